Context: an optimization exercise on an open-source flow, tuned for small area and few clock cycles. The choices shown serve that exercise and are no tape-out recipe.
Function was checked by simulation only, so behaviour that the tests miss may differ from the original.
The runs stand in the order in which they began. Some may have run side by side, so a run need not build on the results above it, and the first need not be the original design.
The series may have gaps, and a smaller design here may also do less where the tests do not look.
Power is estimated from default activity; no workload was simulated.

--- design/flow/design.v ---
module ferik_core (
    input  wire         clk,
    input  wire         rst,             
    input  wire         start,           
    input  wire         insn_valid,
    input  wire [63:0]  insn,
    output wire         insn_ready,
    input  wire [63:0]  agreed,          
    input  wire [63:0]  avalid,          
    input  wire [3:0]   yflags,          
    input  wire [255:0] dwords,          
    input  wire [15:0]  z_dt,
    input  wire [15:0]  z_tcyc,
    input  wire [15:0]  z_cycle,
    input  wire [31:0]  z_now,
    output reg          rec_valid,
    output wire [63:0]  rec,
    output reg          done,
    output reg  [63:0]  misr,
    output wire [127:0] cmd              
);
    localparam [63:0] MISR_SEED = 64'hFFFF_FFFF_FFFF_FFFF;
    localparam [63:0] MISR_POLY = 64'hB000_0000_0000_0001;
    reg [127:0] flags;
    reg [511:0] words;           
    reg [7:1]   pred;
    reg [11:0]  idx;             
    reg [11:0]  ncommit;         
    reg [127:0] cmd_q;
    reg [49:22] rec_hi;          
    reg [15:0]  rec_lo;          
    reg        pv;               
    reg [6:0]  pidx;
    reg        pval;
    assign cmd = cmd_q;
    assign rec = {2'b00, idx, rec_hi, 6'd0, rec_lo};
    wire [5:0]  op   = insn[63:58];
    wire [2:0]  gp   = insn[57:55];
    wire        gn   = insn[54];
    wire [7:0]  predv = {pred, 1'b1};
    wire        en   = predv[gp] ^ gn;
    wire        go;
    wire op_lo    = ~op[5] & ~op[4] & ~op[3];             
    wire is_log   = op_lo & op[0];
    wire is_pdef  = op_lo & op[1];
    wire is_word  = ~op[5] & (op[4] ^ op[3]);             
    wire is_cmp   = ~op[5] & op[4] & op[3];               
    wire is_cmpf  = is_cmp & op[0];
    wire is_cmpp  = is_cmp & ~op[0];
    wire is_el    = op[5] & ~op[4];                       
    wire is_edge  = is_el & ~op[1];
    wire is_latch = is_el & op[1];
    wire is_hi    = op[5] & op[4];                        
    wire is_out   = is_hi & ~op[2];
    wire is_end   = is_hi & op[2] & op[0];
    wire       stall = pv & is_edge & en;
    assign insn_ready = ~stall;
    assign go = insn_valid & ~start & ~stall;
    wire w_add    = ~op[4] & (op[2:0] == 3'd0);
    wire w_sub    = ~op[4] & (op[2:0] == 3'd1);
    wire w_mul    = ~op[4] & (op[2:0] == 3'd2);
    wire w_minmax = ~op[4] & ((op[2:0] == 3'd3) | (op[2:0] == 3'd4));
    wire w_max    = ~op[4] & (op[2:0] == 3'd4);
    wire w_and    = ~op[4] & (op[2:0] == 3'd5);
    wire w_or     = ~op[4] & (op[2:0] == 3'd6);
    wire w_xor    = ~op[4] & (op[2:0] == 3'd7);
    wire w_shl    = op[4] & (op[1:0] == 2'd0);
    wire w_shr    = op[4] & (op[1:0] == 2'd1);
    wire w_shift  = op[4] & ~op[1];
    wire w_movw   = op[4] & (op[1:0] == 2'd2);
    wire w_absd   = op[4] & (op[1:0] == 2'd3);
    wire [15:0] opa = insn[31:16];
    wire [15:0] opb = insn[15:0];
    wire [127:0] ispace = {avalid, agreed};
    wire bit_a0, bit_b0, bit_a, bit_b;
    ferik_bread u_bra (.o(opa), .f(flags), .iv(ispace), .yf(yflags), .pv(predv), .v(bit_a0));
    ferik_bread u_brb (.o(opb), .f(flags), .iv(ispace), .yf(yflags), .pv(predv), .v(bit_b0));
    assign bit_a = (pv & (opa[15:13] == 3'b000) & (opa[6:0] == pidx)) ? pval : bit_a0;
    assign bit_b = (pv & (opb[15:13] == 3'b000) & (opb[6:0] == pidx)) ? pval : bit_b0;
    wire [6:0] dst7 = insn[47:41];
    wire [6:0] mem7 = insn[34:28];
    wire [6:0] own_idx = op[1] ? dst7 : mem7;
    wire       own_bit0;
    ferik_fread u_own (.ix(own_idx), .f(flags), .v(own_bit0));
    wire       own_bit = (pv & (own_idx == pidx)) ? pval : own_bit0;
    wire        imm = is_cmp ? insn[37] : insn[42];     
    wire [847:0] wsrc = {z_now, z_cycle, z_tcyc, z_dt, dwords, words};
    wire [15:0] word_a, word_b;
    ferik_wread #(.IMM(0)) u_wra (.o(opa), .imm(1'b0), .src(wsrc), .v(word_a));
    ferik_wread #(.IMM(1)) u_wrb (.o(opb), .imm(imm), .src(wsrc), .v(word_b));
    wire [2:0] fn = insn[40:38];
    wire la = bit_a ^ insn[37];
    wire lb = bit_b ^ insn[36];
    reg  lfn;
    always @* begin
        case (fn)
            3'd0:    lfn = la;
            3'd1:    lfn = la & lb;
            3'd2:    lfn = la | lb;
            3'd3:    lfn = la ^ lb;
            3'd4:    lfn = 1'b1;
            default: lfn = 1'b0;
        endcase
    end
    wire log_r = lfn ^ insn[35];
    wire        sgn = is_cmp ? insn[36] : insn[40];
    wire [15:0] wa  = word_a;
    wire [15:0] wb  = word_b;
    wire        inv_b = ~(is_word & w_add);
    wire [17:0] ax  = {{2{sgn & wa[15]}}, wa};
    wire [17:0] bx  = {{2{sgn & wb[15]}}, wb} ^ {18{inv_b}};
    wire [17:0] r0, r1;
    ferik_add18 u_add (.x(ax), .y(bx), .r0(r0), .r1(r1));
    wire        lt   = r1[17];                   
    wire        zero = (r1[16:0] == 17'd0);      
    wire [2:0] rel = insn[40:38];
    reg cmp_r;
    always @* begin
        case (rel)
            3'd0:    cmp_r = zero;
            3'd1:    cmp_r = ~zero;
            3'd2:    cmp_r = lt;
            3'd3:    cmp_r = lt | zero;
            3'd4:    cmp_r = ~(lt | zero);
            default: cmp_r = ~lt;
        endcase
    end
    wire [3:0]  shn  = wb[3:0] ^ {4{w_shr}};
    wire [15:0] shoh = 16'd1 << shn;
    wire [15:0] mb   = w_shift ? shoh : wb;
    wire [31:0] p;
    ferik_mul16 u_mul (.a(wa), .b(mb), .sa(sgn), .sb(sgn & ~w_shift), .p(p));
    wire [15:0] w_res;
    ferik_res u_res (.op(op), .word(is_word & ~rst), .sgn(sgn), .sat(insn[41]), .wa(wa), .wb(wb),
                     .r0(r0), .r1(r1), .p(p), .y(w_res));
    wire edge_d  = op[0] ? (~bit_b & own_bit) : (bit_b & ~own_bit);
    wire latch_q = op[0] ? (~bit_b & (bit_a | own_bit)) : (bit_a | (own_bit & ~bit_b));
    wire [1:0] form = insn[47:46];
    wire [1:0] out_code = form[1] ? insn[45:44] : {form[0] & bit_b, ~form[0] & bit_b};
    wire p_r = is_pdef ? log_r : cmp_r;
    wire [2:0] pd = insn[53:51];
    wire [1:0] cmb = insn[50:49];
    wire p_old = predv[pd];
    wire p_new = cmb[1] ? (p_old | p_r) : cmb[0] ? (p_old & p_r) : p_r;
    wire f_val = is_log ? log_r : is_cmpf ? cmp_r : is_latch ? latch_q : edge_d;
    wire f_wr  = go & en & (is_log | is_cmpf | is_el);
    wire m_wr  = go & en & is_edge;
    wire w_wr  = go & en & is_word;
    wire o_wr  = go & en & is_out;
    wire p_wr  = go & en & (is_pdef | is_cmpp);
    wire commit = en & (is_log | is_cmpf | is_el | is_word | is_out);
    wire fl  = is_log | is_cmpf | is_el;     
    wire [11:0] idx_n, ncommit_n;
    ferik_inc12 u_inci (.x(idx), .y(idx_n));
    ferik_inc12 u_incc (.x(ncommit), .y(ncommit_n));
    reg  [49:22] rhi_n;
    reg  [15:0]  rlo_n;
    always @* begin
        rhi_n = 28'd0;
        if (is_end) begin
            rhi_n[46:35] = ncommit;
        end else begin
            if (fl | is_word | is_out) rhi_n[49:44] = insn[53:48];
            if (fl | is_word)          rhi_n[43:39] = insn[47:43];
            if (is_out)                rhi_n[43:42] = out_code;
            if (fl)                    rhi_n[38:37] = insn[42:41];
            if (fl)                    rhi_n[36]    = f_val;
            if (is_edge)               rhi_n[35:23] = insn[40:28];
            if (is_edge)               rhi_n[22]    = bit_b;
        end
    end
    always @* rlo_n = w_res;
    wire [63:0] rec_n = {2'b00, idx_n, rhi_n, 6'd0, rlo_n};
    wire [63:0] misr_n = ({misr[62:0], 1'b0} ^ (misr[63] ? MISR_POLY : 64'd0)) ^ rec_n;
    wire [15:0] w_d   = w_res;
    wire        fv_d  = f_val & ~rst;
    wire        fb_d  = bit_b & ~rst;
    wire [1:0]  oc_d  = out_code & {2{~start}};
    wire        pn_d  = p_new & ~start;
    wire        fp_wr  = pv | f_wr;
    wire [6:0]  fp_idx = pv ? pidx : dst7;
    wire        fp_val = pv ? pval : f_val;
    wire        pv_n   = ~rst & (pv ? f_wr : m_wr);
    wire [6:0]  pidx_n = pv ? dst7 : mem7;
    wire        pval_n = pv ? f_val : bit_b;
    wire [127:0] f_en;
    ferik_fwrite u_fw (.rst(rst), .wr(fp_wr), .idx(fp_idx), .en(f_en));
    wire        f_d = fp_val & ~rst;
    wire [63:0] c_en;
    wire [31:0] w_en;
    ferik_dec6 u_cdec (.clr(start), .wr(o_wr), .idx(insn[53:48]), .en(c_en));
    ferik_dec5 u_wdec (.clr(rst), .wr(w_wr), .idx(insn[47:43]), .en(w_en));
    integer i;
    always @(posedge clk) begin
        pv <= pv_n;
        if (pv_n) begin
            pidx <= pidx_n;
            pval <= pval_n;
        end
        rec_hi <= rhi_n;
        rec_lo <= rlo_n;
        if (rst) begin
            rec_valid <= 1'b0;
            done      <= 1'b0;
        end else begin
            rec_valid <= go & (commit | is_end);
            done      <= go & is_end;
        end
        if (start | go)
            idx <= idx_n | {12{start}};
        if (start | (go & commit))
            ncommit <= ncommit_n & {12{~start}};
        if (start | (go & (commit | is_end)))
            misr <= misr_n | {64{start}};
        for (i = 1; i < 8; i = i + 1)
            if (start | (p_wr && pd == i)) pred[i] <= pn_d;
        for (i = 0; i < 64; i = i + 1)
            if (c_en[i]) cmd_q[2*i +: 2] <= oc_d;
        for (i = 0; i < 128; i = i + 1)
            if (f_en[i]) flags[i] <= f_d;
        for (i = 0; i < 32; i = i + 1)
            if (w_en[i]) words[16*i +: 16] <= w_d;
    end
endmodule
module ferik_res (
    input  wire [5:0]  op,
    input  wire        word,
    input  wire        sgn,
    input  wire        sat,
    input  wire [15:0] wa,
    input  wire [15:0] wb,
    input  wire [17:0] r0,
    input  wire [17:0] r1,
    input  wire [31:0] p,
    output wire [15:0] y
);
    wire w_add  = ~op[4] & (op[2:0] == 3'd0);
    wire w_sub  = ~op[4] & (op[2:0] == 3'd1);
    wire w_mul  = ~op[4] & (op[2:0] == 3'd2);
    wire w_min  = ~op[4] & (op[2:0] == 3'd3);
    wire w_max  = ~op[4] & (op[2:0] == 3'd4);
    wire w_and  = ~op[4] & (op[2:0] == 3'd5);
    wire w_or   = ~op[4] & (op[2:0] == 3'd6);
    wire w_xor  = ~op[4] & (op[2:0] == 3'd7);
    wire w_shl  = op[4] & (op[1:0] == 2'd0);
    wire w_shr  = op[4] & (op[1:0] == 2'd1);
    wire w_movw = op[4] & (op[1:0] == 2'd2);
    wire w_absd = op[4] & (op[1:0] == 2'd3);
    wire lt     = r1[17];
    wire absneg = w_absd & lt;
    wire pass_a = (w_min & lt) | (w_max & ~lt);
    wire pass_b = (w_min & ~lt) | (w_max & lt) | w_movw;
    wire [3:0] tt = {w_and | w_or | pass_a | pass_b,     
                     w_or | w_xor | pass_a,              
                     w_or | w_xor | pass_b,              
                     1'b0};                               
    wire sel_lu = w_and | w_or | w_xor | w_movw | w_min | w_max;
    wire ovf_as = sgn ? ~((r1[17] == r1[16]) & (r1[16] == r1[15])) : (r1[17] | r1[16]);
    wire ovf_a0 = sgn ? ~((r0[17] == r0[16]) & (r0[16] == r0[15])) : (r0[17] | r0[16]);
    wire ovf_m  = sgn ? ~((p[31:15] == 17'h1FFFF) | (p[31:15] == 17'h0)) : (p[31:16] != 16'd0);
    wire abs15  = lt ? ~r0[15] : r1[15];
    wire ovf    = sat & ((w_add & ovf_a0) | (w_sub & ovf_as) | (w_mul & ovf_m) | (w_absd & sgn & abs15));
    wire neg    = (w_add & r0[17]) | (w_sub & r1[17]) | (w_mul & sgn & p[31]);
    wire [15:0] clamp = {sgn ? neg : ~neg, {15{~neg}}};
    wire ok     = word & ~ovf;
    wire g_t    = ok & (w_add | absneg);
    wire g_r1   = ok & (w_sub | (w_absd & ~lt));
    wire g_lu   = ok & sel_lu;
    wire g_plo  = ok & (w_mul | w_shl);
    wire g_phi  = ok & w_shr;
    wire g_cl   = word & ovf;
    genvar k;
    generate
        for (k = 0; k < 16; k = k + 1) begin : g_bit
            wire t  = r0[k] ^ absneg;
            wire lu, n0, n1;
            ferik_lu u_lu (.a(wa[k]), .b(wb[k]), .t(tt), .y(lu));
            ferik_aoi222 u_a0 (.a1(g_t), .b1(t), .a2(g_r1), .b2(r1[k]), .a3(g_lu), .b3(lu), .y(n0));
            ferik_aoi222 u_a1 (.a1(g_plo), .b1(p[k]), .a2(g_phi), .b2(p[k+15]), .a3(g_cl), .b3(clamp[k]), .y(n1));
            assign y[k] = ~(n0 & n1);
        end
    endgenerate
endmodule
module ferik_lu (
    input  wire       a,
    input  wire       b,
    input  wire [3:0] t,
    output wire       y
);
    assign y = t[{a, b}];
endmodule
module ferik_bread (
    input  wire [15:0]  o,
    input  wire [127:0] f,
    input  wire [127:0] iv,
    input  wire [3:0]   yf,
    input  wire [7:0]   pv,
    output wire         v
);
    wire [12:0] ix = o[12:0];
    wire fv, ivv;
    ferik_mux128 u_f (.d(f), .s(ix[6:0]), .y(fv));
    ferik_mux128 u_i (.d(iv), .s(ix[6:0]), .y(ivv));
    reg yv;
    always @* begin
        if (ix[12:4] != 9'd0)      yv = 1'b0;
        else if (ix[3])            yv = pv[ix[2:0]];
        else case (ix[2:0])
            3'd1:    yv = 1'b1;
            3'd2:    yv = yf[0];
            3'd3:    yv = yf[1];
            3'd4:    yv = yf[2];
            3'd5:    yv = yf[3];
            default: yv = 1'b0;
        endcase
    end
    wire isf = (o[15:13] == 3'b000);
    wire isi = (o[15:13] == 3'b001) & (ix[12:7] == 6'd0);
    wire isy = (o[15:13] == 3'b101);
    assign v = (isf & fv) | (isi & ivv) | (isy & yv);
endmodule
module ferik_fread (
    input  wire [6:0]   ix,
    input  wire [127:0] f,
    output wire         v
);
    ferik_mux128 u (.d(f), .s(ix), .y(v));
endmodule
module ferik_mux128 (
    input  wire [127:0] d,
    input  wire [6:0]   s,
    output wire         y
);
    wire [31:0] l1;
    wire [7:0]  l2;
    wire [1:0]  l3;
    genvar k;
    generate
        for (k = 0; k < 32; k = k + 1) begin : g1
            ferik_mux4 u (.d(d[4*k +: 4]), .s(s[1:0]), .y(l1[k]));
        end
        for (k = 0; k < 8; k = k + 1) begin : g2
            ferik_mux4 u (.d(l1[4*k +: 4]), .s(s[3:2]), .y(l2[k]));
        end
        for (k = 0; k < 2; k = k + 1) begin : g3
            ferik_mux4 u (.d(l2[4*k +: 4]), .s(s[5:4]), .y(l3[k]));
        end
    endgenerate
    assign y = s[6] ? l3[1] : l3[0];
endmodule
module ferik_mux4 (
    input  wire [3:0] d,
    input  wire [1:0] s,
    output wire       y
);
    assign y = d[s];
endmodule
module ferik_fwrite (
    input  wire         rst,
    input  wire         wr,
    input  wire [6:0]   idx,
    output wire [127:0] en
);
    wire [7:0]  hn;              
    wire [15:0] ln;
    genvar k;
    generate
        for (k = 0; k < 8; k = k + 1) begin : g_h
            assign hn[k] = ~((wr & (idx[6:4] == k)) | rst);
        end
        for (k = 0; k < 16; k = k + 1) begin : g_l
            assign ln[k] = ~((idx[3:0] == k) | rst);
        end
        for (k = 0; k < 128; k = k + 1) begin : g_f
            ferik_nor2 u (.a(hn[k/16]), .b(ln[k%16]), .y(en[k]));
        end
    endgenerate
endmodule
module ferik_dec6 (
    input  wire        clr,
    input  wire        wr,
    input  wire [5:0]  idx,
    output wire [63:0] en
);
    wire [7:0] hn, ln;
    genvar k;
    generate
        for (k = 0; k < 8; k = k + 1) begin : g_p
            assign hn[k] = ~((wr & (idx[5:3] == k)) | clr);
            assign ln[k] = ~((idx[2:0] == k) | clr);
        end
        for (k = 0; k < 64; k = k + 1) begin : g_e
            ferik_nor2 u (.a(hn[k/8]), .b(ln[k%8]), .y(en[k]));
        end
    endgenerate
endmodule
module ferik_dec5 (
    input  wire        clr,
    input  wire        wr,
    input  wire [4:0]  idx,
    output wire [31:0] en
);
    wire [3:0] hn;
    wire [7:0] ln;
    genvar k;
    generate
        for (k = 0; k < 4; k = k + 1) begin : g_h
            assign hn[k] = ~((wr & (idx[4:3] == k)) | clr);
        end
        for (k = 0; k < 8; k = k + 1) begin : g_l
            assign ln[k] = ~((idx[2:0] == k) | clr);
        end
        for (k = 0; k < 32; k = k + 1) begin : g_e
            ferik_nor2 u (.a(hn[k/8]), .b(ln[k%8]), .y(en[k]));
        end
    endgenerate
endmodule
module ferik_wread #(
    parameter IMM = 0
) (
    input  wire [15:0]  o,
    input  wire         imm,
    input  wire [847:0] src,
    output wire [15:0]  v
);
    wire ni  = (IMM == 0) | ~imm;
    wire isw = ni & (o[15:13] == 3'b000);
    wire isd = ni & (o[15:13] == 3'b001) & (o[12:4] == 9'd0);
    wire isz = ni & (o[15:13] == 3'b010) & (o[12:3] == 10'd0);
    wire [52:0] sel;
    genvar k, b;
    generate
        for (k = 0; k < 32; k = k + 1) begin : g_sw
            assign sel[k] = isw & (o[4:0] == k);
        end
        for (k = 0; k < 16; k = k + 1) begin : g_sd
            assign sel[32+k] = isd & (o[3:0] == k);
        end
        for (k = 0; k < 5; k = k + 1) begin : g_sz
            assign sel[48+k] = isz & (o[2:0] == k);
        end
        for (b = 0; b < 16; b = b + 1) begin : g_bit
            wire [52:0] x;
            wire [17:0] n;
            for (k = 0; k < 53; k = k + 1) begin : g_x
                assign x[k] = src[16*k + b];
            end
            for (k = 0; k < 17; k = k + 1) begin : g_a
                ferik_aoi222 u_a (.a1(x[3*k]), .b1(sel[3*k]), .a2(x[3*k+1]), .b2(sel[3*k+1]),
                                  .a3(x[3*k+2]), .b3(sel[3*k+2]), .y(n[k]));
            end
            if (IMM) begin : g_i
                ferik_aoi222 u_b (.a1(x[51]), .b1(sel[51]), .a2(x[52]), .b2(sel[52]),
                                  .a3(o[b]), .b3(imm), .y(n[17]));
            end else begin : g_n
                ferik_aoi22 u_b (.a1(x[51]), .b1(sel[51]), .a2(x[52]), .b2(sel[52]), .y(n[17]));
            end
            assign v[b] = ~&n;
        end
    endgenerate
endmodule
module ferik_add18 (
    input  wire [17:0] x,
    input  wire [17:0] y,
    output wire [17:0] r0,
    output wire [17:0] r1
);
    wire [9:0] cl0, cl1;
    wire [8:0] sl0, sl1;
    assign sl0[0] = x[0] ^ y[0];
    assign cl0[1] = x[0] & y[0];
    assign sl1[0] = ~(x[0] ^ y[0]);
    assign cl1[1] = x[0] | y[0];
    wire [9:0] ch0, ch1;
    wire [8:0] sh0, sh1;
    assign sh0[0] = x[9] ^ y[9];
    assign ch0[1] = x[9] & y[9];
    assign sh1[0] = ~(x[9] ^ y[9]);
    assign ch1[1] = x[9] | y[9];
    genvar k;
    generate
        for (k = 1; k < 9; k = k + 1) begin : g_lo
            ferik_fa u0 (.a(x[k]), .b(y[k]), .c(cl0[k]), .s(sl0[k]), .co(cl0[k+1]));
            ferik_fa u1 (.a(x[k]), .b(y[k]), .c(cl1[k]), .s(sl1[k]), .co(cl1[k+1]));
        end
        for (k = 1; k < 8; k = k + 1) begin : g_hi
            ferik_fa u0 (.a(x[9+k]), .b(y[9+k]), .c(ch0[k]), .s(sh0[k]), .co(ch0[k+1]));
            ferik_fa u1 (.a(x[9+k]), .b(y[9+k]), .c(ch1[k]), .s(sh1[k]), .co(ch1[k+1]));
        end
    endgenerate
    assign sh0[8] = x[17] ^ y[17] ^ ch0[8];
    assign sh1[8] = x[17] ^ y[17] ^ ch1[8];
    assign r0 = {cl0[9] ? sh1 : sh0, sl0};
    assign r1 = {cl1[9] ? sh1 : sh0, sl1};
endmodule
module ferik_inc12 (
    input  wire [11:0] x,
    output wire [11:0] y
);
    wire [12:0] c;
    assign y[0] = ~x[0];
    assign c[1] = x[0];
    genvar k;
    generate
        for (k = 1; k < 12; k = k + 1) begin : g_h
            ferik_ha u (.a(x[k]), .b(c[k]), .s(y[k]), .co(c[k+1]));
        end
    endgenerate
endmodule
module ferik_fa (
    input  wire a,
    input  wire b,
    input  wire c,
    output wire s,
    output wire co
);
    assign s  = a ^ b ^ c;
    assign co = (a & b) | (a & c) | (b & c);
endmodule
module ferik_ha (
    input  wire a,
    input  wire b,
    output wire s,
    output wire co
);
    assign s  = a ^ b;
    assign co = a & b;
endmodule
module ferik_aoi222 (
    input  wire a1, b1, a2, b2, a3, b3,
    output wire y
);
    assign y = ~((a1 & b1) | (a2 & b2) | (a3 & b3));
endmodule
module ferik_nor2 (
    input  wire a, b,
    output wire y
);
    assign y = ~(a | b);
endmodule
module ferik_ao22 (
    input  wire a1, a2, b1, b2,
    output wire y
);
    assign y = (a1 & a2) | (b1 & b2);
endmodule
module ferik_aoi22 (
    input  wire a1, b1, a2, b2,
    output wire y
);
    assign y = ~((a1 & b1) | (a2 & b2));
endmodule
module ferik_mul16 (
    input  wire [15:0] a,
    input  wire [15:0] b,
    input  wire        sa,
    input  wire        sb,
    output wire [31:0] p
);
    wire inv_c = sa & ~sb;
    wire sa_n  = ~sa;
    wire k16_n = ~(sa & sb);
    wire k15_n = ~(sa & ~sb);
    wire pp0_0, pp0_1, pp0_2, pp0_3, pp0_4, pp0_5, pp0_6, pp0_7, pp0_8, pp0_9, pp0_10, pp0_11;
    wire pp0_12, pp0_13, pp0_14, pp0_15, pp1_0, pp1_1, pp1_2, pp1_3, pp1_4, pp1_5, pp1_6, pp1_7;
    wire pp1_8, pp1_9, pp1_10, pp1_11, pp1_12, pp1_13, pp1_14, pp1_15, pp2_0, pp2_1, pp2_2, pp2_3;
    wire pp2_4, pp2_5, pp2_6, pp2_7, pp2_8, pp2_9, pp2_10, pp2_11, pp2_12, pp2_13, pp2_14, pp2_15;
    wire pp3_0, pp3_1, pp3_2, pp3_3, pp3_4, pp3_5, pp3_6, pp3_7, pp3_8, pp3_9, pp3_10, pp3_11;
    wire pp3_12, pp3_13, pp3_14, pp3_15, pp4_0, pp4_1, pp4_2, pp4_3, pp4_4, pp4_5, pp4_6, pp4_7;
    wire pp4_8, pp4_9, pp4_10, pp4_11, pp4_12, pp4_13, pp4_14, pp4_15, pp5_0, pp5_1, pp5_2, pp5_3;
    wire pp5_4, pp5_5, pp5_6, pp5_7, pp5_8, pp5_9, pp5_10, pp5_11, pp5_12, pp5_13, pp5_14, pp5_15;
    wire pp6_0, pp6_1, pp6_2, pp6_3, pp6_4, pp6_5, pp6_6, pp6_7, pp6_8, pp6_9, pp6_10, pp6_11;
    wire pp6_12, pp6_13, pp6_14, pp6_15, pp7_0, pp7_1, pp7_2, pp7_3, pp7_4, pp7_5, pp7_6, pp7_7;
    wire pp7_8, pp7_9, pp7_10, pp7_11, pp7_12, pp7_13, pp7_14, pp7_15, pp8_0, pp8_1, pp8_2, pp8_3;
    wire pp8_4, pp8_5, pp8_6, pp8_7, pp8_8, pp8_9, pp8_10, pp8_11, pp8_12, pp8_13, pp8_14, pp8_15;
    wire pp9_0, pp9_1, pp9_2, pp9_3, pp9_4, pp9_5, pp9_6, pp9_7, pp9_8, pp9_9, pp9_10, pp9_11;
    wire pp9_12, pp9_13, pp9_14, pp9_15, pp10_0, pp10_1, pp10_2, pp10_3, pp10_4, pp10_5, pp10_6, pp10_7;
    wire pp10_8, pp10_9, pp10_10, pp10_11, pp10_12, pp10_13, pp10_14, pp10_15, pp11_0, pp11_1, pp11_2, pp11_3;
    wire pp11_4, pp11_5, pp11_6, pp11_7, pp11_8, pp11_9, pp11_10, pp11_11, pp11_12, pp11_13, pp11_14, pp11_15;
    wire pp12_0, pp12_1, pp12_2, pp12_3, pp12_4, pp12_5, pp12_6, pp12_7, pp12_8, pp12_9, pp12_10, pp12_11;
    wire pp12_12, pp12_13, pp12_14, pp12_15, pp13_0, pp13_1, pp13_2, pp13_3, pp13_4, pp13_5, pp13_6, pp13_7;
    wire pp13_8, pp13_9, pp13_10, pp13_11, pp13_12, pp13_13, pp13_14, pp13_15, pp14_0, pp14_1, pp14_2, pp14_3;
    wire pp14_4, pp14_5, pp14_6, pp14_7, pp14_8, pp14_9, pp14_10, pp14_11, pp14_12, pp14_13, pp14_14, pp14_15;
    wire pp15_0, pp15_1, pp15_2, pp15_3, pp15_4, pp15_5, pp15_6, pp15_7, pp15_8, pp15_9, pp15_10, pp15_11;
    wire pp15_12, pp15_13, pp15_14, pp15_15, s1, c2, s3, c4, s5, c6, s7, c8;
    wire s9, c10, s11, c12, s13, c14, s15, c16, s17, c18, s19, c20;
    wire s21, c22, s23, c24, s25, c26, s27, c28, s29, c30, s31, c32;
    wire s33, c34, s35, c36, s37, c38, s39, c40, s41, c42, s43, c44;
    wire s45, c46, s47, c48, s49, c50, s51, c52, s53, c54, s55, c56;
    wire s57, c58, s59, c60, s61, c62, s63, c64, s65, c66, s67, c68;
    wire s69, c70, s71, c72, s73, c74, s75, c76, s77, c78, s79, c80;
    wire s81, c82, s83, c84, s85, c86, s87, c88, s89, c90, s91, c92;
    wire s93, c94, s95, c96, s97, c98, s99, c100, s101, c102, s103, c104;
    wire s105, c106, s107, c108, s109, c110, s111, c112, s113, c114, s115, c116;
    wire s117, c118, s119, c120, s121, c122, s123, c124, s125, c126, s127, c128;
    wire s129, c130, s131, c132, s133, c134, s135, c136, s137, c138, s139, c140;
    wire s141, c142, s143, c144, s145, c146, s147, c148, s149, c150, s151, c152;
    wire s153, c154, s155, c156, s157, c158, s159, c160, s161, c162, s163, c164;
    wire s165, c166, s167, c168, s169, c170, s171, c172, s173, c174, s175, c176;
    wire s177, c178, s179, c180, s181, c182, s183, c184, s185, c186, s187, c188;
    wire s189, c190, s191, c192, s193, c194, s195, c196, s197, c198, s199, c200;
    wire s201, c202, s203, c204, s205, c206, s207, c208, s209, c210, s211, c212;
    wire s213, c214, s215, c216, s217, c218, s219, c220, s221, c222, s223, c224;
    wire s225, c226, s227, c228, s229, c230, s231, c232, s233, c234, s235, c236;
    wire s237, c238, s239, c240, s241, c242, s243, c244, s245, c246, s247, c248;
    wire s249, c250, s251, c252, s253, c254, s255, c256, s257, c258, s259, c260;
    wire s261, c262, s263, c264, s265, c266, s267, c268, s269, c270, s271, c272;
    wire s273, c274, s275, c276, s277, c278, s279, c280, s281, c282, s283, c284;
    wire s285, c286, s287, c288, s289, c290, s291, c292, s293, c294, s295, c296;
    wire s297, c298, s299, c300, s301, c302, s303, c304, s305, c306, s307, c308;
    wire s309, c310, s311, c312, s313, c314, s315, c316, s317, c318, s319, c320;
    wire s321, c322, s323, c324, s325, c326, s327, c328, s329, c330, s331, c332;
    wire s333, c334, s335, c336, s337, c338, s339, c340, s341, c342, s343, c344;
    wire s345, c346, s347, c348, s349, c350, s351, c352, s353, c354, s355, c356;
    wire s357, c358, s359, c360, s361, c362, s363, c364, s365, c366, s367, c368;
    wire s369, c370, s371, c372, s373, c374, s375, c376, s377, c378, s379, c380;
    wire s381, c382, s383, c384, s385, c386, s387, c388, s389, c390, s391, c392;
    wire s393, c394, s395, c396, s397, c398, s399, c400, s401, c402, s403, c404;
    wire s405, c406, s407, c408, s409, c410, s411, c412, s413, c414, s415, c416;
    wire s417, c418, s419, c420, s421, c422, s423, c424, s425, c426, s427, c428;
    wire s429, c430, s431, c432, s433, c434, s435, c436, s437, c438, s439, c440;
    wire s441, c442, s443, c444, s445, c446, s447, c448, s449, c450, s451, c452;
    wire s453, c454, s455, c456, s457, c458, o459, o460, o461, o462, k463, s464;
    wire c465, s466, c467, s468, c469, s470, c471, s472, c473, s474, c475, s476;
    wire c477, s478, c479, o480, o481, o482, o483, k484, s485, c486, s487, c488;
    wire s489, c490, s491, c492, s493, c494, s495, c496, s497, c498, s499, c500;
    wire o501, o502, o503, o504, k505, s506, c507, s508, c509, s510, c511, s512;
    wire c513, s514, c515, s516, c517, s518, c519, s520, c521, o522, o523, o524;
    wire o525, k526, s527, c528, s529, c530, s531, c532, s533, c534, s535, c536;
    wire s537, c538, s539, c540, s541, c542, o543, o544, o545, o546;
    assign pp0_0 = ~(a[0] & b[0]);
    assign pp0_1 = ~(a[0] & b[1]);
    assign pp0_2 = ~(a[0] & b[2]);
    assign pp0_3 = ~(a[0] & b[3]);
    assign pp0_4 = ~(a[0] & b[4]);
    assign pp0_5 = ~(a[0] & b[5]);
    assign pp0_6 = ~(a[0] & b[6]);
    assign pp0_7 = ~(a[0] & b[7]);
    assign pp0_8 = ~(a[0] & b[8]);
    assign pp0_9 = ~(a[0] & b[9]);
    assign pp0_10 = ~(a[0] & b[10]);
    assign pp0_11 = ~(a[0] & b[11]);
    assign pp0_12 = ~(a[0] & b[12]);
    assign pp0_13 = ~(a[0] & b[13]);
    assign pp0_14 = ~(a[0] & b[14]);
    assign pp0_15 = ~(a[0] & b[15]) ^ sb;
    assign pp1_0 = ~(a[1] & b[0]);
    assign pp1_1 = ~(a[1] & b[1]);
    assign pp1_2 = ~(a[1] & b[2]);
    assign pp1_3 = ~(a[1] & b[3]);
    assign pp1_4 = ~(a[1] & b[4]);
    assign pp1_5 = ~(a[1] & b[5]);
    assign pp1_6 = ~(a[1] & b[6]);
    assign pp1_7 = ~(a[1] & b[7]);
    assign pp1_8 = ~(a[1] & b[8]);
    assign pp1_9 = ~(a[1] & b[9]);
    assign pp1_10 = ~(a[1] & b[10]);
    assign pp1_11 = ~(a[1] & b[11]);
    assign pp1_12 = ~(a[1] & b[12]);
    assign pp1_13 = ~(a[1] & b[13]);
    assign pp1_14 = ~(a[1] & b[14]);
    assign pp1_15 = ~(a[1] & b[15]) ^ sb;
    assign pp2_0 = ~(a[2] & b[0]);
    assign pp2_1 = ~(a[2] & b[1]);
    assign pp2_2 = ~(a[2] & b[2]);
    assign pp2_3 = ~(a[2] & b[3]);
    assign pp2_4 = ~(a[2] & b[4]);
    assign pp2_5 = ~(a[2] & b[5]);
    assign pp2_6 = ~(a[2] & b[6]);
    assign pp2_7 = ~(a[2] & b[7]);
    assign pp2_8 = ~(a[2] & b[8]);
    assign pp2_9 = ~(a[2] & b[9]);
    assign pp2_10 = ~(a[2] & b[10]);
    assign pp2_11 = ~(a[2] & b[11]);
    assign pp2_12 = ~(a[2] & b[12]);
    assign pp2_13 = ~(a[2] & b[13]);
    assign pp2_14 = ~(a[2] & b[14]);
    assign pp2_15 = ~(a[2] & b[15]) ^ sb;
    assign pp3_0 = ~(a[3] & b[0]);
    assign pp3_1 = ~(a[3] & b[1]);
    assign pp3_2 = ~(a[3] & b[2]);
    assign pp3_3 = ~(a[3] & b[3]);
    assign pp3_4 = ~(a[3] & b[4]);
    assign pp3_5 = ~(a[3] & b[5]);
    assign pp3_6 = ~(a[3] & b[6]);
    assign pp3_7 = ~(a[3] & b[7]);
    assign pp3_8 = ~(a[3] & b[8]);
    assign pp3_9 = ~(a[3] & b[9]);
    assign pp3_10 = ~(a[3] & b[10]);
    assign pp3_11 = ~(a[3] & b[11]);
    assign pp3_12 = ~(a[3] & b[12]);
    assign pp3_13 = ~(a[3] & b[13]);
    assign pp3_14 = ~(a[3] & b[14]);
    assign pp3_15 = ~(a[3] & b[15]) ^ sb;
    assign pp4_0 = ~(a[4] & b[0]);
    assign pp4_1 = ~(a[4] & b[1]);
    assign pp4_2 = ~(a[4] & b[2]);
    assign pp4_3 = ~(a[4] & b[3]);
    assign pp4_4 = ~(a[4] & b[4]);
    assign pp4_5 = ~(a[4] & b[5]);
    assign pp4_6 = ~(a[4] & b[6]);
    assign pp4_7 = ~(a[4] & b[7]);
    assign pp4_8 = ~(a[4] & b[8]);
    assign pp4_9 = ~(a[4] & b[9]);
    assign pp4_10 = ~(a[4] & b[10]);
    assign pp4_11 = ~(a[4] & b[11]);
    assign pp4_12 = ~(a[4] & b[12]);
    assign pp4_13 = ~(a[4] & b[13]);
    assign pp4_14 = ~(a[4] & b[14]);
    assign pp4_15 = ~(a[4] & b[15]) ^ sb;
    assign pp5_0 = ~(a[5] & b[0]);
    assign pp5_1 = ~(a[5] & b[1]);
    assign pp5_2 = ~(a[5] & b[2]);
    assign pp5_3 = ~(a[5] & b[3]);
    assign pp5_4 = ~(a[5] & b[4]);
    assign pp5_5 = ~(a[5] & b[5]);
    assign pp5_6 = ~(a[5] & b[6]);
    assign pp5_7 = ~(a[5] & b[7]);
    assign pp5_8 = ~(a[5] & b[8]);
    assign pp5_9 = ~(a[5] & b[9]);
    assign pp5_10 = ~(a[5] & b[10]);
    assign pp5_11 = ~(a[5] & b[11]);
    assign pp5_12 = ~(a[5] & b[12]);
    assign pp5_13 = ~(a[5] & b[13]);
    assign pp5_14 = ~(a[5] & b[14]);
    assign pp5_15 = ~(a[5] & b[15]) ^ sb;
    assign pp6_0 = ~(a[6] & b[0]);
    assign pp6_1 = ~(a[6] & b[1]);
    assign pp6_2 = ~(a[6] & b[2]);
    assign pp6_3 = ~(a[6] & b[3]);
    assign pp6_4 = ~(a[6] & b[4]);
    assign pp6_5 = ~(a[6] & b[5]);
    assign pp6_6 = ~(a[6] & b[6]);
    assign pp6_7 = ~(a[6] & b[7]);
    assign pp6_8 = ~(a[6] & b[8]);
    assign pp6_9 = ~(a[6] & b[9]);
    assign pp6_10 = ~(a[6] & b[10]);
    assign pp6_11 = ~(a[6] & b[11]);
    assign pp6_12 = ~(a[6] & b[12]);
    assign pp6_13 = ~(a[6] & b[13]);
    assign pp6_14 = ~(a[6] & b[14]);
    assign pp6_15 = ~(a[6] & b[15]) ^ sb;
    assign pp7_0 = ~(a[7] & b[0]);
    assign pp7_1 = ~(a[7] & b[1]);
    assign pp7_2 = ~(a[7] & b[2]);
    assign pp7_3 = ~(a[7] & b[3]);
    assign pp7_4 = ~(a[7] & b[4]);
    assign pp7_5 = ~(a[7] & b[5]);
    assign pp7_6 = ~(a[7] & b[6]);
    assign pp7_7 = ~(a[7] & b[7]);
    assign pp7_8 = ~(a[7] & b[8]);
    assign pp7_9 = ~(a[7] & b[9]);
    assign pp7_10 = ~(a[7] & b[10]);
    assign pp7_11 = ~(a[7] & b[11]);
    assign pp7_12 = ~(a[7] & b[12]);
    assign pp7_13 = ~(a[7] & b[13]);
    assign pp7_14 = ~(a[7] & b[14]);
    assign pp7_15 = ~(a[7] & b[15]) ^ sb;
    assign pp8_0 = ~(a[8] & b[0]);
    assign pp8_1 = ~(a[8] & b[1]);
    assign pp8_2 = ~(a[8] & b[2]);
    assign pp8_3 = ~(a[8] & b[3]);
    assign pp8_4 = ~(a[8] & b[4]);
    assign pp8_5 = ~(a[8] & b[5]);
    assign pp8_6 = ~(a[8] & b[6]);
    assign pp8_7 = ~(a[8] & b[7]);
    assign pp8_8 = ~(a[8] & b[8]);
    assign pp8_9 = ~(a[8] & b[9]);
    assign pp8_10 = ~(a[8] & b[10]);
    assign pp8_11 = ~(a[8] & b[11]);
    assign pp8_12 = ~(a[8] & b[12]);
    assign pp8_13 = ~(a[8] & b[13]);
    assign pp8_14 = ~(a[8] & b[14]);
    assign pp8_15 = ~(a[8] & b[15]) ^ sb;
    assign pp9_0 = ~(a[9] & b[0]);
    assign pp9_1 = ~(a[9] & b[1]);
    assign pp9_2 = ~(a[9] & b[2]);
    assign pp9_3 = ~(a[9] & b[3]);
    assign pp9_4 = ~(a[9] & b[4]);
    assign pp9_5 = ~(a[9] & b[5]);
    assign pp9_6 = ~(a[9] & b[6]);
    assign pp9_7 = ~(a[9] & b[7]);
    assign pp9_8 = ~(a[9] & b[8]);
    assign pp9_9 = ~(a[9] & b[9]);
    assign pp9_10 = ~(a[9] & b[10]);
    assign pp9_11 = ~(a[9] & b[11]);
    assign pp9_12 = ~(a[9] & b[12]);
    assign pp9_13 = ~(a[9] & b[13]);
    assign pp9_14 = ~(a[9] & b[14]);
    assign pp9_15 = ~(a[9] & b[15]) ^ sb;
    assign pp10_0 = ~(a[10] & b[0]);
    assign pp10_1 = ~(a[10] & b[1]);
    assign pp10_2 = ~(a[10] & b[2]);
    assign pp10_3 = ~(a[10] & b[3]);
    assign pp10_4 = ~(a[10] & b[4]);
    assign pp10_5 = ~(a[10] & b[5]);
    assign pp10_6 = ~(a[10] & b[6]);
    assign pp10_7 = ~(a[10] & b[7]);
    assign pp10_8 = ~(a[10] & b[8]);
    assign pp10_9 = ~(a[10] & b[9]);
    assign pp10_10 = ~(a[10] & b[10]);
    assign pp10_11 = ~(a[10] & b[11]);
    assign pp10_12 = ~(a[10] & b[12]);
    assign pp10_13 = ~(a[10] & b[13]);
    assign pp10_14 = ~(a[10] & b[14]);
    assign pp10_15 = ~(a[10] & b[15]) ^ sb;
    assign pp11_0 = ~(a[11] & b[0]);
    assign pp11_1 = ~(a[11] & b[1]);
    assign pp11_2 = ~(a[11] & b[2]);
    assign pp11_3 = ~(a[11] & b[3]);
    assign pp11_4 = ~(a[11] & b[4]);
    assign pp11_5 = ~(a[11] & b[5]);
    assign pp11_6 = ~(a[11] & b[6]);
    assign pp11_7 = ~(a[11] & b[7]);
    assign pp11_8 = ~(a[11] & b[8]);
    assign pp11_9 = ~(a[11] & b[9]);
    assign pp11_10 = ~(a[11] & b[10]);
    assign pp11_11 = ~(a[11] & b[11]);
    assign pp11_12 = ~(a[11] & b[12]);
    assign pp11_13 = ~(a[11] & b[13]);
    assign pp11_14 = ~(a[11] & b[14]);
    assign pp11_15 = ~(a[11] & b[15]) ^ sb;
    assign pp12_0 = ~(a[12] & b[0]);
    assign pp12_1 = ~(a[12] & b[1]);
    assign pp12_2 = ~(a[12] & b[2]);
    assign pp12_3 = ~(a[12] & b[3]);
    assign pp12_4 = ~(a[12] & b[4]);
    assign pp12_5 = ~(a[12] & b[5]);
    assign pp12_6 = ~(a[12] & b[6]);
    assign pp12_7 = ~(a[12] & b[7]);
    assign pp12_8 = ~(a[12] & b[8]);
    assign pp12_9 = ~(a[12] & b[9]);
    assign pp12_10 = ~(a[12] & b[10]);
    assign pp12_11 = ~(a[12] & b[11]);
    assign pp12_12 = ~(a[12] & b[12]);
    assign pp12_13 = ~(a[12] & b[13]);
    assign pp12_14 = ~(a[12] & b[14]);
    assign pp12_15 = ~(a[12] & b[15]) ^ sb;
    assign pp13_0 = ~(a[13] & b[0]);
    assign pp13_1 = ~(a[13] & b[1]);
    assign pp13_2 = ~(a[13] & b[2]);
    assign pp13_3 = ~(a[13] & b[3]);
    assign pp13_4 = ~(a[13] & b[4]);
    assign pp13_5 = ~(a[13] & b[5]);
    assign pp13_6 = ~(a[13] & b[6]);
    assign pp13_7 = ~(a[13] & b[7]);
    assign pp13_8 = ~(a[13] & b[8]);
    assign pp13_9 = ~(a[13] & b[9]);
    assign pp13_10 = ~(a[13] & b[10]);
    assign pp13_11 = ~(a[13] & b[11]);
    assign pp13_12 = ~(a[13] & b[12]);
    assign pp13_13 = ~(a[13] & b[13]);
    assign pp13_14 = ~(a[13] & b[14]);
    assign pp13_15 = ~(a[13] & b[15]) ^ sb;
    assign pp14_0 = ~(a[14] & b[0]);
    assign pp14_1 = ~(a[14] & b[1]);
    assign pp14_2 = ~(a[14] & b[2]);
    assign pp14_3 = ~(a[14] & b[3]);
    assign pp14_4 = ~(a[14] & b[4]);
    assign pp14_5 = ~(a[14] & b[5]);
    assign pp14_6 = ~(a[14] & b[6]);
    assign pp14_7 = ~(a[14] & b[7]);
    assign pp14_8 = ~(a[14] & b[8]);
    assign pp14_9 = ~(a[14] & b[9]);
    assign pp14_10 = ~(a[14] & b[10]);
    assign pp14_11 = ~(a[14] & b[11]);
    assign pp14_12 = ~(a[14] & b[12]);
    assign pp14_13 = ~(a[14] & b[13]);
    assign pp14_14 = ~(a[14] & b[14]);
    assign pp14_15 = ~(a[14] & b[15]) ^ sb;
    assign pp15_0 = ~(a[15] & b[0]) ^ sa;
    assign pp15_1 = ~(a[15] & b[1]) ^ sa;
    assign pp15_2 = ~(a[15] & b[2]) ^ sa;
    assign pp15_3 = ~(a[15] & b[3]) ^ sa;
    assign pp15_4 = ~(a[15] & b[4]) ^ sa;
    assign pp15_5 = ~(a[15] & b[5]) ^ sa;
    assign pp15_6 = ~(a[15] & b[6]) ^ sa;
    assign pp15_7 = ~(a[15] & b[7]) ^ sa;
    assign pp15_8 = ~(a[15] & b[8]) ^ sa;
    assign pp15_9 = ~(a[15] & b[9]) ^ sa;
    assign pp15_10 = ~(a[15] & b[10]) ^ sa;
    assign pp15_11 = ~(a[15] & b[11]) ^ sa;
    assign pp15_12 = ~(a[15] & b[12]) ^ sa;
    assign pp15_13 = ~(a[15] & b[13]) ^ sa;
    assign pp15_14 = ~(a[15] & b[14]) ^ sa;
    assign pp15_15 = ~(a[15] & b[15]) ^ inv_c;
    assign s1 = ~(pp0_13 ^ pp1_12);
    assign c2 = pp0_13 | pp1_12;
    ferik_fa u_s3 (.a(pp0_14), .b(pp1_13), .c(pp2_12), .s(s3), .co(c4));
    assign s5 = ~(pp3_11 ^ pp4_10);
    assign c6 = pp3_11 | pp4_10;
    ferik_fa u_s7 (.a(pp0_15), .b(pp1_14), .c(pp2_13), .s(s7), .co(c8));
    ferik_fa u_s9 (.a(pp3_12), .b(pp4_11), .c(pp5_10), .s(s9), .co(c10));
    ferik_fa u_s11 (.a(pp6_9), .b(pp7_8), .c(pp8_7), .s(s11), .co(c12));
    ferik_fa u_s13 (.a(pp1_15), .b(pp2_14), .c(pp3_13), .s(s13), .co(c14));
    ferik_fa u_s15 (.a(pp4_12), .b(pp5_11), .c(pp6_10), .s(s15), .co(c16));
    ferik_fa u_s17 (.a(pp7_9), .b(pp8_8), .c(pp9_7), .s(s17), .co(c18));
    ferik_fa u_s19 (.a(pp2_15), .b(pp3_14), .c(pp4_13), .s(s19), .co(c20));
    ferik_fa u_s21 (.a(pp5_12), .b(pp6_11), .c(pp7_10), .s(s21), .co(c22));
    ferik_fa u_s23 (.a(pp3_15), .b(pp4_14), .c(pp5_13), .s(s23), .co(c24));
    assign s25 = ~(pp0_9 ^ pp1_8);
    assign c26 = pp0_9 | pp1_8;
    ferik_fa u_s27 (.a(pp0_10), .b(pp1_9), .c(pp2_8), .s(s27), .co(c28));
    assign s29 = ~(pp3_7 ^ pp4_6);
    assign c30 = pp3_7 | pp4_6;
    ferik_fa u_s31 (.a(pp0_11), .b(pp1_10), .c(pp2_9), .s(s31), .co(c32));
    ferik_fa u_s33 (.a(pp3_8), .b(pp4_7), .c(pp5_6), .s(s33), .co(c34));
    assign s35 = ~(pp6_5 ^ pp7_4);
    assign c36 = pp6_5 | pp7_4;
    ferik_fa u_s37 (.a(pp0_12), .b(pp1_11), .c(pp2_10), .s(s37), .co(c38));
    ferik_fa u_s39 (.a(pp3_9), .b(pp4_8), .c(pp5_7), .s(s39), .co(c40));
    ferik_fa u_s41 (.a(pp6_6), .b(pp7_5), .c(pp8_4), .s(s41), .co(c42));
    assign s43 = ~(pp9_3 ^ pp10_2);
    assign c44 = pp9_3 | pp10_2;
    ferik_fa u_s45 (.a(pp2_11), .b(pp3_10), .c(pp4_9), .s(s45), .co(c46));
    ferik_fa u_s47 (.a(pp5_8), .b(pp6_7), .c(pp7_6), .s(s47), .co(c48));
    ferik_fa u_s49 (.a(pp8_5), .b(pp9_4), .c(pp10_3), .s(s49), .co(c50));
    ferik_fa u_s51 (.a(pp11_2), .b(pp12_1), .c(pp13_0), .s(s51), .co(c52));
    ferik_fa u_s53 (.a(pp5_9), .b(pp6_8), .c(pp7_7), .s(s53), .co(c54));
    ferik_fa u_s55 (.a(pp8_6), .b(pp9_5), .c(pp10_4), .s(s55), .co(c56));
    ferik_fa u_s57 (.a(pp11_3), .b(pp12_2), .c(pp13_1), .s(s57), .co(c58));
    ferik_fa u_s59 (.a(pp14_0), .b(c2), .c(s3), .s(s59), .co(c60));
    ferik_fa u_s61 (.a(pp9_6), .b(pp10_5), .c(pp11_4), .s(s61), .co(c62));
    ferik_fa u_s63 (.a(pp12_3), .b(pp13_2), .c(pp14_1), .s(s63), .co(c64));
    ferik_fa u_s65 (.a(pp15_0), .b(k15_n), .c(c4), .s(s65), .co(c66));
    ferik_fa u_s67 (.a(c6), .b(s7), .c(s9), .s(s67), .co(c68));
    ferik_fa u_s69 (.a(pp10_6), .b(pp11_5), .c(pp12_4), .s(s69), .co(c70));
    ferik_fa u_s71 (.a(pp13_3), .b(pp14_2), .c(pp15_1), .s(s71), .co(c72));
    ferik_fa u_s73 (.a(k16_n), .b(c8), .c(c10), .s(s73), .co(c74));
    ferik_fa u_s75 (.a(c12), .b(s13), .c(s15), .s(s75), .co(c76));
    ferik_fa u_s77 (.a(pp8_9), .b(pp9_8), .c(pp10_7), .s(s77), .co(c78));
    ferik_fa u_s79 (.a(pp11_6), .b(pp12_5), .c(pp13_4), .s(s79), .co(c80));
    ferik_fa u_s81 (.a(pp14_3), .b(pp15_2), .c(c14), .s(s81), .co(c82));
    ferik_fa u_s83 (.a(c16), .b(c18), .c(s19), .s(s83), .co(c84));
    ferik_fa u_s85 (.a(pp6_12), .b(pp7_11), .c(pp8_10), .s(s85), .co(c86));
    ferik_fa u_s87 (.a(pp9_9), .b(pp10_8), .c(pp11_7), .s(s87), .co(c88));
    ferik_fa u_s89 (.a(pp12_6), .b(pp13_5), .c(pp14_4), .s(s89), .co(c90));
    ferik_fa u_s91 (.a(pp15_3), .b(c20), .c(c22), .s(s91), .co(c92));
    ferik_fa u_s93 (.a(pp4_15), .b(pp5_14), .c(pp6_13), .s(s93), .co(c94));
    ferik_fa u_s95 (.a(pp7_12), .b(pp8_11), .c(pp9_10), .s(s95), .co(c96));
    ferik_fa u_s97 (.a(pp10_9), .b(pp11_8), .c(pp12_7), .s(s97), .co(c98));
    ferik_fa u_s99 (.a(pp13_6), .b(pp14_5), .c(pp15_4), .s(s99), .co(c100));
    ferik_fa u_s101 (.a(pp5_15), .b(pp6_14), .c(pp7_13), .s(s101), .co(c102));
    ferik_fa u_s103 (.a(pp8_12), .b(pp9_11), .c(pp10_10), .s(s103), .co(c104));
    ferik_fa u_s105 (.a(pp11_9), .b(pp12_8), .c(pp13_7), .s(s105), .co(c106));
    ferik_fa u_s107 (.a(pp6_15), .b(pp7_14), .c(pp8_13), .s(s107), .co(c108));
    ferik_fa u_s109 (.a(pp9_12), .b(pp10_11), .c(pp11_10), .s(s109), .co(c110));
    ferik_fa u_s111 (.a(pp7_15), .b(pp8_14), .c(pp9_13), .s(s111), .co(c112));
    assign s113 = ~(pp0_6 ^ pp1_5);
    assign c114 = pp0_6 | pp1_5;
    ferik_fa u_s115 (.a(pp0_7), .b(pp1_6), .c(pp2_5), .s(s115), .co(c116));
    assign s117 = ~(pp3_4 ^ pp4_3);
    assign c118 = pp3_4 | pp4_3;
    ferik_fa u_s119 (.a(pp0_8), .b(pp1_7), .c(pp2_6), .s(s119), .co(c120));
    ferik_fa u_s121 (.a(pp3_5), .b(pp4_4), .c(pp5_3), .s(s121), .co(c122));
    assign s123 = ~(pp6_2 ^ pp7_1);
    assign c124 = pp6_2 | pp7_1;
    ferik_fa u_s125 (.a(pp2_7), .b(pp3_6), .c(pp4_5), .s(s125), .co(c126));
    ferik_fa u_s127 (.a(pp5_4), .b(pp6_3), .c(pp7_2), .s(s127), .co(c128));
    ferik_fa u_s129 (.a(pp8_1), .b(pp9_0), .c(s25), .s(s129), .co(c130));
    ferik_fa u_s131 (.a(pp5_5), .b(pp6_4), .c(pp7_3), .s(s131), .co(c132));
    ferik_fa u_s133 (.a(pp8_2), .b(pp9_1), .c(pp10_0), .s(s133), .co(c134));
    ferik_fa u_s135 (.a(c26), .b(s27), .c(s29), .s(s135), .co(c136));
    ferik_fa u_s137 (.a(pp8_3), .b(pp9_2), .c(pp10_1), .s(s137), .co(c138));
    ferik_fa u_s139 (.a(pp11_0), .b(c28), .c(c30), .s(s139), .co(c140));
    ferik_fa u_s141 (.a(s31), .b(s33), .c(s35), .s(s141), .co(c142));
    ferik_fa u_s143 (.a(pp11_1), .b(pp12_0), .c(c32), .s(s143), .co(c144));
    ferik_fa u_s145 (.a(c34), .b(c36), .c(s37), .s(s145), .co(c146));
    ferik_fa u_s147 (.a(s39), .b(s41), .c(s43), .s(s147), .co(c148));
    ferik_fa u_s149 (.a(s1), .b(c38), .c(c40), .s(s149), .co(c150));
    ferik_fa u_s151 (.a(c42), .b(c44), .c(s45), .s(s151), .co(c152));
    ferik_fa u_s153 (.a(s47), .b(s49), .c(s51), .s(s153), .co(c154));
    ferik_fa u_s155 (.a(s5), .b(c46), .c(c48), .s(s155), .co(c156));
    ferik_fa u_s157 (.a(c50), .b(c52), .c(s53), .s(s157), .co(c158));
    ferik_fa u_s159 (.a(s55), .b(s57), .c(s59), .s(s159), .co(c160));
    ferik_fa u_s161 (.a(s11), .b(c54), .c(c56), .s(s161), .co(c162));
    ferik_fa u_s163 (.a(c58), .b(c60), .c(s61), .s(s163), .co(c164));
    ferik_fa u_s165 (.a(s63), .b(s65), .c(s67), .s(s165), .co(c166));
    ferik_fa u_s167 (.a(s17), .b(c62), .c(c64), .s(s167), .co(c168));
    ferik_fa u_s169 (.a(c66), .b(c68), .c(s69), .s(s169), .co(c170));
    ferik_fa u_s171 (.a(s71), .b(s73), .c(s75), .s(s171), .co(c172));
    ferik_fa u_s173 (.a(s21), .b(c70), .c(c72), .s(s173), .co(c174));
    ferik_fa u_s175 (.a(c74), .b(c76), .c(s77), .s(s175), .co(c176));
    ferik_fa u_s177 (.a(s79), .b(s81), .c(s83), .s(s177), .co(c178));
    ferik_fa u_s179 (.a(s23), .b(c78), .c(c80), .s(s179), .co(c180));
    ferik_fa u_s181 (.a(c82), .b(c84), .c(s85), .s(s181), .co(c182));
    ferik_fa u_s183 (.a(s87), .b(s89), .c(s91), .s(s183), .co(c184));
    ferik_fa u_s185 (.a(c24), .b(c86), .c(c88), .s(s185), .co(c186));
    ferik_fa u_s187 (.a(c90), .b(c92), .c(s93), .s(s187), .co(c188));
    ferik_fa u_s189 (.a(s95), .b(s97), .c(s99), .s(s189), .co(c190));
    ferik_fa u_s191 (.a(pp14_6), .b(pp15_5), .c(c94), .s(s191), .co(c192));
    ferik_fa u_s193 (.a(c96), .b(c98), .c(c100), .s(s193), .co(c194));
    ferik_fa u_s195 (.a(s101), .b(s103), .c(s105), .s(s195), .co(c196));
    ferik_fa u_s197 (.a(pp12_9), .b(pp13_8), .c(pp14_7), .s(s197), .co(c198));
    ferik_fa u_s199 (.a(pp15_6), .b(c102), .c(c104), .s(s199), .co(c200));
    ferik_fa u_s201 (.a(c106), .b(s107), .c(s109), .s(s201), .co(c202));
    ferik_fa u_s203 (.a(pp10_12), .b(pp11_11), .c(pp12_10), .s(s203), .co(c204));
    ferik_fa u_s205 (.a(pp13_9), .b(pp14_8), .c(pp15_7), .s(s205), .co(c206));
    ferik_fa u_s207 (.a(c108), .b(c110), .c(s111), .s(s207), .co(c208));
    ferik_fa u_s209 (.a(pp8_15), .b(pp9_14), .c(pp10_13), .s(s209), .co(c210));
    ferik_fa u_s211 (.a(pp11_12), .b(pp12_11), .c(pp13_10), .s(s211), .co(c212));
    ferik_fa u_s213 (.a(pp14_9), .b(pp15_8), .c(c112), .s(s213), .co(c214));
    ferik_fa u_s215 (.a(pp9_15), .b(pp10_14), .c(pp11_13), .s(s215), .co(c216));
    ferik_fa u_s217 (.a(pp12_12), .b(pp13_11), .c(pp14_10), .s(s217), .co(c218));
    ferik_fa u_s219 (.a(pp10_15), .b(pp11_14), .c(pp12_13), .s(s219), .co(c220));
    assign s221 = ~(pp0_4 ^ pp1_3);
    assign c222 = pp0_4 | pp1_3;
    ferik_fa u_s223 (.a(pp0_5), .b(pp1_4), .c(pp2_3), .s(s223), .co(c224));
    assign s225 = ~(pp3_2 ^ pp4_1);
    assign c226 = pp3_2 | pp4_1;
    ferik_fa u_s227 (.a(pp2_4), .b(pp3_3), .c(pp4_2), .s(s227), .co(c228));
    ferik_fa u_s229 (.a(pp5_1), .b(pp6_0), .c(s113), .s(s229), .co(c230));
    ferik_fa u_s231 (.a(pp5_2), .b(pp6_1), .c(pp7_0), .s(s231), .co(c232));
    ferik_fa u_s233 (.a(c114), .b(s115), .c(s117), .s(s233), .co(c234));
    ferik_fa u_s235 (.a(pp8_0), .b(c116), .c(c118), .s(s235), .co(c236));
    ferik_fa u_s237 (.a(s119), .b(s121), .c(s123), .s(s237), .co(c238));
    ferik_fa u_s239 (.a(c120), .b(c122), .c(c124), .s(s239), .co(c240));
    ferik_fa u_s241 (.a(s125), .b(s127), .c(s129), .s(s241), .co(c242));
    ferik_fa u_s243 (.a(c126), .b(c128), .c(c130), .s(s243), .co(c244));
    ferik_fa u_s245 (.a(s131), .b(s133), .c(s135), .s(s245), .co(c246));
    ferik_fa u_s247 (.a(c132), .b(c134), .c(c136), .s(s247), .co(c248));
    ferik_fa u_s249 (.a(s137), .b(s139), .c(s141), .s(s249), .co(c250));
    ferik_fa u_s251 (.a(c138), .b(c140), .c(c142), .s(s251), .co(c252));
    ferik_fa u_s253 (.a(s143), .b(s145), .c(s147), .s(s253), .co(c254));
    ferik_fa u_s255 (.a(c144), .b(c146), .c(c148), .s(s255), .co(c256));
    ferik_fa u_s257 (.a(s149), .b(s151), .c(s153), .s(s257), .co(c258));
    ferik_fa u_s259 (.a(c150), .b(c152), .c(c154), .s(s259), .co(c260));
    ferik_fa u_s261 (.a(s155), .b(s157), .c(s159), .s(s261), .co(c262));
    ferik_fa u_s263 (.a(c156), .b(c158), .c(c160), .s(s263), .co(c264));
    ferik_fa u_s265 (.a(s161), .b(s163), .c(s165), .s(s265), .co(c266));
    ferik_fa u_s267 (.a(c162), .b(c164), .c(c166), .s(s267), .co(c268));
    ferik_fa u_s269 (.a(s167), .b(s169), .c(s171), .s(s269), .co(c270));
    ferik_fa u_s271 (.a(c168), .b(c170), .c(c172), .s(s271), .co(c272));
    ferik_fa u_s273 (.a(s173), .b(s175), .c(s177), .s(s273), .co(c274));
    ferik_fa u_s275 (.a(c174), .b(c176), .c(c178), .s(s275), .co(c276));
    ferik_fa u_s277 (.a(s179), .b(s181), .c(s183), .s(s277), .co(c278));
    ferik_fa u_s279 (.a(c180), .b(c182), .c(c184), .s(s279), .co(c280));
    ferik_fa u_s281 (.a(s185), .b(s187), .c(s189), .s(s281), .co(c282));
    ferik_fa u_s283 (.a(c186), .b(c188), .c(c190), .s(s283), .co(c284));
    ferik_fa u_s285 (.a(s191), .b(s193), .c(s195), .s(s285), .co(c286));
    ferik_fa u_s287 (.a(c192), .b(c194), .c(c196), .s(s287), .co(c288));
    ferik_fa u_s289 (.a(s197), .b(s199), .c(s201), .s(s289), .co(c290));
    ferik_fa u_s291 (.a(c198), .b(c200), .c(c202), .s(s291), .co(c292));
    ferik_fa u_s293 (.a(s203), .b(s205), .c(s207), .s(s293), .co(c294));
    ferik_fa u_s295 (.a(c204), .b(c206), .c(c208), .s(s295), .co(c296));
    ferik_fa u_s297 (.a(s209), .b(s211), .c(s213), .s(s297), .co(c298));
    ferik_fa u_s299 (.a(pp15_9), .b(c210), .c(c212), .s(s299), .co(c300));
    ferik_fa u_s301 (.a(c214), .b(s215), .c(s217), .s(s301), .co(c302));
    ferik_fa u_s303 (.a(pp13_12), .b(pp14_11), .c(pp15_10), .s(s303), .co(c304));
    ferik_fa u_s305 (.a(c216), .b(c218), .c(s219), .s(s305), .co(c306));
    ferik_fa u_s307 (.a(pp11_15), .b(pp12_14), .c(pp13_13), .s(s307), .co(c308));
    ferik_fa u_s309 (.a(pp14_12), .b(pp15_11), .c(c220), .s(s309), .co(c310));
    ferik_fa u_s311 (.a(pp12_15), .b(pp13_14), .c(pp14_13), .s(s311), .co(c312));
    assign s313 = ~(pp0_3 ^ pp1_2);
    assign c314 = pp0_3 | pp1_2;
    ferik_fa u_s315 (.a(pp2_2), .b(pp3_1), .c(pp4_0), .s(s315), .co(c316));
    ferik_fa u_s317 (.a(pp5_0), .b(c222), .c(s223), .s(s317), .co(c318));
    ferik_fa u_s319 (.a(c224), .b(c226), .c(s227), .s(s319), .co(c320));
    ferik_fa u_s321 (.a(c228), .b(c230), .c(s231), .s(s321), .co(c322));
    ferik_fa u_s323 (.a(c232), .b(c234), .c(s235), .s(s323), .co(c324));
    ferik_fa u_s325 (.a(c236), .b(c238), .c(s239), .s(s325), .co(c326));
    ferik_fa u_s327 (.a(c240), .b(c242), .c(s243), .s(s327), .co(c328));
    ferik_fa u_s329 (.a(c244), .b(c246), .c(s247), .s(s329), .co(c330));
    ferik_fa u_s331 (.a(c248), .b(c250), .c(s251), .s(s331), .co(c332));
    ferik_fa u_s333 (.a(c252), .b(c254), .c(s255), .s(s333), .co(c334));
    ferik_fa u_s335 (.a(c256), .b(c258), .c(s259), .s(s335), .co(c336));
    ferik_fa u_s337 (.a(c260), .b(c262), .c(s263), .s(s337), .co(c338));
    ferik_fa u_s339 (.a(c264), .b(c266), .c(s267), .s(s339), .co(c340));
    ferik_fa u_s341 (.a(c268), .b(c270), .c(s271), .s(s341), .co(c342));
    ferik_fa u_s343 (.a(c272), .b(c274), .c(s275), .s(s343), .co(c344));
    ferik_fa u_s345 (.a(c276), .b(c278), .c(s279), .s(s345), .co(c346));
    ferik_fa u_s347 (.a(c280), .b(c282), .c(s283), .s(s347), .co(c348));
    ferik_fa u_s349 (.a(c284), .b(c286), .c(s287), .s(s349), .co(c350));
    ferik_fa u_s351 (.a(c288), .b(c290), .c(s291), .s(s351), .co(c352));
    ferik_fa u_s353 (.a(c292), .b(c294), .c(s295), .s(s353), .co(c354));
    ferik_fa u_s355 (.a(c296), .b(c298), .c(s299), .s(s355), .co(c356));
    ferik_fa u_s357 (.a(c300), .b(c302), .c(s303), .s(s357), .co(c358));
    ferik_fa u_s359 (.a(c304), .b(c306), .c(s307), .s(s359), .co(c360));
    ferik_fa u_s361 (.a(pp15_12), .b(c308), .c(c310), .s(s361), .co(c362));
    ferik_fa u_s363 (.a(pp13_15), .b(pp14_14), .c(pp15_13), .s(s363), .co(c364));
    assign s365 = ~(pp0_2 ^ pp1_1);
    assign c366 = pp0_2 | pp1_1;
    ferik_fa u_s367 (.a(pp2_1), .b(pp3_0), .c(s313), .s(s367), .co(c368));
    ferik_fa u_s369 (.a(s221), .b(c314), .c(s315), .s(s369), .co(c370));
    ferik_fa u_s371 (.a(s225), .b(c316), .c(s317), .s(s371), .co(c372));
    ferik_fa u_s373 (.a(s229), .b(c318), .c(s319), .s(s373), .co(c374));
    ferik_fa u_s375 (.a(s233), .b(c320), .c(s321), .s(s375), .co(c376));
    ferik_fa u_s377 (.a(s237), .b(c322), .c(s323), .s(s377), .co(c378));
    ferik_fa u_s379 (.a(s241), .b(c324), .c(s325), .s(s379), .co(c380));
    ferik_fa u_s381 (.a(s245), .b(c326), .c(s327), .s(s381), .co(c382));
    ferik_fa u_s383 (.a(s249), .b(c328), .c(s329), .s(s383), .co(c384));
    ferik_fa u_s385 (.a(s253), .b(c330), .c(s331), .s(s385), .co(c386));
    ferik_fa u_s387 (.a(s257), .b(c332), .c(s333), .s(s387), .co(c388));
    ferik_fa u_s389 (.a(s261), .b(c334), .c(s335), .s(s389), .co(c390));
    ferik_fa u_s391 (.a(s265), .b(c336), .c(s337), .s(s391), .co(c392));
    ferik_fa u_s393 (.a(s269), .b(c338), .c(s339), .s(s393), .co(c394));
    ferik_fa u_s395 (.a(s273), .b(c340), .c(s341), .s(s395), .co(c396));
    ferik_fa u_s397 (.a(s277), .b(c342), .c(s343), .s(s397), .co(c398));
    ferik_fa u_s399 (.a(s281), .b(c344), .c(s345), .s(s399), .co(c400));
    ferik_fa u_s401 (.a(s285), .b(c346), .c(s347), .s(s401), .co(c402));
    ferik_fa u_s403 (.a(s289), .b(c348), .c(s349), .s(s403), .co(c404));
    ferik_fa u_s405 (.a(s293), .b(c350), .c(s351), .s(s405), .co(c406));
    ferik_fa u_s407 (.a(s297), .b(c352), .c(s353), .s(s407), .co(c408));
    ferik_fa u_s409 (.a(s301), .b(c354), .c(s355), .s(s409), .co(c410));
    ferik_fa u_s411 (.a(s305), .b(c356), .c(s357), .s(s411), .co(c412));
    ferik_fa u_s413 (.a(s309), .b(c358), .c(s359), .s(s413), .co(c414));
    ferik_fa u_s415 (.a(s311), .b(c360), .c(s361), .s(s415), .co(c416));
    ferik_fa u_s417 (.a(c312), .b(c362), .c(s363), .s(s417), .co(c418));
    ferik_fa u_s419 (.a(pp14_15), .b(pp15_14), .c(c364), .s(s419), .co(c420));
    ferik_fa u_s421 (.a(pp0_1), .b(pp1_0), .c(1'b1), .s(s421), .co(c422));
    ferik_fa u_s423 (.a(pp2_0), .b(s365), .c(c422), .s(s423), .co(c424));
    ferik_fa u_s425 (.a(c366), .b(s367), .c(c424), .s(s425), .co(c426));
    ferik_fa u_s427 (.a(c368), .b(s369), .c(c426), .s(s427), .co(c428));
    ferik_fa u_s429 (.a(c370), .b(s371), .c(c428), .s(s429), .co(c430));
    ferik_fa u_s431 (.a(c372), .b(s373), .c(c430), .s(s431), .co(c432));
    ferik_fa u_s433 (.a(c374), .b(s375), .c(c432), .s(s433), .co(c434));
    ferik_fa u_s435 (.a(c376), .b(s377), .c(c434), .s(s435), .co(c436));
    ferik_fa u_s437 (.a(c378), .b(s379), .c(c436), .s(s437), .co(c438));
    ferik_fa u_s439 (.a(c380), .b(s381), .c(c438), .s(s439), .co(c440));
    ferik_fa u_s441 (.a(c382), .b(s383), .c(c440), .s(s441), .co(c442));
    assign s443 = ~(c384 ^ s385);
    assign c444 = c384 | s385;
    ferik_fa u_s445 (.a(c386), .b(s387), .c(c444), .s(s445), .co(c446));
    ferik_fa u_s447 (.a(c388), .b(s389), .c(c446), .s(s447), .co(c448));
    ferik_fa u_s449 (.a(c390), .b(s391), .c(c448), .s(s449), .co(c450));
    assign s451 = c384 ^ s385;
    assign c452 = c384 & s385;
    ferik_fa u_s453 (.a(c386), .b(s387), .c(c452), .s(s453), .co(c454));
    ferik_fa u_s455 (.a(c388), .b(s389), .c(c454), .s(s455), .co(c456));
    ferik_fa u_s457 (.a(c390), .b(s391), .c(c456), .s(s457), .co(c458));
    assign o459 = c442 ? s443 : s451;
    assign o460 = c442 ? s445 : s453;
    assign o461 = c442 ? s447 : s455;
    assign o462 = c442 ? s449 : s457;
    assign k463 = c442 ? c450 : c458;
    assign s464 = ~(c392 ^ s393);
    assign c465 = c392 | s393;
    ferik_fa u_s466 (.a(c394), .b(s395), .c(c465), .s(s466), .co(c467));
    ferik_fa u_s468 (.a(c396), .b(s397), .c(c467), .s(s468), .co(c469));
    ferik_fa u_s470 (.a(c398), .b(s399), .c(c469), .s(s470), .co(c471));
    assign s472 = c392 ^ s393;
    assign c473 = c392 & s393;
    ferik_fa u_s474 (.a(c394), .b(s395), .c(c473), .s(s474), .co(c475));
    ferik_fa u_s476 (.a(c396), .b(s397), .c(c475), .s(s476), .co(c477));
    ferik_fa u_s478 (.a(c398), .b(s399), .c(c477), .s(s478), .co(c479));
    assign o480 = k463 ? s464 : s472;
    assign o481 = k463 ? s466 : s474;
    assign o482 = k463 ? s468 : s476;
    assign o483 = k463 ? s470 : s478;
    assign k484 = k463 ? c471 : c479;
    assign s485 = ~(c400 ^ s401);
    assign c486 = c400 | s401;
    ferik_fa u_s487 (.a(c402), .b(s403), .c(c486), .s(s487), .co(c488));
    ferik_fa u_s489 (.a(c404), .b(s405), .c(c488), .s(s489), .co(c490));
    ferik_fa u_s491 (.a(c406), .b(s407), .c(c490), .s(s491), .co(c492));
    assign s493 = c400 ^ s401;
    assign c494 = c400 & s401;
    ferik_fa u_s495 (.a(c402), .b(s403), .c(c494), .s(s495), .co(c496));
    ferik_fa u_s497 (.a(c404), .b(s405), .c(c496), .s(s497), .co(c498));
    ferik_fa u_s499 (.a(c406), .b(s407), .c(c498), .s(s499), .co(c500));
    assign o501 = k484 ? s485 : s493;
    assign o502 = k484 ? s487 : s495;
    assign o503 = k484 ? s489 : s497;
    assign o504 = k484 ? s491 : s499;
    assign k505 = k484 ? c492 : c500;
    assign s506 = ~(c408 ^ s409);
    assign c507 = c408 | s409;
    ferik_fa u_s508 (.a(c410), .b(s411), .c(c507), .s(s508), .co(c509));
    ferik_fa u_s510 (.a(c412), .b(s413), .c(c509), .s(s510), .co(c511));
    ferik_fa u_s512 (.a(c414), .b(s415), .c(c511), .s(s512), .co(c513));
    assign s514 = c408 ^ s409;
    assign c515 = c408 & s409;
    ferik_fa u_s516 (.a(c410), .b(s411), .c(c515), .s(s516), .co(c517));
    ferik_fa u_s518 (.a(c412), .b(s413), .c(c517), .s(s518), .co(c519));
    ferik_fa u_s520 (.a(c414), .b(s415), .c(c519), .s(s520), .co(c521));
    assign o522 = k505 ? s506 : s514;
    assign o523 = k505 ? s508 : s516;
    assign o524 = k505 ? s510 : s518;
    assign o525 = k505 ? s512 : s520;
    assign k526 = k505 ? c513 : c521;
    assign s527 = ~(c416 ^ s417);
    assign c528 = c416 | s417;
    ferik_fa u_s529 (.a(c418), .b(s419), .c(c528), .s(s529), .co(c530));
    ferik_fa u_s531 (.a(pp15_15), .b(c420), .c(c530), .s(s531), .co(c532));
    assign s533 = ~(sa_n ^ c532);
    assign c534 = sa_n | c532;
    assign s535 = c416 ^ s417;
    assign c536 = c416 & s417;
    ferik_fa u_s537 (.a(c418), .b(s419), .c(c536), .s(s537), .co(c538));
    ferik_fa u_s539 (.a(pp15_15), .b(c420), .c(c538), .s(s539), .co(c540));
    assign s541 = ~(sa_n ^ c540);
    assign c542 = sa_n | c540;
    assign o543 = k526 ? s527 : s535;
    assign o544 = k526 ? s529 : s537;
    assign o545 = k526 ? s531 : s539;
    assign o546 = k526 ? s533 : s541;
    assign p = ~{o546, o545, o544, o543, o525, o524, o523, o522, o504, o503, o502, o501, o483, o482, o481, o480, o462, o461, o460, o459, s441, s439, s437, s435, s433, s431, s429, s427, s425, s423, s421, pp0_0};
endmodule
--- design/flow/flow/run.sh ---
#!/bin/bash
# Layout flow: the standard layout (standard.sh, with the standard synthesis unchanged),
# except that the port buffers are sky130_fd_sc_hd__buf_1 cells instead of the larger
# delay buffer buffer_ports picks by default. Every input and output port is still buffered.
set -euo pipefail
export BUFFER_PORTS_ARGS="-buffer_cell sky130_fd_sc_hd__buf_1"
bash standard.sh > standard.log 2>&1
--- design/flow/standard.sh ---
#!/bin/bash
# synth_recipe.tcl (not shown) runs the flow's synth.tcl, then flattens the netlist and writes it again
# the make line also repeats each setting of config.mk as NAME=value (left out here)
make -C /OpenROAD-flow-scripts/flow DESIGN_CONFIG=/design/flow/config.mk WORK_HOME=/design/flow/orfs CLKGATE_MAP_FILE= SYNTH_SCRIPT=/design/flow/synth_recipe.tcl "${@:-finish}"
--- design/flow/config.mk ---
export PLATFORM = sky130hd
export DESIGN_NAME = ferik_core
export DESIGN_NICKNAME = ferik_core
export VERILOG_FILES = /design/flow/design.v
export SDC_FILE = /design/flow/constraint.sdc
export NUM_CORES = 4
export LEC_CHECK = 0
export CAP_MARGIN = 20
export CORE_MARGIN = 2
export CORE_UTILIZATION = 50
export CTS_BUF_LIST = sky130_fd_sc_hd__clkbuf_8
export GPL_TIMING_DRIVEN = 0
export PLACE_DENSITY = 0.6
export SLEW_MARGIN = 20
export SYNTH_HIERARCHICAL = 1
--- design/flow/constraint.sdc ---
create_clock -name core_clock -period 15.0 [get_ports {clk}]
set_input_delay 3.0000 -clock core_clock [delete_from_list [all_inputs] [get_ports {clk}]]
set_output_delay 3.0000 -clock core_clock [all_outputs]
set_load 0.01 [all_outputs]
==> results of run 1 <==
metal layers:
| metal | global-route usage, % | vias up |
|---|---|---|
| met4 | 24.7 | 46 |
| met1 | 55.1 | 24250 |
| met5 | 0.261 | - |
| met2 | 63.3 | 4485 |
| li1 | - | 19115 |
| met3 | 19.4 | 880 |
path summary, 6_finish.rpt:
check / endpoint / cells after the start / startpoint
max reg2reg: words[417] / 32 / words[338]
min reg2reg: misr[16] / 1 / misr[15]
max: words[417] / 35 / insn[30]
min: misr[16] / 1 / misr[15]
critical path, delay by kind of cell:
kind	cells	cell delay, ns
adders and majority gates	10	4.22
and+or+nand+nor	14	5.08
AOI/OAI and AO/OA	5	1.12
buffers and inverters	6	2.05
power groups by stage:
stage | clock network [mW] | logic, mW | registers, mW
global route | 2.32 | 1.67 | 3.15
CTS | 2.21 | 1.49 | 3.13
detailed placement | 0 | 1.37 | 3.18
floorplan | 0 | 0.765 | 3.18
finish | 2.20 | 1.60 | 3.13
global placement | 0 | 1.31 | 3.18
modules after synthesis, one instance, submodules excluded, excerpt:
| module | cells inside | times used |
|---|---|---|
| ferik_add18 | 34 | 1 |
| ferik_fwrite | 36 | 1 |
| ferik_dec6 | 24 | 1 |
| ferik_mux4 | 1 | 210 |
| ferik_fa | 1 | 266 |
| ferik_aoi22 | 1 | 16 |
| ferik_aoi222 | 1 | 592 |
| ferik_inc12 | 1 | 2 |
synthesized netlist by cell type, types with 47 or more instances:
| master | count | area, um2 |
|---|---|---|
| nand4_1 | 109 | 682 |
| dfxtp_1 | 47 | 941 |
| mux4_2 | 230 | 5180 |
| xnor2_1 | 93 | 815 |
| fa_1 | 266 | 5330 |
| edfxtp_1 | 871 | 26200 |
| inv_1 | 84 | 315 |
| nand2_1 | 378 | 1420 |
| nand3_1 | 58 | 290 |
| clkbuf_1 | 74 | 278 |
| xor2_1 | 66 | 578 |
| a222oi_1 | 592 | 5930 |
| nor2_1 | 327 | 1230 |
| ha_1 | 53 | 663 |
through the flow:
stage | area (um2) | power, mW | hold WS (ns) | utilization (%) | cells
6_report | 67600 | 6.93 | 0.536 | 62.3 | 6721
5_1_grt | 67600 | 7.14 | 0.553 | 62.3 | 6710
4_1_cts | 66500 | 6.82 | 0.538 | 61.3 | 6620
3_5_place_dp | 62000 | 4.56 | 0.520 | 57.1 | 6236
3_3_place_gp | 59500 | 4.49 | 0.517 | 54.8 | 6096
2_1_floorplan | 54800 | 3.95 | 0.493 | - | 3897
kinds of logic after synthesis:
family	synth area share [%]
AO/OA/AOI/OAI	13.3
adder cells (fa/ha/maj)	11.0
multiplexers	11.1
flip-flops	49.6
buffers and inverters	1.59
other	0.0275
XOR/XNOR	2.55
AND/OR/NAND/NOR	10.9
final cells by class:
| class | instances | area [um2] |
|---|---|---|
| diodes | 44 | 110 |
| plain buffers | 106 | 621 |
| clock buffers | 159 | 2190 |
| clock inverters | 127 | 781 |
| fillers | 8614 | 40900 |
| inverters | 86 | 327 |
| multi-input cells | 2797 | 28600 |
| flip-flops and latches | 918 | 27100 |
| well taps | 1414 | 1770 |
| repair buffers | 1070 | 6150 |
sequential cells by signal (all words and copies together), names as in the netlist, 7 cells and up:
register	cells
ncommit	12
rec_hi	28
flags	128
idx	12
rec_lo	16
cmd_q	128
misr	64
pidx	7
words	512
pred	7
what timing repair did:
item	in CTS	in global routing
endpoints found under the hold margin	0	0
setup buffers	86	57
endpoints found under the setup margin	544	544
hold buffers	0	0
resized for setup	143	141
gates cloned	17	2
pin swaps	71	43
==> impl_metrics.ini, run 1 <==
[run_status]
failed_checks = setup timing
status = complete, but fails checks

[yosys]
ys_seq_elements = 918
synth-seq-area-share_pct = 49.6
avgSynthCellArea_um2 = 14.1
synthCells = 3874
synth_ff_type = edfxtp_1
synth-edff-count = 871
synth_cell_types = 89
yosys_warnings = 8
syn_area_mm2 = 0.0546
async_flop_share_pct = 0

[cells_and_area]
drive_above_1_share_pct = 22.7
syn2layout_area_growth_pct = 23.8
final_cell_mix = edfxtp_1 (871), buf_1 (768), a222oi_1 (592)
nets = 5987
final_common_cell = edfxtp_1

[drt]
dr.max_layer_used = met5
drtIter0Drc = 11215
wl_mm = 252
dr.pass1.iters = 17
viasPerCell = 7.26
drc = 0
final_antenna_net_count = 0
vias = 48776
wl_per_cell_um = 37.5
wl_met2_mm = 107
wl_met1_mm = 83.9
wl_met3_mm = 42.4

[pwr]
p_seq_share_pct = 45.2
internal_power_mw = 4.76
clockPowerShare_pct = 31.7
p_sw_share_pct = 31.4
power_density_mw_per_mm2 = 103
ir_drop_mv = 0.0896
leakagePower_nw = 21.8
p_switching_mw = 2.18
combPwrFrac_pct = 23.1

[global_route]
antenna_found_initial = 76
grtUsageTotal_pct = 43.9
gr-total-overflow = 0
grt_first_pass_wirelength_mm = 344
grt_max_degree = 49
grt_pass1_vias = 46182

[worst_setup_path]
worst-r2r-setup-slack_ns = 3.32
crit_path_end_kind = flip-flop
max_stage_delay_ns = 0.84
path_max_fanout = 17
arrival_ns = 15.54
cp_slowest_cell = nor2_2
worstSetupPathType = in -> reg
path_common_cell = fa_1
required_ns = 15.46
critPathLaunchType = primary input

[timing]
finalHoldViolCount = 0
period_needed_ns = 15.08
finalSetupViolations = 106
worstMarginPinSlew_ns = 1.38
max_freq_mhz = 66.3
fin_crit_sh_pct = 101
timing.setup.tns_ns = -3.21
max_slew_margin_pct = 8.16
clock-skew-final_ns = 0.0553
finalWorstSetupSlack_ns = -0.0783
final_max_slew_viol_count = 0

[die]
die_width_um = 335
num_rows = 121
die-area_mm2 = 0.112
start_util_pct = 50.3
io_pins = 795
core_area_mm2 = 0.109
dieHeight_um = 335

[placement]
port_buffers = 785
dp_slack_ns = -4.55
dp_hpwl_mm = 180
finalWeightedCongestion = 1.03

[clock_network]
clockBufferDepth = 3
cts.sinks = 918
clkSlewWorstSetupHoldPaths_ns = 0.06
htreeDepth = 4
cts_root_buffer = clkbuf_8
cts_buffers = 153
clock_latency_ns = 0.89
cts_tree = built

[job]
drv_cap = 0

[hold_path]
hold_class = reg -> reg
Testbench counts, summed over its fixed seeds: cycles 18,235.
==> inputs of run 2 (changes only) <==
--- a/design/flow/config.mk
+++ b/design/flow/config.mk
@@ -10,3 +10,2 @@
 export CORE_UTILIZATION = 50
-export CTS_BUF_LIST = sky130_fd_sc_hd__clkbuf_8
 export GPL_TIMING_DRIVEN = 0
==> run 2 against run 1 <==
  * The layout still fails its checks (setup timing)
  * Sequential share of layout area is 0.28 points lower
  * Clock power up 8%
  * Non-clock buffer count increased by 18
  * Critical path type unchanged
==> impl_metrics.ini, run 2 <==
[worst_setup_path]
path_max_fanout = 17
max_stage_delay_ns = 0.82
crit_path_end_kind = flip-flop
required_ns = 15.35
cp_slowest_cell = nor2_2
arrival_ns = 15.38
worstSetupPathType = in -> reg
worst-r2r-setup-slack_ns = 3.43
path_common_cell = fa_1
critPathLaunchType = primary input

[yosys]
synth_fa_ha_area_share_pct = 11.0
synth_cell_types = 89
yosys_warnings = 8
synth_top_cell_area_share_pct = 47.9
yosysTopAreaCell = edfxtp_1
synthMuxAreaShare_pct = 11.1
syn_area_mm2 = 0.0546
synth_ff_type = edfxtp_1
synthMostInstantiatedCell = edfxtp_1
synth_comb_area_leader = compound AO/OA/AOI/OAI gates
synthTopCellsByArea = edfxtp_1 (48%), a222oi_1 (11%), fa_1 (9.8%), mux4_2 (9.5%), nand2_1 (2.6%)
synth-edff-count = 871
ys_seq_elements = 918
yosys.area_share.xor_xnor_pct = 2.55
synthCells = 3874
avgSynthCellArea_um2 = 14.1
synthSimpleGateAreaFrac_pct = 10.9
synthTopCellsByCount = edfxtp_1 (871), a222oi_1 (592), nand2_1 (378), nor2_1 (327), fa_1 (266)
synth-compound-area-share_pct = 13.3
async_flop_share_pct = 0
synth-seq-area-share_pct = 49.6

[clock_network]
clockBufferDepth = 3
htreeDepth = 3
clkSlewWorstSetupHoldPaths_ns = 0.07
holdBufCountCts = 0
cts_tree = built
cts_root_buffer = clkbuf_16
cts.sinks = 918
cts_buffers = 95
clock_latency_ns = 0.71

[global_route]
gr-total-overflow = 0
grt_max_degree = 49
grt_first_pass_wirelength_mm = 344
grt_pass1_vias = 45845
grtUsageTotal_pct = 43.9
antenna_found_initial = 67

[cells_and_area]
largest_register = words
final_cells = 6629
drive_above_1_share_pct = 22.6
largest_reg_flops = 512
n_fill_cell = 8516
syn2layout_area_growth_pct = 24.7
final_common_cell = edfxtp_1
nets = 5947
reg_top3 = words: 512 flops, cmd_q: 128 flops, flags: 128 flops
multiInputGateArea_mm2 = 0.0287
final_cell_mix = edfxtp_1 (871), buf_1 (768), a222oi_1 (592)
seqCellArea_mm2 = 0.0271

[placement]
finalWeightedCongestion = 1.03
placed_cells = 6236
port_buffers = 785
dp_hpwl_mm = 180

[drt]
drtIter0Drc = 10950
drc = 0
wl_per_cell_um = 38.0
final_antenna_net_count = 0
viasPerCell = 7.36
vias = 48813
dr.pass1.iters = 17
wl_mm = 252

[run_status]
status = complete, but fails checks
failed_checks = setup timing

[pwr]
combPwrFrac_pct = 22.6
leakagePower_nw = 21.7
p_switching_mw = 2.14
p_sw_share_pct = 30.1
power.total_mw = 7.12
power_density_mw_per_mm2 = 105
internal_power_mw = 4.98
ir_drop_mv = 0.0891
clockPowerShare_pct = 33.4
p_seq_share_pct = 44.0

[timing]
finalWorstSetupSlack_ns = -0.0323
final_max_slew_viol_count = 0
finalSetupViolations = 27
fin_crit_sh_pct = 100
clock-skew-final_ns = 0.0405
period_needed_ns = 15.03
finalHoldViolCount = 0
worstMarginPinSlew_ns = 1.35
max_slew_margin_pct = 9.90
max_freq_mhz = 66.5

[job]
drv_cap = 0

[hold_path]
hold_class = reg -> reg

[die]
start_util_pct = 50.3
die_width_um = 335
core_area_mm2 = 0.109
io_pins = 795
die-area_mm2 = 0.112
dieHeight_um = 335
num_rows = 121
[run 2: final timing paths]
| kind | startpoint | to | cells after the start |
|---|---|---|---|
| worst max register to register | words[338] | words[106] | 33 |
| worst min register to register | misr[15] | misr[16] | 1 |
| worst min-delay path | misr[15] | misr[16] | 1 |
| worst max-delay path | insn[30] | words[106] | 36 |
[run 2: kinds of logic after synthesis]
group           after synthesis
other cells                   4
compound gates              781
flops                       918
simple gates               1192
buf+inv                     199
mux                         302
fa+ha+maj                   319
xor+xnor                    159
[run 2: final cells by class]
cell class                 instances  share of cell area, %
buffer                           107                  0.970
clock inverter                    60                  0.821
clock buffer                     118                   3.75
timing repair buffer            1087                   9.31
antenna                           42                  0.154
tap                             1414                   2.60
sequential                       918                   39.8
multi-input combinational       2797                   42.1
inverter                          86                  0.480
[run 2: what timing repair did]
action,CTS,global route
cloned,19,2
endpoints found under the setup margin,544,544
pin swaps,75,65
setup buffers,94,64
resized for setup,179,134
[run 2: per-layer routing]
metal,vias up,GRT usage [%],part of all wire (%)
li1,19014,-,-
met1,24484,55.2,34
met2,4387,63.3,43
met3,884,19.4,17
met4,44,24.2,6.8
met5,-,0.347,0.13
[run 2: per-stage QoR]
stage / worst slack [ns] / hold slack [ns] / cell area, um2 / TNS, ns / utilization (%)
after floorplan: -0.0863 / 0.493 / 54800 / -0.0863 / -
after global placement: -10.27 / 0.517 / 59500 / -6217.01 / 54.8
after detailed placement: -4.55 / 0.520 / 62000 / -2217.61 / 57.1
after CTS: 0.00163 / 0.530 / 66900 / 0 / 61.6
after global routing: -0.0530 / 0.547 / 68100 / -0.597 / 62.7
final: -0.0323 / 0.529 / 68100 / -0.511 / 62.7
[run 2: Yosys stat by module, one instance, submodules excluded, a selection]
module        cell area, um2  cells  flops+latches  times used
ferik_add18              320     34              0           1
ferik_fwrite             225     36              0           1
ferik_aoi222            10.0      1              0         592
ferik_dec6               154     24              0           1
ferik_lu                22.5      1              0          16
ferik_bread              171     21              0           2
ferik_fa                20.0      1              0         266
ferik_inc12             3.75      1              0           2
ferik_aoi22             12.5      1              0          16
ferik_res                681    109              0           1
ferik_dec5              98.8     18              0           1
[run 2: power by group through the flow]
stage | Sequential [mW] | Combinational, mW | Clock, mW
CTS | 3.13 | 1.51 | 2.39
global placement | 3.18 | 1.31 | 0
finish | 3.13 | 1.61 | 2.38
detailed placement | 3.18 | 1.37 | 0
floorplan | 3.18 | 0.765 | 0
global route | 3.15 | 1.68 | 2.49
[run 2: worst max-delay path: cells and delay by family]
| kind | cells | cell delay (ns) |
|---|---|---|
| simple gates | 13 | 4.40 |
| compound gates | 5 | 1.34 |
| fa+ha+maj | 10 | 4.17 |
| mux | 1 | 0.21 |
| buf+inv | 7 | 2.18 |
==> inputs of run 3 (changes only) <==
--- a/design/flow/config.mk
+++ b/design/flow/config.mk
@@ -9,5 +9,7 @@
 export CORE_MARGIN = 2
-export CORE_UTILIZATION = 50
+export CORE_UTILIZATION = 45
+export CTS_BUF_LIST = sky130_fd_sc_hd__clkbuf_8
 export GPL_TIMING_DRIVEN = 0
-export PLACE_DENSITY = 0.6
+export PLACE_DENSITY = 0.55
+export SETUP_SLACK_MARGIN = 0.8
 export SLEW_MARGIN = 20
==> run 3 against run 2 <==
  * Now clean on timing, DRC and antenna
  * Via count is 0.87% higher
  * Cell area is 2.1% higher
  * Synthesized area stayed put
  * Cell count is 5.6% higher
  * Largest cell class unchanged
==> impl_metrics.ini, run 3 <==
[run_status]
status = complete, no violations

[yosys]
synthMostInstantiatedCell = edfxtp_1
synthCells = 3874
yosys.area_share.xor_xnor_pct = 2.55
yosysTopAreaCell = edfxtp_1
synth-seq-area-share_pct = 49.6
async_flop_share_pct = 0
synth-compound-area-share_pct = 13.3
synth_top_cell_area_share_pct = 47.9
synthTopCellsByArea = edfxtp_1 (48%), a222oi_1 (11%), fa_1 (9.8%), mux4_2 (9.5%), nand2_1 (2.6%)
syn_area_mm2 = 0.0546
avgSynthCellArea_um2 = 14.1
synthMuxAreaShare_pct = 11.1
synth-edff-count = 871
synth_cell_types = 89
synthTopCellsByCount = edfxtp_1 (871), a222oi_1 (592), nand2_1 (378), nor2_1 (327), fa_1 (266)
synth_fa_ha_area_share_pct = 11.0
synth_comb_area_leader = compound AO/OA/AOI/OAI gates
yosys_warnings = 8
synthSimpleGateAreaFrac_pct = 10.9
ys_seq_elements = 918
synth_ff_type = edfxtp_1

[cells_and_area]
final_cell_mix = edfxtp_1 (871), buf_1 (766), a222oi_1 (592)
largest_reg_flops = 512
reg_top3 = words: 512 flops, cmd_q: 128 flops, flags: 128 flops
post-route-util_pct = 57.9
final_common_cell = edfxtp_1
fin_area_mm2 = 0.0695
syn2layout_area_growth_pct = 27.3
drive_above_1_share_pct = 24.7
largest_register = words
nets = 6081

[global_route]
antenna_found_initial = 64
grt_pass1_vias = 47085
gr-total-overflow = 0
grt_max_degree = 45
grtUsageTotal_pct = 41.3
grt_first_pass_wirelength_mm = 359

[drt]
viasPerCell = 7.03
drtIter0Drc = 10429
final_antenna_net_count = 0
wl_per_cell_um = 38.2
vias = 49239
wl_mm = 267
dr.pass1.iters = 22
drc = 0

[timing]
final_max_slew_viol_count = 0
worstMarginPinSlew_ns = 1.24
finalSetupViolations = 0
finalHoldViolCount = 0
clock-skew-final_ns = 0.0485
period_needed_ns = 14.70
max_freq_mhz = 68.0
rsz0062_at_grt = yes
fin_crit_sh_pct = 98.0
max_slew_margin_pct = 16.8

[worst_setup_path]
r2r_start = words[195]
max_stage_delay_ns = 0.77
r2r_end = misr[15]
crit_family = adder cells
crit_buf_inv = 11
worstSetupPathType = in -> reg
path_max_fanout = 8
critPathLaunchType = primary input
cp_slowest_cell = or4_4
reg2regPathDepth = 37
crit_path_end_kind = flip-flop
arrival_ns = 15.27
worst-r2r-setup-slack_ns = 3.36
required_ns = 15.58

[die]
core_area_mm2 = 0.120
num_rows = 127
die-area_mm2 = 0.124
io_pins = 795
die_width_um = 352
dieHeight_um = 352
start_util_pct = 45.5

[clock_network]
cts_tree = built
clockBufferDepth = 3
cts.sinks = 918
clkSlewWorstSetupHoldPaths_ns = 0.06
htreeDepth = 4
cts_root_buffer = clkbuf_8
cts_buffers = 153
clock_latency_ns = 0.89

[hold_path]
hold_start = misr[61]
hold_class = reg -> reg
hold_end = misr[62]
worstHoldPathCells = 1

[placement]
finalWeightedCongestion = 1.09
port_buffers = 785
placed_cell_area_mm2 = 0.0626
dp_hpwl_mm = 189

[pwr]
power_density_mw_per_mm2 = 99.9
leakagePower_nw = 22.6
ir_drop_mv = 0.0586

[job]
drv_cap = 0
run 3: cell counts after synthesis:
No cell type changed its count.
run 3: timing repair:
action                                  in CTS  in global routing
gates cloned                                18                 15
endpoints found under the setup margin     544                544
hold endpoints to repair                     0                  0
hold buffers                                 0                  0
setup buffers                              136                 85
pin swaps                                   99                 89
gates resized for setup                    216                136
run 3: worst max-delay path by stage:
stage | slack (ns) | cells after the start | to | from
6_report | 0.30 | 47 | misr[15] | insn[61]
5_1_grt | 0.30 | 51 | misr[0] | insn[61]
3_5_place_dp | -3.61 | 41 | misr[15] | insn[62]
2_1_floorplan | 0.64 | 48 | misr[0] | insn[63]
4_1_cts | 0.80 | 48 | words[112] | insn[61]
3_3_place_gp | -9.15 | 32 | misr[0] | insn[16]
run 3: layout make-up:
type	count	area, um2
antenna	44	110
buffer	113	734
clock buffer	166	2280
clock inverter	107	528
fill	10158	50600
inverter	86	328
multi-input combinational	2808	29200
sequential	918	27100
tap	1612	2020
timing repair buffer	1146	7230
run 3: kinds of logic after synthesis:
kind of cell    count (synthesis)
simple gates                 1192
flops                         918
buf+inv                       199
xor+xnor                      159
compound gates                781
mux                           302
fa+ha+maj                     319
other cells                     4
run 3: worst register-to-register path, delay by kind of cell (launching register included):
family	cells	cell delay, ns
adder cells (fa/ha/maj)	10	4.12
AND/OR/NAND/NOR	12	3.45
AO/OA/AOI/OAI	5	1.31
buffers and inverters	7	1.22
multiplexers	2	0.55
flip-flops	1	0.39
XOR/XNOR	1	0.28
run 3: where the power goes:
part           total, mW  switching, mW  internal [mW]
Sequential          3.13         0.0899           3.04
Clock               2.10           1.06           1.04
Combinational       1.71           1.05          0.663
run 3: per-stage QoR:
step | hold WS [ns] | TNS [ns] | instances | worst slack, ns | power [mW]
5_1_grt | 0.558 | 0 | 6977 | 0.300 | 7.15
2_1_floorplan | 0.493 | 0 | 3897 | 0.636 | 3.96
3_5_place_dp | 0.520 | -1696.00 | 6429 | -3.61 | 4.59
4_1_cts | 0.535 | 0 | 6856 | 0.801 | 6.81
3_3_place_gp | 0.511 | -5558.29 | 6294 | -9.15 | 4.53
6_report | 0.535 | 0 | 7000 | 0.302 | 6.94
run 3: layer usage:
metal | routed length (um) | global-route usage, % | share of wire, %
met1 | 91400 | 50.3 | 34
met2 | 114000 | 60.4 | 43
met3 | 43100 | 19.3 | 16
met4 | 18100 | 22.9 | 6.8
met5 | 382 | 1.27 | 0.14
run 3: modules after synthesis, one instance, submodules excluded, excerpt:
| module | flops+latches | cells | copies in the design | area (um2) |
|---|---|---|---|---|
| ferik_add18 | 0 | 34 | 1 | 320 |
| ferik_aoi222 | 0 | 1 | 592 | 10.0 |
| ferik_core | 918 | 1423 | 1 | 30400 |
| ferik_dec5 | 0 | 18 | 1 | 98.8 |
| ferik_fwrite | 0 | 36 | 1 | 225 |
| ferik_ha | 0 | 1 | 22 | 12.5 |
| ferik_inc12 | 0 | 1 | 2 | 3.75 |
| ferik_lu | 0 | 1 | 16 | 22.5 |
| ferik_mul16 | 0 | 455 | 1 | 2380 |
| ferik_nor2 | 0 | 1 | 224 | 3.75 |
| ferik_res | 0 | 109 | 1 | 681 |
==> inputs of run 4 (changes only) <==
--- a/design/flow/config.mk
+++ b/design/flow/config.mk
@@ -11,3 +11,3 @@
 export CTS_BUF_LIST = sky130_fd_sc_hd__clkbuf_8
-export GPL_TIMING_DRIVEN = 0
+export GPL_TIMING_DRIVEN = 1
 export PLACE_DENSITY = 0.55
==> run 4 against run 3 <==
  * Worst hold slack better by 0.013 ns
  * Cell count fell by 1.8%
  * Core utilization down 2.9 points
  * Via count shrank 2.6%
  * Fmax rose by 5.0%
  * Largest cell class unchanged
  * Highest routed layer unchanged
==> impl_metrics.ini, run 4 <==
[run_status]
status = complete, no violations

[clock_network]
clockBufferDepth = 3
htreeDepth = 4
clock_latency_ns = 0.90
cts.sinks = 918
cts_root_buffer = clkbuf_8
cts_buffers = 156
clkSlewWorstSetupHoldPaths_ns = 0.06
holdBufCountCts = 0
cts_tree = built

[yosys]
syn_area_mm2 = 0.0546
async_flop_share_pct = 0
yosysTopAreaCell = edfxtp_1
synthCells = 3874
synthMostInstantiatedCell = edfxtp_1
synth-seq-area-share_pct = 49.6
synth-edff-count = 871
synthTopCellsByCount = edfxtp_1 (871), a222oi_1 (592), nand2_1 (378), nor2_1 (327), fa_1 (266)
synth_cell_types = 89
synthTopCellsByArea = edfxtp_1 (48%), a222oi_1 (11%), fa_1 (9.8%), mux4_2 (9.5%), nand2_1 (2.6%)
synth_ff_type = edfxtp_1
avgSynthCellArea_um2 = 14.1
ys_seq_elements = 918
yosys_warnings = 8
synth_top_cell_area_share_pct = 47.9

[die]
dieHeight_um = 352
num_rows = 127
die-area_mm2 = 0.124
die_width_um = 352
start_util_pct = 45.5
io_pins = 795
core_area_mm2 = 0.120

[pwr]
p_switching_mw = 2.15
power_density_mw_per_mm2 = 105
power.total_mw = 6.96
ir_drop_mv = 0.100
p_seq_share_pct = 45.2
internal_power_mw = 4.81
combPwrFrac_pct = 22.6
clockPowerShare_pct = 32.2
leakagePower_nw = 21.3
p_sw_share_pct = 30.9

[cells_and_area]
syn2layout_area_growth_pct = 20.8
final_common_cell = edfxtp_1
largest_register = words
largest_reg_flops = 512
nets = 5958
post-route-util_pct = 54.9
drive_above_1_share_pct = 20.6
reg_top3 = words: 512 flops, cmd_q: 128 flops, flags: 128 flops
final_cell_mix = edfxtp_1 (871), buf_1 (775), a222oi_1 (592)

[worst_setup_path]
path_max_fanout = 16
arrival_ns = 14.60
path_common_cell = fa_1
max_stage_delay_ns = 0.85
critPathLaunchType = primary input
required_ns = 15.60
worstSetupPathType = in -> reg
cp_slowest_cell = nor3_4
crit_path_end_kind = flip-flop

[global_route]
gr-total-overflow = 0
grtUsageTotal_pct = 40.9
grt_max_degree = 129
grt_pass1_vias = 45712
antenna_found_initial = 50
grt_first_pass_wirelength_mm = 357

[timing]
period_needed_ns = 14.00
worstMarginPinSlew_ns = 1.18
final_max_slew_viol_count = 0
finalSetupViolations = 0
max_freq_mhz = 71.4
clock-skew-final_ns = 0.0396
fin_crit_sh_pct = 93.3
max_slew_margin_pct = 20.7
finalHoldViolCount = 0
rsz0062_at_grt = no

[job]
drv_cap = 0

[hold_path]
hold_class = reg -> reg

[placement]
port_buffers = 786
finalWeightedCongestion = 1.09
dp_hpwl_mm = 199

[drt]
wl_mm = 260
wl_per_cell_um = 37.9
dr.pass1.iters = 14
vias = 47949
viasPerCell = 6.98
drc = 0
final_antenna_net_count = 0
drtIter0Drc = 10330
==> run 4: worst paths after layout <==
check	start	endpoint	slack [ns]	cells after the start
min reg2reg	misr[61]	misr[62]	0.55	1
max reg2reg	words[96]	misr[12]	4.15	38
max	insn[61]	misr[12]	1.0	50
min	misr[61]	misr[62]	0.55	1
==> run 4: modules after synthesis (local to each module, per instance), a selection <==
| module | flip-flops and latches | copies in the design |
|---|---|---|
| ferik_nor2 | 0 | 224 |
| ferik_aoi22 | 0 | 16 |
| ferik_add18 | 0 | 1 |
| ferik_mux4 | 0 | 210 |
| ferik_dec6 | 0 | 1 |
| ferik_fa | 0 | 266 |
| ferik_lu | 0 | 16 |
| ferik_fwrite | 0 | 1 |
| ferik_mux128 | 0 | 5 |
| ferik_ha | 0 | 22 |
| ferik_mul16 | 0 | 1 |
| ferik_bread | 0 | 2 |
| ferik_aoi222 | 0 | 592 |
| ferik_inc12 | 0 | 2 |
==> run 4: cell type report <==
class	instances	area, um2
diodes	30	75.1
clock buffers	164	2260
clock inverters	121	787
fillers	10428	54100
inverters	86	323
multi-input cells	2780	27400
flip-flops and latches	918	27100
well taps	1612	2020
repair buffers	1161	6030
==> run 4: through the flow <==
stage | std cells | setup slack [ns] | hold slack, ns | area [um2] | setup TNS, ns
floorplan | 3897 | 0.636 | 0.493 | 55000 | 0
global placement | 6543 | -0.414 | 0.517 | 62500 | -120.87
detailed placement | 6544 | -0.185 | 0.522 | 62600 | -16.69
CTS | 6830 | 0.851 | 0.552 | 65600 | 0
global route | 6861 | 0.790 | 0.567 | 66000 | 0
finish | 6872 | 0.999 | 0.549 | 66000 | 0
==> run 4: logic make-up after synthesis <==
kind of cell    share of synthesized area [%]
compound gates                           13.3
xor+xnor                                 2.55
fa+ha+maj                                11.0
buf+inv                                  1.59
flops                                    49.6
mux                                      11.1
other cells                            0.0275
simple gates                             10.9
==> run 4: worst max-delay path: cells and delay by family <==
| family | cells | cell delay (ns) |
|---|---|---|
| AND/OR/NAND/NOR | 19 | 3.86 |
| adder cells (fa/ha/maj) | 10 | 4.12 |
| AO/OA/AOI/OAI | 9 | 1.99 |
| buffers and inverters | 11 | 1.48 |
| XOR/XNOR | 1 | 0.12 |
==> run 4: power groups by stage <==
| stage | registers (mW) | clock network (mW) | logic [mW] |
|---|---|---|---|
| CTS | 3.14 | 2.27 | 1.50 |
| finish | 3.14 | 2.24 | 1.57 |
| global route | 3.16 | 2.38 | 1.66 |
| detailed placement | 3.19 | 0 | 1.49 |
| floorplan | 3.18 | 0 | 0.773 |
| global placement | 3.18 | 0 | 1.50 |
==> run 4: repair_timing <==
item,4_1_cts,5_1_grt
setup endpoints to repair,29,544
pin swaps,1,30
setup buffers,1,11
resized for setup,0,37
cloned,0,1
==> run 4: layer usage <==
metal	vias to the layer above	part of all wire, %	GRT usage, %
li1	19016	-	-
met1	24330	37	55.0
met2	3988	43	59.8
met3	579	14	13.8
met4	36	5.7	19.5
met5	-	0.094	0
==> inputs of run 5 (changes only) <==
--- a/design/flow/config.mk
+++ b/design/flow/config.mk
@@ -13,3 +13,3 @@
 export PLACE_DENSITY = 0.55
-export SETUP_SLACK_MARGIN = 0.8
+export SETUP_SLACK_MARGIN = 0.5
 export SLEW_MARGIN = 20
==> run 5 against run 4 <==
  * Worst setup slack worse by 0.46 ns
  * Still clean
  * Cell area fell by 0.30%
  * Critical endpoint is now words[208]
  * Clock skew up 0.013 ns
  * Routed wire length down 1.6%
  * Clock power about the same
  * First-iteration DRC count decreased by 2.8%
  * Largest cell class unchanged
  * Fmax shrank 3.2%
==> impl_metrics.ini, run 5 <==
[run_status]
status = complete, no violations

[timing]
clock-skew-final_ns = 0.0522
max_freq_mhz = 69.2
finalHoldViolCount = 0
worstMarginPinSlew_ns = 1.26
rsz0062_at_grt = no
final_max_slew_viol_count = 0
max_slew_margin_pct = 15.3
fin_crit_sh_pct = 96.4
finalSetupViolations = 0
period_needed_ns = 14.46

[yosys]
ys_seq_elements = 918
yosys_warnings = 8
synthTopCellsByArea = edfxtp_1 (48%), a222oi_1 (11%), fa_1 (9.8%), mux4_2 (9.5%), nand2_1 (2.6%)
synth-seq-area-share_pct = 49.6
yosysTopAreaCell = edfxtp_1
synth-edff-count = 871
avgSynthCellArea_um2 = 14.1
synthTopCellsByCount = edfxtp_1 (871), a222oi_1 (592), nand2_1 (378), nor2_1 (327), fa_1 (266)
synthMostInstantiatedCell = edfxtp_1
async_flop_share_pct = 0
synth_top_cell_area_share_pct = 47.9
syn_area_mm2 = 0.0546
synth_ff_type = edfxtp_1
synth_cell_types = 89
synthCells = 3874

[clock_network]
cts_buffers = 160
cts_tree = built
clock_latency_ns = 0.91
clockBufferDepth = 3
htreeDepth = 4
cts_root_buffer = clkbuf_8
clkSlewWorstSetupHoldPaths_ns = 0.06
cts.sinks = 918

[drt]
drc = 0
drtIter0Drc = 10037
wl_per_cell_um = 37.3
wl_mm = 256
dr.pass1.iters = 13
vias = 47540
final_antenna_net_count = 0
viasPerCell = 6.91

[global_route]
antenna_found_initial = 48
grtUsageTotal_pct = 40.4
gr-total-overflow = 0
grt_pass1_vias = 45672
grt_max_degree = 129
grt_first_pass_wirelength_mm = 353

[worst_setup_path]
path_common_cell = fa_1
r2r_end = words[208]
reg2regPathDepth = 39
required_ns = 15.57
worst-r2r-setup-slack_ns = 3.93
crit_path_end_kind = flip-flop
critPathLaunchType = primary input
r2r_start = words[99]
arrival_ns = 15.03
cp_slowest_cell = or4_4
path_max_fanout = 34
max_stage_delay_ns = 0.77
worstSetupPathType = in -> reg

[cells_and_area]
nets = 5958
largest_reg_flops = 512
final_cell_mix = edfxtp_1 (871), buf_1 (774), a222oi_1 (592)
largest_register = words
final_cells = 6877
syn2layout_area_growth_pct = 20.5
drive_above_1_share_pct = 20.2
reg_top3 = words: 512 flops, cmd_q: 128 flops, flags: 128 flops
final_common_cell = edfxtp_1

[hold_path]
hold_end = rec_hi[46]
hold_start = ncommit[11]
worstHoldPathCells = 1
hold_class = reg -> reg

[pwr]
power_density_mw_per_mm2 = 105
leakagePower_nw = 21.3
power.total_mw = 6.90
ir_drop_mv = 0.0839

[die]
io_pins = 795
die-area_mm2 = 0.124
start_util_pct = 45.5
dieHeight_um = 352
num_rows = 127
die_width_um = 352
core_area_mm2 = 0.120

[placement]
port_buffers = 786
dp_hpwl_mm = 198
placed_cells = 6549
finalWeightedCongestion = 1.07

[job]
drv_cap = 0
-- run 5: cell counts after synthesis --
No cell type changed its count.
-- run 5: stage by stage --
step / setup WS, ns / TNS (ns) / hold WS (ns) / cell area [um2] / utilization, %
4_1_cts: 0.569 / 0 / 0.535 / 65500 / 54.6
6_report: 0.540 / 0 / 0.533 / 65800 / 54.8
2_1_floorplan: 0.330 / 0 / 0.493 / 54900 / -
3_5_place_dp: -0.361 / -104.74 / 0.522 / 62500 / 52.1
5_1_grt: 0.510 / 0 / 0.549 / 65800 / 54.7
3_3_place_gp: -0.226 / -55.88 / 0.514 / 62500 / 52.0
-- run 5: power breakdown --
part | switching, mW | leakage [nW] | internal, mW | total (mW)
clock network | 1.10 | 1.73 | 1.11 | 2.21
logic | 0.930 | 10.8 | 0.610 | 1.54
registers | 0.101 | 8.76 | 3.04 | 3.14
total | 2.13 | 21.3 | 4.76 | 6.90
-- run 5: layer usage --
metal  share of wire, %  track usage, %
met5              0.090               0
met4                5.7            18.7
met3                 13            13.8
met2                 44            60.2
met1                 38            53.2
-- run 5: cells by family after synthesis --
family | synth area share (%)
other | 0.0275
flip-flops | 49.6
multiplexers | 11.1
buffers and inverters | 1.59
XOR/XNOR | 2.55
AO/OA/AOI/OAI | 13.3
adder cells (fa/ha/maj) | 11.0
AND/OR/NAND/NOR | 10.9
-- run 5: final cells by class --
type                       instances  area (um2)
fill                           10509       54300
multi-input combinational       2780       27300
sequential                       918       27100
timing repair buffer            1157        5940
clock buffer                     167        2300
tap                             1612        2020
clock inverter                   125         706
inverter                          86         323
antenna                           32        80.1
-- run 5: worst max-delay path by stage --
stage / start / end / slack, ns
2_1_floorplan: insn[62] / misr[0] / 0.33
3_3_place_gp: insn[61] / misr[3] / -0.23
3_5_place_dp: insn[61] / misr[2] / -0.36
4_1_cts: insn[61] / misr[2] / 0.57
5_1_grt: insn[61] / misr[5] / 0.51
6_report: insn[61] / words[208] / 0.54
-- run 5: critical path: cells and delay by family --
kind	cells	cell delay [ns]
AO/OA/AOI/OAI	7	2.13
adder cells (fa/ha/maj)	11	4.51
buffers and inverters	6	1.08
multiplexers	4	1.45
AND/OR/NAND/NOR	13	2.79
-- run 5: Yosys stat by module, one instance, submodules excluded, a selection --
module        copies in the design  cell area (um2)  cells inside  flops+latches
ferik_lu                        16             22.5             1              0
ferik_mux4                     210             22.5             1              0
ferik_dec6                       1              154            24              0
ferik_fa                       266             20.0             1              0
ferik_fwrite                     1              225            36              0
ferik_res                        1              681           109              0
ferik_dec5                       1             98.8            18              0
-- run 5: repair_timing --
| action | 4_1_cts | 5_1_grt |
|---|---|---|
| setup buffers | 0 | 3 |
| setup endpoints to repair | 0 | 544 |
| gates resized for setup | 0 | 26 |
| hold buffers | 0 | 0 |

==> what the ideal ports hide <==
Ports are ideal in the flow. The routed layouts listed here were re-timed in OpenROAD. Step 1 sets driving cells, clkbuf_16 on the clock port and buf_2 on the other inputs (assumed; they add their load-dependent delay and slew). Step 2 adds t to the input delays and takes it off the output delays; t is the mean of the earliest and latest rising clock arrival at the registers after step 1. Input paths then give back, and output paths get back, about the clock's delay inside the block. Slacks: ideal ports / drivers / drivers and shift; pairs: ideal ports / drivers.
| run | t (ns) | slack for setup (ns) | hold slack, ns | worst setup path after step 2 | worst slew at a driven data input, ns |
|---|---|---|---|---|---|
| run 1 | 0.938 | -0.078 / -0.073 / -1.010 | 0.536 / 0.536 / 0.536 | input to register | 0.26 |
| run 2 | 0.770 | -0.032 / -0.047 / -0.817 | 0.529 / 0.529 / 0.529 | input to register | 0.27 |
| run 3 | 0.938 | 0.302 / 0.236 / -0.702 | 0.535 / 0.535 / 0.535 | input to register | 0.30 |
| run 4 | 0.950 | 0.999 / 1.032 / 0.083 | 0.549 / 0.549 / 0.549 | input to register | 0.21 |
| run 5 | 0.959 | 0.540 / 0.581 / -0.378 | 0.533 / 0.533 / 0.533 | input to register | 0.20 |
Met with ideal ports but missed after step 2: setup timing in run 3 and run 5. For run 3, which loses most, drivers alone change the setup slack by -0.066 ns; drivers and shift together by -1.004 ns.
